Context: an optimization exercise on an open-source flow, tuned for small area and a short achievable clock period. The choices shown serve that exercise and are no tape-out recipe.
Where RTL was checked, it was by simulation tests only, not by an equivalence proof against the original.
Order is by start time. A run may have started before the one above it ended, and the first run may already hold edits.
Not every run is shown, and edits may drop behaviour that the tests do not exercise.
For run 1, only the layout was checked, not whether the RTL still works.

==> design/flow/config.mk <==
export PLATFORM = sky130hd
export DESIGN_NAME = bv_cp0
export DESIGN_NICKNAME = bv_cp0
export VERILOG_FILES = /design/flow/design.v
export SDC_FILE = /design/flow/constraint.sdc
export NUM_CORES = 4
export LEC_CHECK = 0
export CAP_MARGIN = 20
export CORE_MARGIN = 2
export CORE_UTILIZATION = 40
export SLEW_MARGIN = 20
==> design/flow/constraint.sdc <==
create_clock -name core_clock -period 90.0 [get_ports {clk}]
set_input_delay 18.0000 -clock core_clock [delete_from_list [all_inputs] [get_ports {clk}]]
set_output_delay 18.0000 -clock core_clock [all_outputs]
set_load 0.01 [all_outputs]
==> design/flow/design.v <==
module bv_cp0 (
    input  wire        clk,
    input  wire        rst,         
    input  wire        issue,       
    input  wire [5:0]  op,          
    input  wire [23:0] ga,          
    input  wire [23:0] gb,          
    input  wire [23:0] gd,          
    output reg         r1_valid,    
    output reg  [23:0] r1_data,
    output reg         r1_ill,      
    output reg         r4_valid,    
    output reg  [23:0] r4_data
);
    function [3:0] code_bits(input [2:0] c);
        case (c)
            3'd1: code_bits = 4'd1;
            3'd2: code_bits = 4'd2;
            3'd3: code_bits = 4'd4;
            3'd4: code_bits = 4'd6;
            3'd5: code_bits = 4'd8;
            default: code_bits = 4'd0;
        endcase
    endfunction
    function [2:0] code_at(input [23:0] w, input [2:0] p);
        code_at = w[21 - 3*p +: 3];
    endfunction
    reg [23:0] snr [0:7];
    reg [23:0] thr [0:3];
    reg [23:0] tab [0:2];
    reg        res_rate;
    reg        res_none;
    reg [9:0]  res_d;
    reg [4:0]  res_fc;
    reg [4:0]  code_cnt;            
    reg [23:0] code_tab [0:2];
    reg        code_rate;
    reg        code_none;
    reg [9:0]  code_d;
    reg        eval_pend;
    reg        eval_none;
    reg [9:0]  eval_d;
    reg        ns_v1, ns_v2, ns_v3;
    reg [23:0] ns_q1, ns_q2, ns_q3;
    wire busy = (code_cnt != 5'd0);
    wire [23:0] res_word = {busy, res_rate, res_none, res_d, 6'd0, res_fc};
    wire legal    = (op <= 6'h25);
    wire is_wr    = issue && (op[5:4] == 2'b00);
    wire is_rd    = issue && (op[5:4] == 2'b01);
    wire is_code  = issue && (op == 6'h20);
    wire is_eval  = issue && (op == 6'h21);
    wire is_cnt   = issue && (op == 6'h22);
    wire is_ext   = issue && (op == 6'h23);
    wire is_dep   = issue && (op == 6'h24);
    wire is_nsym  = issue && (op == 6'h25);
    wire [7:0] thr_oct [0:11];
    genvar gi;
    generate
        for (gi = 0; gi < 4; gi = gi + 1) begin : g_thr
            assign thr_oct[3*gi]     = thr[gi][23:16];
            assign thr_oct[3*gi + 1] = thr[gi][15:8];
            assign thr_oct[3*gi + 2] = thr[gi][7:0];
        end
    endgenerate
    wire [8:0] extra = {1'b0, thr_oct[10]} + ((res_fc < 5'd16) ? {1'b0, thr_oct[11]} : 9'd0);
    reg [143:0] cc;                 
    reg [7:0]  sumb0, sumb1;        
    reg [7:0]  snr_k;
    reg [9:0]  lim;
    reg [2:0]  code_k;
    reg [23:0] ctab  [0:2];
    reg        crate;
    reg [9:0]  cd;
    integer r, k, c;
    always @* begin
        sumb0 = 8'd0;
        sumb1 = 8'd0;
        for (r = 0; r < 2; r = r + 1) begin
            for (k = 0; k < 24; k = k + 1) begin
                snr_k = snr[k / 3][23 - 8*(k % 3) -: 8];
                code_k = 3'd0;
                for (c = 1; c <= 5; c = c + 1) begin
                    lim = {2'b00, thr_oct[5*r + c - 1]} + {1'b0, extra};
                    if ({2'b00, snr_k} >= lim)
                        code_k = c[2:0];
                end
                cc[72*r + 3*k +: 3] = code_k;
                if (r == 0)
                    sumb0 = sumb0 + {4'd0, code_bits(code_k)};
                else
                    sumb1 = sumb1 + {4'd0, code_bits(code_k)};
            end
        end
        crate = ({2'b00, sumb1} + {1'b0, sumb1, 1'b0}) > {1'b0, sumb0, 1'b0};
        for (k = 0; k < 3; k = k + 1)
            ctab[k] = 24'd0;
        for (k = 0; k < 24; k = k + 1)
            ctab[k / 8][21 - 3*(k % 8) +: 3] = crate ? cc[72 + 3*k +: 3] : cc[3*k +: 3];
        cd = crate ? ({2'b00, sumb1} + {1'b0, sumb1, 1'b0}) : {1'b0, sumb0, 1'b0};
    end
    reg [7:0] esum;
    reg       eres;
    reg [9:0] ed;
    always @* begin
        esum = 8'd0;
        eres = 1'b0;
        for (k = 0; k < 24; k = k + 1) begin
            esum = esum + {4'd0, code_bits(code_at(tab[k / 8], k % 8))};
            if (code_at(tab[k / 8], k % 8) > 3'd5)
                eres = 1'b1;
        end
        if (eres || esum == 8'd0)
            ed = 10'd0;
        else if (res_rate)
            ed = {2'b00, esum} + {1'b0, esum, 1'b0};
        else
            ed = {1'b0, esum, 1'b0};
    end
    reg [6:0]  cnt_sum;
    reg [23:0] dep_val;
    always @* begin
        cnt_sum = 7'd0;
        for (k = 0; k < 8; k = k + 1)
            cnt_sum = cnt_sum + {3'd0, code_bits(code_at(ga, k))};
        dep_val = gd;
        dep_val[21 - 3*gb[2:0] +: 3] = ga[2:0];
    end
    reg [23:0] rd_val;
    always @* begin
        case (op[3:0])
            4'd0, 4'd1, 4'd2, 4'd3, 4'd4, 4'd5, 4'd6, 4'd7:
                rd_val = snr[op[2:0]];
            4'd8, 4'd9, 4'd10, 4'd11:
                rd_val = thr[op[1:0]];
            4'd12: rd_val = tab[0];
            4'd13: rd_val = tab[1];
            4'd14: rd_val = tab[2];
            default: rd_val = res_word;
        endcase
    end
    wire [27:0] ns_num = {1'b0, ga, 3'b000} + 28'd6 + {18'd0, res_d} - 28'd1;
    wire [27:0] ns_quo = ns_num / {18'd0, res_d};
    wire [23:0] ns_val = (res_d == 10'd0) ? 24'd0 : ns_quo[23:0];
    always @(posedge clk) begin
        if (rst) begin
            for (k = 0; k < 8; k = k + 1) snr[k] <= 24'd0;
            for (k = 0; k < 4; k = k + 1) thr[k] <= 24'd0;
            for (k = 0; k < 3; k = k + 1) tab[k] <= 24'd0;
            res_rate  <= 1'b0;
            res_none  <= 1'b0;
            res_d     <= 10'd0;
            res_fc    <= 5'd0;
            code_cnt  <= 5'd0;
            for (k = 0; k < 3; k = k + 1) code_tab[k] <= 24'd0;
            code_rate <= 1'b0;
            code_none <= 1'b0;
            code_d    <= 10'd0;
            eval_pend <= 1'b0;
            eval_none <= 1'b0;
            eval_d    <= 10'd0;
            r1_valid  <= 1'b0;
            r1_data   <= 24'd0;
            r1_ill    <= 1'b0;
            ns_v1 <= 1'b0; ns_v2 <= 1'b0; ns_v3 <= 1'b0; r4_valid <= 1'b0;
            ns_q1 <= 24'd0; ns_q2 <= 24'd0; ns_q3 <= 24'd0; r4_data <= 24'd0;
        end else begin
            if (code_cnt == 5'd1 && !is_code) begin
                for (k = 0; k < 3; k = k + 1) tab[k] <= code_tab[k];
                res_rate <= code_rate;
                res_none <= code_none;
                res_d    <= code_d;
            end
            if (eval_pend) begin
                res_none <= eval_none;
                res_d    <= eval_d;
            end
            if (is_wr) begin
                case (op[3:0])
                    4'd0, 4'd1, 4'd2, 4'd3, 4'd4, 4'd5, 4'd6, 4'd7:
                        snr[op[2:0]] <= ga;
                    4'd8, 4'd9, 4'd10, 4'd11:
                        thr[op[1:0]] <= ga;
                    4'd12: tab[0] <= ga;
                    4'd13: tab[1] <= ga;
                    4'd14: tab[2] <= ga;
                    default: begin
                        res_rate <= ga[22];
                        res_none <= ga[21];
                        res_d    <= ga[20:11];
                        res_fc   <= ga[4:0];
                    end
                endcase
            end
            if (is_code) begin
                code_cnt <= 5'd27;
                for (k = 0; k < 3; k = k + 1) code_tab[k] <= ctab[k];
                code_rate <= crate;
                code_none <= (cd == 10'd0);
                code_d    <= cd;
            end else if (code_cnt != 5'd0) begin
                code_cnt <= code_cnt - 5'd1;
            end
            eval_pend <= is_eval;
            if (is_eval) begin
                eval_none <= (ed == 10'd0);
                eval_d    <= ed;
            end
            r1_valid <= is_rd | is_cnt | is_ext | is_dep;
            r1_ill   <= issue & ~legal;
            if (is_rd)
                r1_data <= rd_val;
            else if (is_cnt)
                r1_data <= {17'd0, cnt_sum};
            else if (is_ext)
                r1_data <= {21'd0, code_at(ga, gb[2:0])};
            else if (is_dep)
                r1_data <= dep_val;
            ns_v1 <= is_nsym;
            ns_v2 <= ns_v1;
            ns_v3 <= ns_v2;
            r4_valid <= ns_v3;
            if (is_nsym) ns_q1 <= ns_val;
            ns_q2 <= ns_q1;
            ns_q3 <= ns_q2;
            r4_data <= ns_q3;
        end
    end
endmodule
==> design/flow/run.sh <==
#!/bin/bash
# synth_recipe.tcl (not shown) runs the flow's synth.tcl, then flattens the netlist and writes it again
# the make line also repeats each setting of config.mk as NAME=value (left out here)
make -C /OpenROAD-flow-scripts/flow DESIGN_CONFIG=/design/flow/config.mk WORK_HOME=/design/flow/orfs CLKGATE_MAP_FILE= SYNTH_SCRIPT=/design/flow/synth_recipe.tcl finish
==> impl_results.md, run 1 <==
* Run status: no timing/DRC/antenna violations
* Clk Latency, worst-skew pair at just under 0.8 ns
* Die height at approximately 500 microns
* Setup Skew at roughly 0.068 ns
* Grt ovf at 0
* Setup crit end kind: flip-flop
* Flop and latch count out of synthesis at 604
* Final GP Congestion at about 1.1
* Largest net degree at the start of global routing at between 90 and 100
* TritonCTS Buffers at 82
* CTS Root Cell: clkbuf_16
* Ys Warns at 4
* Req. time, crit path at slightly above 90 ns
* Crit path kind: in -> reg
* Post-synthesis sequential area ratio at between 15 and 20%
* Crit path capture: ns_q1[0]
* Row count at approximately 180
* Fin crit share at a little over nine tenths
* Hold path start: ns_v2
* GRT Util Overall at around 37%
* Worst-margin pin slew at about 1.3 ns
* FMAX at roughly 12 MHz
* Max Cap Viol at 0
* Slew margin rel. at between 10% and 20%
* Worst-path cell with the longest stage delay: clkdlybuf4s50_1
* Cells after DPL at roughly 15,000
* Clock sinks at just over 600
* Leading area contributor after synthesis: ha_1
* Deepest clock path buffer count at 3
* Top-count cell post-synth: ha_1
* Setup Viol. Count Final at 0
* Synthesis-to-finish area growth at 11.81%
* Layout Nets at around 15,000
* Synthesized area per cell at ~8.6 sq um
* Starting density of the core at 40.15%
* 1st-iter DRT viols at 10,300
* Crit-path max FO at 22
* EDFF count, synth at around 290
* Horiz. Die Dim at roughly 500 microns
* Asr flop ratio synth at 0%
* R2r setup slk at roughly 20 ns
* Synth top area share at approximately 30%
* Synth area leaders: ha_1 (30%), edfxtp_1 (8.7%), dfxtp_1 (6.4%)
* Routed WL at 477,400 microns
* Antenna Nets Post-Route at 0
* Top cells by count, synth: ha_1 (2,372), a21oi_1 (1,080), nor2_1 (904), o21ai_0 (840), nand2b_1 (778)
* Layout Cells excl Fill at 15,280
* Mapped Area at roughly 100,000 sq um
* Vias at 93,370
* Core area at 248,000 sq um
* Detailed Routing Iterations Pass 1 at 6
* Vias per cell at 6.113
* Max Slew Vio Count at 0
* CP arrival at roughly 87 ns
* Crit start category: primary input
* Clock-pin transition on the worst setup and hold timing paths at ~0.07 ns
* IO Port Bufs at 110
* Synthesized Nets at 14,350
* Hold Violations, Final at 0
* DRC violations left at 0
* Reg2Reg Capture Point: ns_q1[0]
* Die Area at around 250,000 sq um
* Worst path max stage delay at between 0.5 and 0.6 ns
* CTS tree: done
* First-pass GRT wire length at between 600,000 and 700,000 microns
* Post-Synthesis Cells at 11,590
* Util after Layout at between 40 and 50%
* Unique masters post-synth at 130
* CP startpoint: ga[10]
* Wire per inst at 31.26 microns
* Initial antenna violation count at 50
* Vias in the first global route at approximately 90,000
* Worst R2R Path Depth at approximately 370
* H-tree Lvls at 3
* Fraction of layout cells with a size suffix above 1 at between 9 and 10%
* HP Class: reg -> reg
* Primary FF master, synth: dfxtp_1
* Num ports at about 130
* Reg2reg start: res_d[0]
* Final Critical Period at just under 90 ns
* DP Wirelength at roughly 350,000 microns
* Most frequent CP cell: o21a_1
what timing repair did:
action / CTS / global route
setup endpoints to repair: 1 / 2
setup buffers: 2 / 55
hold buffers: 0 / 0
gates resized for setup: 14 / 174
cloned: 0 / 2
pin swaps: 2 / 62
area by class of cell:
type	instances	area, sq um
fill	24020	136600
multi-input combinational	10130	83000
inverter	478	1794
tap	3330	4167
antenna	19	47.55
sequential	604	14970
timing repair buffer	562	4561
clock buffer	110	2316
clock inverter	42	462.9
cell usage in the layout, fill, tap and decap left out, types with 71 or more instances in the layout:
cell / n
a211oi_1: 109
a21o_1: 101
a21oi_1: 1047
and2_1: 259
and3_1: 110
buf_4: 440
clkbuf_16: 86
clkdlybuf4s50_1: 103
dfxtp_1: 316
edfxtp_1: 288
fa_1: 307
ha_1: 2355
inv_1: 475
mux2i_1: 143
mux4_2: 94
nand2_1: 453
nand2b_1: 768
nand3_1: 123
nand4_1: 71
nor2_1: 869
nor2b_1: 614
nor3_1: 293
o21a_1: 130
o21ai_0: 813
xnor2_1: 139
xor2_1: 91
through the flow:
stage	cell area, sq um	hold WS, ns	worst slack [ns]	TNS [ns]
global route	111300	0.4570	-0.5951	-0.5951
global placement	107100	0.4197	-0.2257	-0.2257
CTS	110000	0.4255	0.02759	0
detailed placement	107200	0.4231	-1.801	-1.801
floorplan	99640	0.4138	0.03271	0
finish	111300	0.4250	3.291	0
metal layers:
layer  share of wire [%]  up-vias  global-route usage [%]  wire length, microns
met2                  44     4180                   57.14                208100
met3                 8.7     1226                   8.554                 41590
li1                    -    42730                       -                     -
met4                 8.3        8                   26.18                 39710
met5               0.011        -                       0                    51
met1                  39    45230                   44.95                188000
state kept, by name, indices dropped and copies added (netlist names), 72 cells and up:
register  flops
thr          96
snr         192
code_tab     72
tab          72
logic make-up (layout without fill, tap and decap cells):
kind of cell | Yosys count | count (layout) | share of synthesized area [%]
simple gates | 4021 | 4022 | 21.79
buf+inv | 855 | 1192 | 3.260
flops | 604 | 604 | 15.04
xor+xnor | 285 | 285 | 2.507
other cells | 0 | 19 | 0
compound gates | 2828 | 2828 | 16.92
mux | 313 | 313 | 4.460
fa+ha+maj | 2682 | 2682 | 36.02
worst max-delay path: cells and delay by family:
kind            cells  cell delay [ns]
mux                 9             2.24
compound gates    196            36.45
buf+inv            25             3.93
xor+xnor            1             0.13
simple gates      106            18.07
fa+ha+maj          29             8.43
worst min-delay path by stage:
stage | end | slack, ns | cells past startpoint
after floorplan | ns_q3[0] | 0.41 | 1
after global placement | ns_q3[1] | 0.42 | 1
after detailed placement | ns_v2 | 0.42 | 1
after CTS | ns_v3 | 0.43 | 1
after global routing | ns_v3 | 0.46 | 1
final | ns_v3 | 0.42 | 1
Power of run 1 is left out: the tool's default activity adds up to more than one toggle a clock period on the data nets, which glitch-free logic cannot reach.
==> run 2: changes to the inputs <==
==> design/flow/design.v (replaced) <==
module bv_cp0 (
    input  wire        clk,
    input  wire        rst,         
    input  wire        issue,       
    input  wire [5:0]  op,          
    input  wire [23:0] ga,          
    input  wire [23:0] gb,          
    input  wire [23:0] gd,          
    output reg         r1_valid,    
    output reg  [23:0] r1_data,
    output reg         r1_ill,      
    output reg         r4_valid,    
    output reg  [23:0] r4_data
);
    function [3:0] code_bits(input [2:0] c);
        case (c)
            3'd1: code_bits = 4'd1;
            3'd2: code_bits = 4'd2;
            3'd3: code_bits = 4'd4;
            3'd4: code_bits = 4'd6;
            3'd5: code_bits = 4'd8;
            default: code_bits = 4'd0;
        endcase
    endfunction
    function [2:0] code_at(input [23:0] w, input [2:0] p);
        code_at = w[21 - 3*p +: 3];
    endfunction
    function ge8(input [7:0] a, input [7:0] b);
        integer j;
        reg g;
        begin
            g = 1'b1;
            for (j = 0; j < 8; j = j + 1)
                g = (a[j] & ~b[j]) | ((a[j] | ~b[j]) & g);
            ge8 = g;
        end
    endfunction
    reg [23:0] snr [0:7];
    reg [23:0] thr [0:3];
    reg [23:0] tab [0:2];
    reg        res_rate;
    reg        res_none;
    reg [9:0]  res_d;
    reg [4:0]  res_fc;
    reg [4:0]  code_cnt;            
    reg [7:0]  lim_s   [0:9];       
    reg        lim_sv  [0:9];       
    reg [7:0]  cpend;               
    reg [2:0]  cptr;                
    reg        shv;                 
    reg [2:0]  shi;                 
    reg [23:0] shadow;
    reg [71:0] cbuf0, cbuf1;        
    reg [7:0]  cacc0, cacc1;        
    reg        eval_pend;
    reg [9:0]  eval_d;
    wire busy = (code_cnt != 5'd0);
    wire [23:0] res_word = {busy, res_rate, res_none, res_d, 6'd0, res_fc};
    wire go       = issue & ~rst;
    wire legal    = (op <= 6'h25);
    wire is_wr    = go && (op[5:4] == 2'b00);
    wire is_rd    = (op[5:4] == 2'b01);
    wire is_code  = go && (op == 6'h20);
    wire is_eval  = go && (op == 6'h21);
    wire is_nsym  = go && (op == 6'h25);
    wire r1_op    = is_rd || op == 6'h22 || op == 6'h23 || op == 6'h24;
    wire [7:0] thr_oct [0:11];
    genvar gi;
    generate
        for (gi = 0; gi < 4; gi = gi + 1) begin : g_thr
            assign thr_oct[3*gi]     = thr[gi][23:16];
            assign thr_oct[3*gi + 1] = thr[gi][15:8];
            assign thr_oct[3*gi + 2] = thr[gi][7:0];
        end
    endgenerate
    wire [8:0] extra = {1'b0, thr_oct[10]} + (res_fc[4] ? 9'd0 : {1'b0, thr_oct[11]});
    reg  [7:0] lim   [0:9];
    reg        lim_v [0:9];
    reg  [9:0] lim_t;
    integer r, k, c;
    always @* begin
        for (k = 0; k < 10; k = k + 1) begin
            lim_t    = {2'b00, thr_oct[k]} + {1'b0, extra};
            lim[k]   = lim_t[7:0];
            lim_v[k] = (lim_t[9:8] == 2'b00);
        end
    end
    wire        cact  = shv | cpend[cptr];
    wire [2:0]  cidx  = shv ? shi : cptr;
    wire [23:0] cword = shv ? shadow : snr[cptr];
    reg [8:0]  pc0, pc1;            
    reg [4:0]  ps0, ps1;            
    reg [7:0]  snr_k;
    reg [2:0]  code_k;
    always @* begin
        ps0 = 5'd0;
        ps1 = 5'd0;
        for (k = 0; k < 3; k = k + 1) begin
            snr_k = cword[23 - 8*k -: 8];
            for (r = 0; r < 2; r = r + 1) begin
                code_k = 3'd0;
                for (c = 1; c <= 5; c = c + 1)
                    if (lim_sv[5*r + c - 1] && ge8(snr_k, lim_s[5*r + c - 1]))
                        code_k = c[2:0];
                if (r == 0) begin
                    pc0[8 - 3*k -: 3] = code_k;
                    ps0 = ps0 + {1'b0, code_bits(code_k)};
                end else begin
                    pc1[8 - 3*k -: 3] = code_k;
                    ps1 = ps1 + {1'b0, code_bits(code_k)};
                end
            end
        end
    end
    wire sh_load = is_wr && !op[3] && cpend[op[2:0]] && !(!shv && cptr == op[2:0]);
    wire [9:0] d0 = {1'b0, cacc0, 1'b0};
    wire [9:0] d1 = {2'b00, cacc1} + {1'b0, cacc1, 1'b0};
    wire       crate = d1 > d0;
    wire [9:0] cd    = crate ? d1 : d0;
    reg [7:0] esum;
    reg       eres;
    reg [9:0] ed;
    always @* begin
        esum = 8'd0;
        eres = 1'b0;
        for (k = 0; k < 24; k = k + 1) begin
            esum = esum
                + {7'd0, code_at(tab[k / 8], k % 8) == 3'd1}
                + {6'd0, code_at(tab[k / 8], k % 8) == 3'd2 || code_at(tab[k / 8], k % 8) == 3'd4, 1'b0}
                + {5'd0, code_at(tab[k / 8], k % 8) == 3'd3 || code_at(tab[k / 8], k % 8) == 3'd4, 2'b0}
                + {4'd0, code_at(tab[k / 8], k % 8) == 3'd5, 3'b0};
            if (code_at(tab[k / 8], k % 8) > 3'd5)
                eres = 1'b1;
        end
        if (eres)
            ed = 10'd0;
        else if (res_rate)
            ed = {2'b00, esum} + {1'b0, esum, 1'b0};
        else
            ed = {1'b0, esum, 1'b0};
    end
    reg [6:0]  cnt_sum;
    reg [23:0] dep_val;
    reg [2:0]  ext_val;
    always @* begin
        cnt_sum = 7'd0;
        for (k = 0; k < 8; k = k + 1)
            cnt_sum = cnt_sum
                + {6'd0, code_at(ga, k) == 3'd1}
                + {5'd0, code_at(ga, k) == 3'd2 || code_at(ga, k) == 3'd4, 1'b0}
                + {4'd0, code_at(ga, k) == 3'd3 || code_at(ga, k) == 3'd4, 2'b0}
                + {3'd0, code_at(ga, k) == 3'd5, 3'b0};
        for (k = 0; k < 8; k = k + 1)
            dep_val[21 - 3*k +: 3] = (gb[2:0] == k) ? ga[2:0] : gd[21 - 3*k +: 3];
        case (gb[2:0])
            3'd0: ext_val = ga[23:21];
            3'd1: ext_val = ga[20:18];
            3'd2: ext_val = ga[17:15];
            3'd3: ext_val = ga[14:12];
            3'd4: ext_val = ga[11:9];
            3'd5: ext_val = ga[8:6];
            3'd6: ext_val = ga[5:3];
            default: ext_val = ga[2:0];
        endcase
    end
    reg [23:0] rd_val;
    always @* begin
        case (op[3:0])
            4'd0, 4'd1, 4'd2, 4'd3, 4'd4, 4'd5, 4'd6, 4'd7:
                rd_val = snr[op[2:0]];
            4'd8, 4'd9, 4'd10, 4'd11:
                rd_val = thr[op[1:0]];
            4'd12: rd_val = tab[0];
            4'd13: rd_val = tab[1];
            4'd14: rd_val = tab[2];
            default: rd_val = res_word;
        endcase
    end
    reg [23:0] r1_next;
    always @* begin
        if (!op[5])
            r1_next = rd_val;
        else if (op[2])
            r1_next = dep_val;
        else if (op[0])
            r1_next = {21'd0, ext_val};
        else
            r1_next = {17'd0, cnt_sum};
    end
    localparam S0 = 3, S1 = 8, S2 = 8, S3 = 8;
    localparam E0 = 27 - S0, E1 = E0 - S1, E2 = E1 - S2;    
    wire [26:0] ns_x0 = {ga, 3'b101};
    reg        ns_v1, ns_v2, ns_v3;
    reg [9:0]  ns_r1, ns_r2, ns_r3;
    reg [9:0]  ns_d1, ns_d2, ns_d3;
    reg [26:0] ns_x1, ns_x2, ns_x3;
    wire [9:0]  ns_rem [0:26];      
    wire [26:0] ns_qb;              
    genvar si;
    generate
        for (si = 26; si >= 0; si = si - 1) begin : g_div
            localparam ST = (si >= E0) ? 0 : (si >= E1) ? 1 : (si >= E2) ? 2 : 3;
            wire [26:0] xw = (ST == 0) ? ns_x0 : (ST == 1) ? ns_x1 : (ST == 2) ? ns_x2 : ns_x3;
            wire [9:0]  dv = (ST == 0) ? res_d : (ST == 1) ? ns_d1 : (ST == 2) ? ns_d2 : ns_d3;
            wire [9:0]  ri;
            if (si == 26)
                assign ri = 10'd0;
            else if (si == E0 - 1)
                assign ri = ns_r1;
            else if (si == E1 - 1)
                assign ri = ns_r2;
            else if (si == E2 - 1)
                assign ri = ns_r3;
            else
                assign ri = ns_rem[si + 1];
            wire [10:0] t  = {ri, xw[si]};
            wire [11:0] df = {1'b0, t} - {2'b00, dv};
            assign ns_qb[si] = ~df[11];
            wire [9:0] rf = ns_qb[si] ? df[9:0] : t[9:0];
            if (27 - si < 10)
                assign ns_rem[si] = rf & ((10'd1 << (27 - si)) - 10'd1);
            else
                assign ns_rem[si] = rf;
        end
    endgenerate
    wire [26:0] ns_w1 = {ns_qb[26:E0], ns_x0[E0-1:0]};
    wire [26:0] ns_w2 = {ns_x1[26:E0], ns_qb[E0-1:E1], ns_x1[E1-1:0]};
    wire [26:0] ns_w3 = {ns_x2[26:E1], ns_qb[E1-1:E2], ns_x2[E2-1:0]};
    wire [23:0] ns_q  = {ns_x3[23:E2], ns_qb[E2-1:0]};
    wire [23:0] ns_val = (ns_d3 == 10'd0) ? 24'd0 : ns_q + 24'd1;
    always @(posedge clk) begin
        r1_data <= r1_next;
        shadow  <= rd_val;
        eval_d  <= ed;
        ns_r1 <= ns_rem[E0]; ns_x1 <= ns_w1; ns_d1 <= res_d;
        ns_r2 <= ns_rem[E1]; ns_x2 <= ns_w2; ns_d2 <= ns_d1;
        ns_r3 <= ns_rem[E2]; ns_x3 <= ns_w3; ns_d3 <= ns_d2;
        r4_data <= ns_val;
        if (rst) begin
            for (k = 0; k < 8; k = k + 1) snr[k] <= 24'd0;
            for (k = 0; k < 4; k = k + 1) thr[k] <= 24'd0;
            for (k = 0; k < 3; k = k + 1) tab[k] <= 24'd0;
            res_rate  <= 1'b0;
            res_none  <= 1'b0;
            res_d     <= 10'd0;
            res_fc    <= 5'd0;
            code_cnt  <= 5'd0;
            cpend     <= 8'd0;
            shv       <= 1'b0;
            eval_pend <= 1'b0;
            r1_valid  <= 1'b0;
            r1_ill    <= 1'b0;
            ns_v1 <= 1'b0; ns_v2 <= 1'b0; ns_v3 <= 1'b0; r4_valid <= 1'b0;
        end else begin
            if (code_cnt == 5'd1 && !is_code) begin
                tab[0] <= crate ? cbuf1[71:48] : cbuf0[71:48];
                tab[1] <= crate ? cbuf1[47:24] : cbuf0[47:24];
                tab[2] <= crate ? cbuf1[23:0]  : cbuf0[23:0];
                res_rate <= crate;
                res_none <= (cd == 10'd0);
                res_d    <= cd;
            end
            if (eval_pend) begin
                res_none <= (eval_d == 10'd0);
                res_d    <= eval_d;
            end
            if (is_wr) begin
                case (op[3:0])
                    4'd0, 4'd1, 4'd2, 4'd3, 4'd4, 4'd5, 4'd6, 4'd7:
                        snr[op[2:0]] <= ga;
                    4'd8, 4'd9, 4'd10, 4'd11:
                        thr[op[1:0]] <= ga;
                    4'd12: tab[0] <= ga;
                    4'd13: tab[1] <= ga;
                    4'd14: tab[2] <= ga;
                    default: begin
                        res_rate <= ga[22];
                        res_none <= ga[21];
                        res_d    <= ga[20:11];
                        res_fc   <= ga[4:0];
                    end
                endcase
            end
            if (code_cnt != 5'd0)
                code_cnt <= code_cnt - 5'd1;
            for (k = 0; k < 8; k = k + 1)
                if (cact && cidx == k) begin
                    cbuf0[71 - 9*k -: 9] <= pc0;
                    cbuf1[71 - 9*k -: 9] <= pc1;
                end
            if (!shv)
                cptr <= cptr + 3'd1;
            shv <= sh_load;
            shi <= op[2:0];
            if (is_code) begin
                code_cnt <= 5'd27;
                cpend    <= 8'hFF;
                cacc0    <= 8'd0;
                cacc1    <= 8'd0;
                for (k = 0; k < 10; k = k + 1) begin
                    lim_s[k]  <= lim[k];
                    lim_sv[k] <= lim_v[k];
                end
            end else begin
                if (cact) begin
                    cacc0 <= cacc0 + {3'd0, ps0};
                    cacc1 <= cacc1 + {3'd0, ps1};
                end
                if (!shv)
                    cpend[cptr] <= 1'b0;
                if (sh_load)
                    cpend[op[2:0]] <= 1'b0;
            end
            eval_pend <= is_eval;
            r1_valid <= go & r1_op;
            r1_ill   <= go & ~legal;
            ns_v1 <= is_nsym;
            ns_v2 <= ns_v1;
            ns_v3 <= ns_v2;
            r4_valid <= ns_v3;
        end
    end
endmodule
==> impl_results.md, run 2 <==
* Setup crit end kind: flip-flop (unchanged)
* Vias per cell at 5.941 (was 6.113)
* Most frequent cells in the layout: edfxtp_1 (544), nor2_1 (538), a21oi_1 (429), ha_1 (383), inv_1 (341) (was ha_1 (2,355), a21oi_1 (1,047), nor2_1 (869), o21ai_0 (813), nand2b_1 (768))
* Setup Skew at 0.05334 ns (was 0.06822 ns)
* Synth top area share at 28.06% (was 29.81%)
* CP arrival at 23.69 ns (was 87.35 ns)
* Commonest non-fill, non-tap cell in the layout: edfxtp_1 (was ha_1)
* CTS Root Cell: clkbuf_16 (unchanged)
* Fin crit share at 25.75% (was 96.34%)
* Hold depth at 0 (was 1)
* Area of all sequential standard cells at 22,570 sq um (was 14,970 sq um)
* Hold Violations, Final at 0 (unchanged)
* Mapped Area at 58,210 sq um (was 99,560 sq um)
* Synthesized Nets at 6,440 (was 14,350)
* CTS tree: done (unchanged)
* Top-count cell post-synth: nor2_1 (was ha_1)
* Final hold slack at 0.3227 ns (was 0.4250 ns)
* EDFF count, synth at 544 (was 288)
* Clock-pin transition on the worst setup and hold timing paths at 0.06 ns (was 0.07 ns)
* Final GP Congestion at 0.9528 (was 1.088)
* Antenna Nets Post-Route at 0 (unchanged)
* Deepest clock path buffer count at 3 (unchanged)
* Clk Latency, worst-skew pair at 0.72 ns (was 0.78 ns)
* Die height at 385.5 microns (was 502.9 microns)
* Die Area at 148,600 sq um (was 252,900 sq um)
* Vias in the first global route at 44,400 (was 89,990)
* Flop and latch count out of synthesis at 855 (was 604)
* TritonCTS Buffers at 99 (was 82)
* Largest registers: snr: 192 flops, thr: 96 flops, lim_s: 80 flops (was snr: 192 flops, thr: 96 flops)
* Cell area after layout at 64,860 sq um (was 111,300 sq um)
* 1st-iter DRT viols at 5,306 (was 10,300)
* Setup repair after global routing missed its margin: no
* Worst hold endpoint: g_div[0].xw[4] (was ns_v3)
* Crit-path max FO at 14 (was 22)
* Largest net degree at the start of global routing at 96 (was 94)
* Starting density of the core at 40.42% (was 40.15%)
* Unique masters post-synth at 95 (was 130)
* Reg2reg start: ns_d2[3] (was res_d[0])
* Layout Nets at 6,443 (was 14,620)
* Clock sinks at 855 (was 604)
* Post-synthesis sequential area ratio at 38.76% (was 15.04%)
* Fraction of layout cells with a size suffix above 1 at 10.41% (was 9.693%)
* Post-CTS setup buffers at 0 (was 2)
* Setup_tns at 0 ns (unchanged)
* Core area at 144,000 sq um (was 248,000 sq um)
* Final Critical Period at 23.17 ns (was 86.71 ns)
* Synthesized area per cell at 10.01 sq um (was 8.592 sq um)
* Worst R2R Path Depth at 90 (was 365)
* Routed WL at 200,300 microns (was 477,400 microns)
* DP Wirelength at 142,500 microns (was 348,200 microns)
* Max Slew Vio Count at 0 (unchanged)
* Setup Viol. Count Final at 0 (unchanged)
* Max Cap Viol at 0 (unchanged)
* Post-Synthesis Cells at 5,814 (was 11,590)
* Req. time, crit path at 90.52 ns (was 90.64 ns)
* HP Class: reg -> reg (unchanged)
* Worst-margin pin slew at 1.208 ns (was 1.254 ns)
* Horiz. Die Dim at 385.5 microns (was 502.9 microns)
* Grt ovf at 0 (unchanged)
* Hold_buf cts at 0 (unchanged)
* Crit start category: primary input (unchanged)
* Multi-input logic area at 33,210 sq um (was 83,000 sq um)
* Asr flop ratio synth at 0% (unchanged)
* Ys Warns at 6 (was 4)
* DRC violations left at 0 (unchanged)
* IO Port Bufs at 110 (unchanged)
* Reg2Reg Capture Point: ns_r3[2] (was ns_q1[0])
* Run status: no timing/DRC/antenna violations (unchanged)
* Hold path start: g_div[10].xw[4] (was ns_v2)
* Placed inst area at 61,510 sq um (was 107,200 sq um)
* Vias at 46,370 (was 93,370)
* # resized after CTS at 0 (was 14)
* First-pass GRT wire length at 291,700 microns (was 668,300 microns)
* Detailed Routing Iterations Pass 1 at 10 (was 6)
* Initial antenna violation count at 16 (was 50)
* Crit path kind: in -> reg (unchanged)
* GRT Util Overall at 26.54% (was 36.87%)
* Row count at 139 (was 183)
* Synthesis-to-finish area growth at 11.42% (was 11.81%)
* Num ports at 132 (unchanged)
* Synth area leaders: edfxtp_1 (28%), dfxtp_1 (11%), ha_1 (8.2%) (was ha_1 (30%), edfxtp_1 (8.7%), dfxtp_1 (6.4%))
* FMAX at 43.16 MHz (was 11.53 MHz)
* Primary FF master, synth: edfxtp_1 (was dfxtp_1)
* Wire per inst at 25.66 microns (was 31.26 microns)
* Top cells by count, synth: nor2_1 (547), edfxtp_1 (544), a21oi_1 (434), ha_1 (383), inv_1 (342) (was ha_1 (2,372), a21oi_1 (1,080), nor2_1 (904), o21ai_0 (840), nand2b_1 (778))
* Fillers at 13,440 (was 24,020)
* H-tree Lvls at 3 (unchanged)
* Max reg flops at 192 (unchanged)
* Leading area contributor after synthesis: edfxtp_1 (was ha_1)
* Biggest register: snr (unchanged)
* R2r setup slk at 68.01 ns (was 20.14 ns)
* Slew margin rel. at 18.40% (was 14.04%)
[run 2: cell type report]
type / count / area share, %
clock inverter: 52 / 0.8681
inverter: 347 / 2.020
tap: 1903 / 3.671
timing repair buffer: 243 / 3.195
clock buffer: 130 / 4.238
antenna: 4 / 0.01543
sequential: 855 / 34.79
multi-input combinational: 4271 / 51.20
[run 2: worst max-delay path: stages]
cell and delay, ns:
clkdlybuf4s50_1 0.46, buf_4 0.37, inv_1 0.48, nor3_1 0.30
a21oi_1 0.09, fa_1 0.55, inv_1 0.06, fa_1 0.52
fa_1 0.53, fa_1 0.51, ha_1 0.25, fa_1 0.45
xor2_1 0.18, a221oi_1 0.57, nor2_1 0.33
[run 2: per-stage QoR]
| step | setup WS, ns | std cells | utilization (%) |
|---|---|---|---|
| global placement | 66.35 | 7614 | 42.69 |
| global route | 66.15 | 7803 | 45.04 |
| floorplan | 67.50 | 5814 | - |
| CTS | 67.09 | 7799 | 45.01 |
| finish | 66.83 | 7805 | 45.04 |
| detailed placement | 66.33 | 7617 | 42.71 |
[run 2: routing by layer]
metal / global-route usage, % / wire length (microns) / vias up
li1: - / - / 21060
met1: 36.48 / 83840 / 22540
met2: 39.52 / 85000 / 2363
met3: 6.992 / 22950 / 394
met4: 10.88 / 8407 / 10
met5: 0 / 64 / -
[run 2: worst max-delay path by stage]
| stage | from | to | slack, ns | depth (start not counted) |
|---|---|---|---|---|
| 5_1_grt | ns_d2[3] | ns_r3[2] | 66.15 | 90 |
| 3_3_place_gp | ga[22] | r1_data[5] | 66.35 | 16 |
| 6_report | ga[22] | r1_data[4] | 66.83 | 15 |
| 4_1_cts | ga[22] | r1_data[5] | 67.09 | 16 |
| 2_1_floorplan | op[0] | cacc0[4] | 67.50 | 9 |
| 3_5_place_dp | ga[22] | r1_data[5] | 66.33 | 16 |
[run 2: kinds of logic after synthesis]
family | Yosys count | share of synthesized area (%)
XOR/XNOR | 253 | 3.807
flip-flops | 855 | 38.76
AND/OR/NAND/NOR | 1641 | 13.98
multiplexers | 400 | 8.974
AO/OA/AOI/OAI | 1385 | 15.36
adder cells (fa/ha/maj) | 592 | 14.61
buffers and inverters | 688 | 4.512
Power of run 2 is left out for the same reason.
==> run 3: changes to the inputs <==
--- a/design/flow/config.mk
+++ b/design/flow/config.mk
@@ -9,3 +9,4 @@
 export CORE_MARGIN = 2
-export CORE_UTILIZATION = 40
+export CORE_UTILIZATION = 65
+export PLACE_DENSITY = 0.75
 export SLEW_MARGIN = 20
==> impl_results.md, run 3 <==
* Run status: no timing/DRC/antenna violations (unchanged)
* Setup Viol. Count Final at 0 (unchanged)
* Synthesized area per cell at 10.01 sq um (unchanged)
* GRT met2 Usage at 61.78% (was 39.52%)
* Compound-Gate Fraction of Synth Area at 15.36% (unchanged)
* Primary FF master, synth: edfxtp_1 (unchanged)
* Layout Nets at 6,421 (was 6,443)
* DRC violations left at 0 (unchanged)
* IO Port Bufs at 110 (unchanged)
* Req. time, crit path at 90.58 ns (was 90.52 ns)
* Max reg flops at 192 (unchanged)
* Post-Synthesis Cells at 5,814 (unchanged)
* DP Wirelength at 127,300 microns (was 142,500 microns)
* Initial antenna violation count at 8 (was 16)
* Wire per inst at 25.97 microns (was 25.66 microns)
* CTS tree: done (unchanged)
* Crit start category: primary input (unchanged)
* Met3 usage in global routing at 10.17% (was 6.992%)
* Core area at 88,510 sq um (was 144,000 sq um)
* H-tree Lvls at 3 (unchanged)
* Slew margin rel. at 9.622% (was 18.40%)
* Unique masters post-synth at 95 (unchanged)
* Top cells by count, synth: nor2_1 (547), edfxtp_1 (544), a21oi_1 (434), ha_1 (383), inv_1 (342) (unchanged)
* Most frequent cells in the layout: edfxtp_1 (544), nor2_1 (536), a21oi_1 (429), ha_1 (383), inv_1 (341) (was edfxtp_1 (544), nor2_1 (538), a21oi_1 (429), ha_1 (383), inv_1 (341))
* Max Slew Vio Count at 0 (unchanged)
* Die Area at 91,970 sq um (was 148,600 sq um)
* Grt ovf at 0 (unchanged)
* Clk Latency, worst-skew pair at 0.71 ns (was 0.72 ns)
* Setup Skew at 0.05263 ns (was 0.05334 ns)
* Asr flop ratio synth at 0% (unchanged)
* Vias per cell at 6.610 (was 5.941)
* Largest registers: snr: 192 flops, thr: 96 flops, lim_s: 80 flops (unchanged)
* Clock sinks at 855 (unchanged)
* Crit-path max FO at 14 (unchanged)
* Detailed Routing Iterations Pass 1 at 8 (was 10)
* Synthesized Nets at 6,440 (unchanged)
* CTS Root Cell: clkbuf_16 (unchanged)
* Num ports at 132 (unchanged)
* Final GP Congestion at 0.9810 (was 0.9528)
* Antenna Nets Post-Route at 0 (unchanged)
* Leading area contributor after synthesis: edfxtp_1 (unchanged)
* Setup repair after global routing missed its margin: no (unchanged)
* Routed WL at 182,900 microns (was 200,300 microns)
* Post-synthesis sequential area ratio at 38.76% (unchanged)
* HP Class: reg -> reg (unchanged)
* Flop and latch count out of synthesis at 855 (unchanged)
* Crit path kind: in -> reg (unchanged)
* GRT Util Overall at 39.82% (was 26.54%)
* Mapped Area at 58,210 sq um (unchanged)
* Deepest clock path buffer count at 3 (unchanged)
* Simple-gate share of the synthesized area at 13.98% (unchanged)
* Commonest non-fill, non-tap cell in the layout: edfxtp_1 (unchanged)
* Synthesis-to-finish area growth at 9.513% (was 11.42%)
* Combinational family with the most area after synthesis: compound AO/OA/AOI/OAI gates (unchanged)
* TritonCTS Buffers at 93 (was 99)
* Hold_buf cts at 0 (unchanged)
* EDFF count, synth at 544 (unchanged)
* 1st-iter DRT viols at 5,413 (was 5,306)
* Fillers at 6,524 (was 13,440)
* Ys Warns at 6 (unchanged)
* Synth top area share at 28.06% (unchanged)
* Vias in the first global route at 45,120 (was 44,400)
* Vias at 46,550 (was 46,370)
* Setup_tns at 0 ns (unchanged)
* Met1 usage at 49.16% (was 36.48%)
* Adder and majority cell fraction of the synthesized area at 14.61% (unchanged)
* Largest net degree at the start of global routing at 102 (was 96)
* Setup crit end kind: flip-flop (unchanged)
* CP arrival at 23.02 ns (was 23.69 ns)
* Fin crit share at 24.93% (was 25.75%)
* Hold Violations, Final at 0 (unchanged)
* Final Critical Period at 22.44 ns (was 23.17 ns)
* Crit-path cells: clkdlybuf4s50_1, buf_4, inv_1, nor3_1, a21oi_1, fa_1, inv_1, fa_1, fa_1, fa_1, ha_1, fa_1, a21o_1, a21oi_1, nor2_1, a21oi_1, a21oi_1 (was clkdlybuf4s50_1, buf_4, inv_1, nor3_1, a21oi_1, fa_1, inv_1, fa_1, fa_1, fa_1, ha_1, fa_1, xor2_1, a221oi_1, nor2_1)
* Fraction of layout cells with a size suffix above 1 at 10.47% (was 10.41%)
* Biggest register: snr (unchanged)
* XOR/XNOR Fraction of Synth Area at 3.807% (unchanged)
* Post-CTS setup buffers at 0 (unchanged)
* Post-synthesis mux area share at 8.974% (unchanged)
* Worst-margin pin slew at 1.356 ns (was 1.208 ns)
* Synth area leaders: edfxtp_1 (28%), dfxtp_1 (11%), ha_1 (8.2%) (unchanged)
* Busiest grt layer: met2 (unchanged)
* Worst-path cell with the longest stage delay: fa_1 (was a221oi_1)
* Horiz. Die Dim at 303.3 microns (was 385.5 microns)
* Most frequent CP cell: fa_1 (unchanged)
* Row count at 109 (was 139)
* Starting density of the core at 65.77% (was 40.42%)
* Top-count cell post-synth: nor2_1 (unchanged)
* # resized after CTS at 0 (unchanged)
* Worst path max stage delay at 0.55 ns (was 0.57 ns)
* Die height at 303.3 microns (was 385.5 microns)
* First-pass GRT wire length at 272,200 microns (was 291,700 microns)
* Max Cap Viol at 0 (unchanged)
* FMAX at 44.57 MHz (was 43.16 MHz)
* Clock-pin transition on the worst setup and hold timing paths at 0.06 ns (about the same)
-- run 3: cell counts after synthesis --
No cell type changed its count.
-- run 3: cell families (layout without fill, tap and decap cells) --
family          after synthesis  in the layout
flops                       855            855
fa+ha+maj                   592            592
compound gates             1385           1385
xor+xnor                    253            253
simple gates               1641           1641
mux                         400            400
other cells                   0              3
buf+inv                     688            748
-- run 3: through the flow --
stage	hold WS, ns	worst slack [ns]	util, %	cell area, sq um	std cells
3_3_place_gp	0.3099	66.95	68.19	60350	6859
6_report	0.3253	67.56	72.02	63750	7042
4_1_cts	0.3248	67.63	71.98	63710	7036
2_1_floorplan	0.3096	67.50	-	58210	5814
3_5_place_dp	0.3132	66.92	68.20	60370	6862
5_1_grt	0.3306	65.81	72.02	63740	7039
-- run 3: worst max-delay path, delay by kind of cell --
kind                       cells  cell delay (ns)
adders and majority gates      6             2.76
AOI/OAI and AO/OA              5             0.64
buffers and inverters          4             1.25
and+or+nand+nor                2             0.37
-- run 3: worst paths after layout --
kind	endpoint	from	cells after the start	slack, ns
setup reg to reg	ns_r3[1]	ns_d2[1]	89	67.75
hold / removal	g_div[0].xw[17]	g_div[10].xw[17]	0	0.33
setup / recovery	r1_data[6]	ga[22]	17	67.56
hold reg to reg	g_div[0].xw[17]	g_div[10].xw[17]	0	0.33
-- run 3: area by class of cell --
cell class | instances | area (sq um) | share of cell area (%)
well taps | 1165 | 1458 | 2.287
repair buffers | 227 | 1879 | 2.948
clock inverters | 44 | 570.5 | 0.8950
inverters | 347 | 1310 | 2.055
clock buffers | 130 | 2773 | 4.349
flip-flops and latches | 855 | 22570 | 35.40
multi-input cells | 4271 | 33180 | 52.05
diodes | 3 | 7.507 | 0.01178
-- run 3: metal layers --
metal / up-vias / part of all wire, %
met5: - / 0.015
met4: 4 / 7.8
met3: 649 / 12
met2: 2621 / 44
met1: 22270 / 36
li1: 21010 / -
Power of run 3 is left out for the same reason.
==> run 4: changes to the inputs <==
--- a/design/flow/design.v
+++ b/design/flow/design.v
@@ -24,2 +24,71 @@
     endfunction
+    function [4:0] pair_bits(input [5:0] cc);
+        case (cc)
+            6'd0: pair_bits = 5'd0;
+            6'd1: pair_bits = 5'd1;
+            6'd2: pair_bits = 5'd2;
+            6'd3: pair_bits = 5'd4;
+            6'd4: pair_bits = 5'd6;
+            6'd5: pair_bits = 5'd8;
+            6'd6: pair_bits = 5'd0;
+            6'd7: pair_bits = 5'd0;
+            6'd8: pair_bits = 5'd1;
+            6'd9: pair_bits = 5'd2;
+            6'd10: pair_bits = 5'd3;
+            6'd11: pair_bits = 5'd5;
+            6'd12: pair_bits = 5'd7;
+            6'd13: pair_bits = 5'd9;
+            6'd14: pair_bits = 5'd1;
+            6'd15: pair_bits = 5'd1;
+            6'd16: pair_bits = 5'd2;
+            6'd17: pair_bits = 5'd3;
+            6'd18: pair_bits = 5'd4;
+            6'd19: pair_bits = 5'd6;
+            6'd20: pair_bits = 5'd8;
+            6'd21: pair_bits = 5'd10;
+            6'd22: pair_bits = 5'd2;
+            6'd23: pair_bits = 5'd2;
+            6'd24: pair_bits = 5'd4;
+            6'd25: pair_bits = 5'd5;
+            6'd26: pair_bits = 5'd6;
+            6'd27: pair_bits = 5'd8;
+            6'd28: pair_bits = 5'd10;
+            6'd29: pair_bits = 5'd12;
+            6'd30: pair_bits = 5'd4;
+            6'd31: pair_bits = 5'd4;
+            6'd32: pair_bits = 5'd6;
+            6'd33: pair_bits = 5'd7;
+            6'd34: pair_bits = 5'd8;
+            6'd35: pair_bits = 5'd10;
+            6'd36: pair_bits = 5'd12;
+            6'd37: pair_bits = 5'd14;
+            6'd38: pair_bits = 5'd6;
+            6'd39: pair_bits = 5'd6;
+            6'd40: pair_bits = 5'd8;
+            6'd41: pair_bits = 5'd9;
+            6'd42: pair_bits = 5'd10;
+            6'd43: pair_bits = 5'd12;
+            6'd44: pair_bits = 5'd14;
+            6'd45: pair_bits = 5'd16;
+            6'd46: pair_bits = 5'd8;
+            6'd47: pair_bits = 5'd8;
+            6'd48: pair_bits = 5'd0;
+            6'd49: pair_bits = 5'd1;
+            6'd50: pair_bits = 5'd2;
+            6'd51: pair_bits = 5'd4;
+            6'd52: pair_bits = 5'd6;
+            6'd53: pair_bits = 5'd8;
+            6'd54: pair_bits = 5'd0;
+            6'd55: pair_bits = 5'd0;
+            6'd56: pair_bits = 5'd0;
+            6'd57: pair_bits = 5'd1;
+            6'd58: pair_bits = 5'd2;
+            6'd59: pair_bits = 5'd4;
+            6'd60: pair_bits = 5'd6;
+            6'd61: pair_bits = 5'd8;
+            6'd62: pair_bits = 5'd0;
+            6'd63: pair_bits = 5'd0;
+            default: pair_bits = 5'd0;
+        endcase
+    endfunction
     function [2:0] code_at(input [23:0] w, input [2:0] p);
@@ -145,9 +214,4 @@
     always @* begin
-        cnt_sum = 7'd0;
-        for (k = 0; k < 8; k = k + 1)
-            cnt_sum = cnt_sum
-                + {6'd0, code_at(ga, k) == 3'd1}
-                + {5'd0, code_at(ga, k) == 3'd2 || code_at(ga, k) == 3'd4, 1'b0}
-                + {4'd0, code_at(ga, k) == 3'd3 || code_at(ga, k) == 3'd4, 2'b0}
-                + {3'd0, code_at(ga, k) == 3'd5, 3'b0};
+        cnt_sum = ({2'd0, pair_bits(ga[23:18])} + {2'd0, pair_bits(ga[17:12])})
+                + ({2'd0, pair_bits(ga[11:6])}  + {2'd0, pair_bits(ga[5:0])});
         for (k = 0; k < 8; k = k + 1)
--- a/design/flow/config.mk
+++ b/design/flow/config.mk
@@ -9,4 +9,4 @@
 export CORE_MARGIN = 2
-export CORE_UTILIZATION = 65
-export PLACE_DENSITY = 0.75
+export CORE_UTILIZATION = 70
+export PLACE_DENSITY = 0.8
 export SLEW_MARGIN = 20
==> impl_results.md, run 4 <==
* Ys Warns at 6 (unchanged)
* Crit start category: primary input (unchanged)
* IO Port Bufs at 110 (unchanged)
* Row count at 106 (was 109)
* Crit path kind: in -> reg (unchanged)
* Asr flop ratio synth at 0% (unchanged)
* GRT Util Overall at 41.92% (was 39.82%)
* Multi-input logic area at 33,790 sq um (was 33,180 sq um)
* Synthesized Nets at 6,590 (was 6,440)
* Top-count cell post-synth: nor2_1 (unchanged)
* Synth top area share at 27.78% (was 28.06%)
* Met3 Routed Length at 22,120 microns (was 21,420 microns)
* DR WL met2 at 80,020 microns (was 80,500 microns)
* Synthesis-to-finish area growth at 8.833% (was 9.513%)
* Vias per cell at 6.831 (was 6.610)
* Max Cap Viol at 0 (unchanged)
* DRC violations left at 0 (unchanged)
* Horiz. Die Dim at 293.8 microns (was 303.3 microns)
* Post-Synthesis Cells at 5,949 (was 5,814)
* TritonCTS Buffers at 92 (was 93)
* Reg2reg start: ns_d3[2] (was ns_d2[1])
* Primary FF master, synth: edfxtp_1 (unchanged)
* Run status: no timing/DRC/antenna violations (unchanged)
* Final Critical Period at 22.98 ns (was 22.44 ns)
* Synth area leaders: edfxtp_1 (28%), dfxtp_1 (11%), ha_1 (8.7%) (was edfxtp_1 (28%), dfxtp_1 (11%), ha_1 (8.2%))
* Final GP Congestion at 0.9844 (was 0.9810)
* CP startpoint: ga[7] (was ga[22])
* DP Wirelength at 129,500 microns (was 127,300 microns)
* HP Class: reg -> reg (unchanged)
* Max Slew Vio Count at 0 (unchanged)
* Layout Nets at 6,573 (was 6,421)
* Highest routed layer: met5 (unchanged)
* Slew margin rel. at 5.103% (was 9.622%)
* Largest net degree at the start of global routing at 90 (was 102)
* FMAX at 43.52 MHz (was 44.57 MHz)
* Routed WL at 183,000 microns (was 182,900 microns)
* EDFF count, synth at 544 (unchanged)
* Crit-path max FO at 17 (was 14)
* Max reg flops at 192 (unchanged)
* Hold path start: g_div[16].xw[13] (was g_div[10].xw[17])
* Wire per inst at 25.82 microns (was 25.97 microns)
* CTS tree: done (unchanged)
* Die height at 293.8 microns (was 303.3 microns)
* Num ports at 132 (unchanged)
* Grt ovf at 0 (unchanged)
* Fraction of layout cells with a size suffix above 1 at 8.973% (was 10.47%)
* Deepest clock path buffer count at 3 (unchanged)
* Fillers at 5,641 (was 6,524)
* Post-CTS setup buffers at 0 (unchanged)
* Biggest register: snr (unchanged)
* 1st-iter DRT viols at 6,358 (was 5,413)
* Worst-margin pin slew at 1.423 ns (was 1.356 ns)
* CTS Root Cell: clkbuf_16 (unchanged)
* Area of all sequential standard cells at 22,570 sq um (unchanged)
* Setup Viol. Count Final at 0 (unchanged)
* Starting density of the core at 70.48% (was 65.77%)
* Die Area at 86,330 sq um (was 91,970 sq um)
* Req. time, crit path at 90.53 ns (was 90.58 ns)
* Vias at 48,430 (was 46,550)
* Antenna Nets Post-Route at 0 (unchanged)
* Commonest non-fill, non-tap cell in the layout: nor2_1 (was edfxtp_1)
* Clk Latency, worst-skew pair at 0.71 ns (about the same)
* H-tree Lvls at 3 (unchanged)
* Post-synthesis sequential area ratio at 38.37% (was 38.76%)
* Vias in the first global route at 46,280 (was 45,120)
* Synthesized area per cell at 9.884 sq um (was 10.01 sq um)
* Clock sinks at 855 (unchanged)
* Mapped Area at 58,800 sq um (was 58,210 sq um)
* Setup crit end kind: flip-flop (unchanged)
* Core area at 83,420 sq um (was 88,510 sq um)
* Top cells by count, synth: nor2_1 (583), edfxtp_1 (544), a21oi_1 (499), ha_1 (411), inv_1 (334) (was nor2_1 (547), edfxtp_1 (544), a21oi_1 (434), ha_1 (383), inv_1 (342))
* CP arrival at 23.51 ns (was 23.02 ns)
* Setup Skew at 0.05435 ns (was 0.05263 ns)
* # resized after CTS at 0 (unchanged)
* M1 WL at 66,490 microns (was 66,650 microns)
* R2r setup slk at 68.28 ns (was 67.75 ns)
* Detailed Routing Iterations Pass 1 at 7 (was 8)
* Leading area contributor after synthesis: edfxtp_1 (unchanged)
* Largest registers: snr: 192 flops, thr: 96 flops, lim_s: 80 flops (unchanged)
* First-pass GRT wire length at 273,100 microns (was 272,200 microns)
* Hold_buf cts at 0 (unchanged)
* Clock-pin transition on the worst setup and hold timing paths at 0.06 ns (about the same)
* Hold Violations, Final at 0 (unchanged)
* Setup_tns at 0 ns (unchanged)
* Most frequent cells in the layout: nor2_1 (583), edfxtp_1 (544), a21oi_1 (493), ha_1 (411), inv_1 (333) (was edfxtp_1 (544), nor2_1 (536), a21oi_1 (429), ha_1 (383), inv_1 (341))
* Setup repair after global routing missed its margin: no (unchanged)
* Unique masters post-synth at 99 (was 95)
* Initial antenna violation count at 13 (was 8)
* Flop and latch count out of synthesis at 855 (unchanged)
* Fin crit share at 25.53% (was 24.93%)
-- run 4: path summary, 6_finish.rpt --
| kind | depth (start not counted) | end |
|---|---|---|
| setup / recovery | 20 | r1_data[5] |
| hold / removal | 0 | g_div[10].xw[13] |
| setup reg to reg | 83 | r4_data[20] |
| hold reg to reg | 0 | g_div[10].xw[13] |
-- run 4: routing by layer --
layer  track usage (%)  vias to the layer above
met5                 0                        -
met4             27.44                       14
met3             8.663                      664
met2             64.12                     3047
met1             54.33                    23030
li1                  -                    21680
-- run 4: metrics by stage --
stage	hold slack, ns	cells	worst slack [ns]	cell area [sq um]	utilization [%]
after floorplan	0.3096	5949	66.95	58800	-
after global placement	0.3099	6917	66.57	60930	73.04
after detailed placement	0.3121	6918	66.52	60940	73.05
after CTS	0.3030	7087	67.23	63980	76.69
after global routing	0.3128	7087	66.66	63980	76.70
final	0.3126	7090	67.02	63990	76.71
-- run 4: layout make-up --
type	count	area share [%]
flip-flops and latches	855	35.27
multi-input cells	4416	52.80
well taps	1080	2.112
diodes	3	0.01173
clock buffers	126	4.087
clock inverters	43	0.6628
repair buffers	224	3.042
inverters	343	2.020
-- run 4: cells by family (layout without fill, tap and decap cells) --
kind of cell | Yosys count | after routing | synth area share [%]
other | 0 | 3 | 0
AOI/OAI and AO/OA | 1440 | 1440 | 15.74
DFF | 855 | 855 | 38.37
muxes | 380 | 380 | 8.412
adders and majority gates | 625 | 625 | 14.93
and+or+nand+nor | 1699 | 1699 | 14.10
xor gates and xnor gates | 272 | 272 | 4.052
buffers and inverters | 678 | 736 | 4.396
-- run 4: worst max-delay path, stage by stage --
cell and delay [ns]:
clkdlybuf4s50_1 0.98, inv_1 0.61, ha_1 0.37, nand2_1 0.10
a21boi_0 0.32, o21ai_0 0.14, o31ai_1 0.11, a21oi_1 0.08
a21o_1 0.18, fa_1 0.50, fa_1 0.57, ha_1 0.17
inv_1 0.06, fa_1 0.40, inv_1 0.08, a21o_1 0.11
a21oi_1 0.07, xnor2_1 0.13, a21oi_1 0.33, a21oi_1 0.20
Power of run 4 is left out for the same reason.
==> run 5: changes to the inputs <==
--- a/design/flow/design.v
+++ b/design/flow/design.v
@@ -9,3 +9,3 @@
     output reg         r1_valid,    
-    output reg  [23:0] r1_data,
+    output reg  [23:0] r1_data,     
     output reg         r1_ill,      
@@ -128,5 +128,10 @@
     wire go       = issue & ~rst;
-    wire legal    = (op <= 6'h25);
+    wire legal    = ~op[5] | (~op[4] & ~op[3] & ~(op[2] & op[1]));    
     wire is_wr    = go && (op[5:4] == 2'b00);
     wire is_rd    = (op[5:4] == 2'b01);
+    reg  [15:0] wsel;
+    integer wj;
+    always @*
+        for (wj = 0; wj < 16; wj = wj + 1)
+            wsel[wj] = issue & ~op[5] & ~op[4] & (op[3:0] == wj);
     wire is_code  = go && (op == 6'h20);
@@ -210,3 +215,2 @@
     end
-    reg [6:0]  cnt_sum;
     reg [23:0] dep_val;
@@ -214,4 +218,2 @@
     always @* begin
-        cnt_sum = ({2'd0, pair_bits(ga[23:18])} + {2'd0, pair_bits(ga[17:12])})
-                + ({2'd0, pair_bits(ga[11:6])}  + {2'd0, pair_bits(ga[5:0])});
         for (k = 0; k < 8; k = k + 1)
@@ -251,5 +253,15 @@
         else
-            r1_next = {17'd0, cnt_sum};
+            r1_next = {pair_bits(ga[23:18]), pair_bits(ga[17:12]),
+                       pair_bits(ga[11:6]), pair_bits(ga[5:0]), 4'd0};
     end
-    localparam S0 = 3, S1 = 8, S2 = 8, S3 = 8;
+    reg [23:0] r1_q;
+    reg        r1_cnt;
+    always @* begin
+        if (r1_cnt)
+            r1_data = {17'd0, ({2'd0, r1_q[23:19]} + {2'd0, r1_q[18:14]})
+                            + ({2'd0, r1_q[13:9]}  + {2'd0, r1_q[8:4]})};
+        else
+            r1_data = r1_q;
+    end
+    localparam S0 = 2, S1 = 10, S2 = 7, S3 = 8;
     localparam E0 = 27 - S0, E1 = E0 - S1, E2 = E1 - S2;    
@@ -295,3 +307,4 @@
     always @(posedge clk) begin
-        r1_data <= r1_next;
+        r1_q    <= r1_next;
+        r1_cnt  <= op[5] & ~op[2] & ~op[0];
         shadow  <= rd_val;
@@ -330,18 +343,13 @@
             end
-            if (is_wr) begin
-                case (op[3:0])
-                    4'd0, 4'd1, 4'd2, 4'd3, 4'd4, 4'd5, 4'd6, 4'd7:
-                        snr[op[2:0]] <= ga;
-                    4'd8, 4'd9, 4'd10, 4'd11:
-                        thr[op[1:0]] <= ga;
-                    4'd12: tab[0] <= ga;
-                    4'd13: tab[1] <= ga;
-                    4'd14: tab[2] <= ga;
-                    default: begin
-                        res_rate <= ga[22];
-                        res_none <= ga[21];
-                        res_d    <= ga[20:11];
-                        res_fc   <= ga[4:0];
-                    end
-                endcase
+            for (k = 0; k < 8; k = k + 1)
+                if (wsel[k]) snr[k] <= ga;
+            for (k = 0; k < 4; k = k + 1)
+                if (wsel[8 + k]) thr[k] <= ga;
+            for (k = 0; k < 3; k = k + 1)
+                if (wsel[12 + k]) tab[k] <= ga;
+            if (wsel[15]) begin
+                res_rate <= ga[22];
+                res_none <= ga[21];
+                res_d    <= ga[20:11];
+                res_fc   <= ga[4:0];
             end
==> impl_results.md, run 5 <==
* Run status: no timing/DRC/antenna violations (unchanged)
* Biggest register: snr (unchanged)
* 1st-iter DRT viols at 8,027 (was 6,358)
* XOR/XNOR Fraction of Synth Area at 3.567% (was 4.052%)
* Synthesized area per cell at 8.710 sq um (was 9.884 sq um)
* Fin crit share at 24.87% (was 25.53%)
* Max reg flops at 192 (unchanged)
* Clk Latency, worst-skew pair at 0.70 ns (was 0.71 ns)
* Max Slew Vio Count at 0 (unchanged)
* Crit path kind: reg -> reg (was in -> reg)
* Synthesis-to-finish area growth at 9.133% (was 8.833%)
* Crit start category: flip-flop (was primary input)
* Antenna Nets Post-Route at 0 (unchanged)
* Leading area contributor after synthesis: dfxtp_1 (was edfxtp_1)
* Post-synthesis sequential area ratio at 33.74% (was 38.37%)
* Layout Nets at 7,280 (was 6,573)
* Final GP Congestion at 1.004 (was 0.9844)
* Worst path max stage delay at 0.70 ns (was 0.98 ns)
* Most frequent CP cell: a21oi_1 (unchanged)
* DRC violations left at 0 (unchanged)
* Req. time, crit path at 90.52 ns (was 90.53 ns)
* Vias in the first global route at 50,950 (was 46,280)
* Combinational family with the most area after synthesis: compound AO/OA/AOI/OAI gates (unchanged)
* Worst-path cell with the longest stage delay: nor2_1 (was clkdlybuf4s50_1)
* Row count at 105 (was 106)
* Max Cap Viol at 0 (unchanged)
* Hold_buf cts at 0 (unchanged)
* Synthesized Nets at 7,339 (was 6,590)
* First-pass GRT wire length at 301,000 microns (was 273,100 microns)
* Simple-gate share of the synthesized area at 15.59% (was 14.10%)
* Reg2reg start: ns_d1[0] (was ns_d3[2])
* Hold Violations, Final at 0 (unchanged)
* Top-count cell post-synth: nand2_1 (was nor2_1)
* Mapped Area at 58,200 sq um (was 58,800 sq um)
* IO Port Bufs at 110 (unchanged)
* Clock-pin transition on the worst setup and hold timing paths at 0.06 ns (about the same)
* Crit-path max FO at 12 (was 17)
* Num ports at 132 (unchanged)
* Horiz. Die Dim at 292.3 microns (was 293.8 microns)
* EDFF count, synth at 256 (was 544)
* Die Area at 85,460 sq um (was 86,330 sq um)
* Commonest non-fill, non-tap cell in the layout: nand2_1 (was nor2_1)
* HP Class: reg -> reg (unchanged)
* Largest registers: snr: 192 flops, thr: 96 flops, lim_s: 80 flops (unchanged)
* Vias per cell at 6.849 (was 6.831)
* GRT Util Overall at 46.32% (was 41.92%)
* Largest net degree at the start of global routing at 110 (was 90)
* H-tree Lvls at 3 (unchanged)
* Adder and majority cell fraction of the synthesized area at 15.62% (was 14.93%)
* Primary FF master, synth: dfxtp_1 (was edfxtp_1)
* Initial antenna violation count at 12 (was 13)
* Final Critical Period at 22.39 ns (was 22.98 ns)
* Setup crit end kind: flip-flop (unchanged)
* CTS Root Cell: clkbuf_16 (unchanged)
* Grt ovf at 0 (unchanged)
* Layout Cells excl Fill at 7,774 (was 7,090)
* # resized after CTS at 0 (unchanged)
* Ys Warns at 8 (was 6)
* Starting density of the core at 70.77% (was 70.48%)
* Worst-margin pin slew at 1.287 ns (was 1.423 ns)
* Final hold slack at 0.3204 ns (was 0.3126 ns)
* Post-synthesis mux area share at 5.342% (was 8.412%)
* Most frequent cells in the layout: nand2_1 (915), a21oi_1 (728), dfxtp_1 (596), nor2_1 (495), ha_1 (423) (was nor2_1 (583), edfxtp_1 (544), a21oi_1 (493), ha_1 (411), inv_1 (333))
* TritonCTS Buffers at 92 (unchanged)
* Detailed Routing Iterations Pass 1 at 10 (was 7)
* Core area at 82,240 sq um (was 83,420 sq um)
* FMAX at 44.67 MHz (was 43.52 MHz)
* Top cells by count, synth: nand2_1 (915), a21oi_1 (731), dfxtp_1 (597), nor2_1 (504), ha_1 (427) (was nor2_1 (583), edfxtp_1 (544), a21oi_1 (499), ha_1 (411), inv_1 (334))
* Vias at 53,250 (was 48,430)
* Setup Viol. Count Final at 0 (unchanged)
* Flop and latch count out of synthesis at 853 (was 855)
* Synth top area share at 20.54% (was 27.78%)
* Setup_tns at 0 ns (unchanged)
* Compound-Gate Fraction of Synth Area at 21.09% (was 15.74%)
* Fraction of layout cells with a size suffix above 1 at 8.180% (was 8.973%)
* Wire per inst at 26.00 microns (was 25.82 microns)
* DP Wirelength at 139,200 microns (was 129,500 microns)
* Unique masters post-synth at 97 (was 99)
* Hold path start: g_div[10].xw[7] (was g_div[16].xw[13])
* Setup repair after global routing missed its margin: no (unchanged)
* Cells after DPL at 7,592 (was 6,918)
* Post-CTS setup buffers at 0 (unchanged)
* Setup Skew at 0.05501 ns (was 0.05435 ns)
* Post-Synthesis Cells at 6,682 (was 5,949)
* CP startpoint: ns_d1[0] (was ga[7])
* CTS tree: done (unchanged)
* Routed WL at 202,200 microns (was 183,000 microns)
* Die height at 292.3 microns (was 293.8 microns)
* Deepest clock path buffer count at 3 (unchanged)
* Fillers at 5,873 (was 5,641)
* Synth area leaders: dfxtp_1 (21%), edfxtp_1 (13%), ha_1 (9.2%) (was edfxtp_1 (28%), dfxtp_1 (11%), ha_1 (8.7%))
* Slew margin rel. at 13.67% (was 5.103%)
* CP arrival at 22.91 ns (was 23.51 ns)
* Asr flop ratio synth at 0% (unchanged)
* Clock sinks at 853 (was 855)
[run 5: path summary, 6_finish.rpt]
kind	end	slack [ns]	depth (start not counted)
worst max-delay path	ns_r2[7]	67.61	91
worst min-delay path	g_div[0].xw[7]	0.32	0
worst max register to register	ns_r2[7]	67.61	91
worst min register to register	g_div[0].xw[7]	0.32	0
[run 5: cells by family after synthesis]
group	Yosys count
muxes	286
adders and majority gates	651
xor gates and xnor gates	237
AOI/OAI and AO/OA	1869
buffers and inverters	773
and+or+nand+nor	2013
DFF	853
[run 5: layout make-up]
class	instances	area, sq um	area share [%]
antenna	5	12.51	0.01970
clock buffer	127	2669	4.202
multi-input combinational	5056	35800	56.36
tap	1070	1339	2.108
clock inverter	43	469.2	0.7387
timing repair buffer	251	2198	3.461
sequential	853	19640	30.92
inverter	369	1388	2.185
[run 5: metrics by stage]
step           worst slack [ns]  area (sq um)  util (%)
5_1_grt                   65.88         63500     77.22
2_1_floorplan             67.58         58200         -
4_1_cts                   67.53         63370     77.05
6_report                  67.61         63510     77.23
3_3_place_gp              67.42         60220     73.23
3_5_place_dp              67.37         60230     73.24
[run 5: worst max-delay path: cells and delay by family, from the launching register on]
kind	cells	cell delay, ns
flops	1	0.54
fa+ha+maj	11	3.82
simple gates	13	3.23
mux	8	3.00
buf+inv	6	1.26
compound gates	53	10.32
[run 5: metal layers]
metal	global-route usage (%)	share of wire [%]	routed length, microns	up-vias
met5	0	0.054	110	-
met4	34.23	8.8	17830	10
met3	13.14	14	28510	1030
met2	69.09	42	84030	3720
met1	57.36	35	71680	24750
li1	-	-	-	23740
Power of run 5 is left out for the same reason.
==> run 6: changes to the inputs <==
--- a/design/flow/design.v
+++ b/design/flow/design.v
@@ -12,3 +12,3 @@
     output reg         r4_valid,    
-    output reg  [23:0] r4_data
+    output reg  [23:0] r4_data      
 );
@@ -231,15 +231,7 @@
     end
-    reg [23:0] rd_val;
-    always @* begin
-        case (op[3:0])
-            4'd0, 4'd1, 4'd2, 4'd3, 4'd4, 4'd5, 4'd6, 4'd7:
-                rd_val = snr[op[2:0]];
-            4'd8, 4'd9, 4'd10, 4'd11:
-                rd_val = thr[op[1:0]];
-            4'd12: rd_val = tab[0];
-            4'd13: rd_val = tab[1];
-            4'd14: rd_val = tab[2];
-            default: rd_val = res_word;
-        endcase
-    end
+    wire [23:0] rd_q0 = op[1] ? (op[0] ? snr[3] : snr[2]) : (op[0] ? snr[1] : snr[0]);
+    wire [23:0] rd_q1 = op[1] ? (op[0] ? snr[7] : snr[6]) : (op[0] ? snr[5] : snr[4]);
+    wire [23:0] rd_q2 = op[1] ? (op[0] ? thr[3] : thr[2]) : (op[0] ? thr[1] : thr[0]);
+    wire [23:0] rd_q3 = op[1] ? (op[0] ? res_word : tab[2]) : (op[0] ? tab[1] : tab[0]);
+    wire [23:0] rd_val = op[3] ? (op[2] ? rd_q3 : rd_q2) : (op[2] ? rd_q1 : rd_q0);
     reg [23:0] r1_next;
@@ -265,3 +257,3 @@
     end
-    localparam S0 = 2, S1 = 10, S2 = 7, S3 = 8;
+    localparam S0 = 2, S1 = 9, S2 = 8, S3 = 8;
     localparam E0 = 27 - S0, E1 = E0 - S1, E2 = E1 - S2;    
@@ -305,3 +297,6 @@
     wire [23:0] ns_q  = {ns_x3[23:E2], ns_qb[E2-1:0]};
-    wire [23:0] ns_val = (ns_d3 == 10'd0) ? 24'd0 : ns_q + 24'd1;
+    reg  [23:0] r4_q;
+    reg         r4_dz;
+    always @*
+        r4_data = r4_dz ? 24'd0 : r4_q + 24'd1;
     always @(posedge clk) begin
@@ -314,3 +309,4 @@
         ns_r3 <= ns_rem[E2]; ns_x3 <= ns_w3; ns_d3 <= ns_d2;
-        r4_data <= ns_val;
+        r4_q    <= ns_q;
+        r4_dz   <= (ns_d3 == 10'd0);
         if (rst) begin
==> impl_results.md, run 6 <==
* Largest registers: snr: 192 flops, thr: 96 flops, lim_s: 80 flops (unchanged)
* CTS tree: done (unchanged)
* Commonest non-fill, non-tap cell in the layout: nand2_1 (unchanged)
* Hold path start: g_div[16].xw[15] (was g_div[10].xw[7])
* Post-CTS setup buffers at 0 (unchanged)
* Horiz. Die Dim at 291.1 microns (was 292.3 microns)
* Run status: no timing/DRC/antenna violations (unchanged)
* Final setup margin at 67.81 ns (was 67.61 ns)
* Clock-pin transition on the worst setup and hold timing paths at 0.05 ns (was 0.06 ns)
* Deepest clock path buffer count at 3 (unchanged)
* Req. time, crit path at 72.00 ns (was 90.52 ns)
* Util after Layout at 76.83% (was 77.23%)
* 1st-iter DRT viols at 5,720 (was 8,027)
* Synth top area share at 20.75% (was 20.54%)
* Primary FF master, synth: dfxtp_1 (unchanged)
* GRT Util Overall at 41.54% (was 46.32%)
* Antenna Nets Post-Route at 0 (unchanged)
* Initial antenna violation count at 14 (was 12)
* Mapped Area at 57,690 sq um (was 58,200 sq um)
* Setup Viol. Count Final at 0 (unchanged)
* Slew margin rel. at 6.065% (was 13.67%)
* EDFF count, synth at 256 (unchanged)
* Routed WL at 180,200 microns (was 202,200 microns)
* Leading area contributor after synthesis: dfxtp_1 (unchanged)
* Die Area at 84,720 sq um (was 85,460 sq um)
* Setup repair after global routing missed its margin: no (unchanged)
* Reg2reg start: ns_d2[1] (was ns_d1[0])
* H-tree Lvls at 3 (unchanged)
* Setup crit end kind: primary output (was flip-flop)
* Synthesized Nets at 6,980 (was 7,339)
* Top-count cell post-synth: nand2_1 (unchanged)
* Buf/Inv on CP at 1 (was 6)
* Layout Nets at 6,931 (was 7,280)
* Flop and latch count out of synthesis at 854 (was 853)
* Crit-path leading delay family: simple AND/OR/NAND/NOR gates (was compound AO/OA/AOI/OAI gates)
* Post-synthesis sequential area ratio at 34.08% (was 33.74%)
* Biggest register: snr (unchanged)
* First-pass GRT wire length at 270,700 microns (was 301,000 microns)
* Hold_buf cts at 0 (unchanged)
* DRC violations left at 0 (unchanged)
* HP Class: reg -> reg (unchanged)
* Row count at 105 (unchanged)
* Crit-path max FO at 4 (was 12)
* Grt ovf at 0 (unchanged)
* Most frequent cells in the layout: nand2_1 (850), a21oi_1 (722), dfxtp_1 (597), nor2_1 (526), ha_1 (423) (was nand2_1 (915), a21oi_1 (728), dfxtp_1 (596), nor2_1 (495), ha_1 (423))
* # resized after CTS at 0 (unchanged)
* Crit path kind: reg -> out (was reg -> reg)
* Hold Violations, Final at 0 (unchanged)
* Starting density of the core at 70.48% (was 70.77%)
* Final Critical Period at 22.19 ns (was 22.39 ns)
* Worst-path cell with the longest stage delay: clkdlybuf4s50_1 (was nor2_1)
* Max Slew Vio Count at 0 (unchanged)
* Detailed Routing Iterations Pass 1 at 10 (unchanged)
* Final GP Congestion at 0.9625 (was 1.004)
* Synthesized area per cell at 9.117 sq um (was 8.710 sq um)
* Worst-margin pin slew at 1.394 ns (was 1.287 ns)
* Crit start category: flip-flop (unchanged)
* Ys Warns at 8 (unchanged)
* Largest net degree at the start of global routing at 93 (was 110)
* Dpl ws at 68.24 ns (was 67.37 ns)
* Worst hold endpoint: g_div[10].xw[15] (was g_div[0].xw[7])
* Max reg flops at 192 (unchanged)
* CP arrival at 4.19 ns (was 22.91 ns)
* Hold depth at 0 (unchanged)
* Fraction of layout cells with a size suffix above 1 at 9.157% (was 8.180%)
* Num ports at 132 (unchanged)
* Final hold slack at 0.3238 ns (was 0.3204 ns)
* Clk Latency, worst-skew pair at 0.69 ns (was 0.70 ns)
* Vias per cell at 6.607 (was 6.849)
* Synthesis-to-finish area growth at 9.008% (was 9.133%)
* Worst R2R Path Depth at 91 (unchanged)
* Unique masters post-synth at 99 (was 97)
* FMAX at 45.07 MHz (was 44.67 MHz)
* IO Port Bufs at 110 (unchanged)
* Reg2Reg Capture Point: ns_r3[5] (was ns_r2[7])
* Worst path max stage delay at 0.60 ns (was 0.70 ns)
* Setup_tns at 0 ns (unchanged)
* Synth area leaders: dfxtp_1 (21%), edfxtp_1 (13%), ha_1 (9.2%) (unchanged)
* Die height at 291.1 microns (was 292.3 microns)
* Vias in the first global route at 47,640 (was 50,950)
* Post-Synthesis Cells at 6,327 (was 6,682)
* R2r setup slk at 69.41 ns (was 67.61 ns)
* Wire per inst at 24.25 microns (was 26.00 microns)
* Core area at 81,850 sq um (was 82,240 sq um)
* DP Wirelength at 124,900 microns (was 139,200 microns)
* Crit-path cells: and3_1, and3_1, nand3_1, nor2_1, and4_1, nand3_1, nor2_1, nand4_1, or3_1, a21oi_1, clkdlybuf4s50_1
* Fin crit share at 24.66% (was 24.87%)
* Vias at 49,090 (was 53,250)
* Max Cap Viol at 0 (unchanged)
* Top cells by count, synth: nand2_1 (850), a21oi_1 (724), dfxtp_1 (598), nor2_1 (526), ha_1 (423) (was nand2_1 (915), a21oi_1 (731), dfxtp_1 (597), nor2_1 (504), ha_1 (427))
* Clock sinks at 854 (was 853)
* Asr flop ratio synth at 0% (unchanged)
* CTS Root Cell: clkbuf_16 (unchanged)
* Setup Skew at 0.03893 ns (was 0.05501 ns)
* TritonCTS Buffers at 91 (was 92)
run 6: cell types whose count changed in the layout (fill, tap and decap cells not counted), moves of 18 or more:
cell      change
a222oi_1     -47
mux2_2       -27
a21boi_0     -19
nor2_1       +31
a22o_1       -27
or3b_2       -18
mux2i_1      +30
mux4_2      +113
nand2_1      -65
xor2_1       +28
a22oi_1      -67
nor3_1       -20
a221oi_1     -26
inv_1        -53
run 6: kinds of logic after synthesis:
kind of cell / synth area share (%)
adders and majority gates: 15.55
AOI/OAI and AO/OA: 16.96
xor gates and xnor gates: 4.145
and+or+nand+nor: 14.56
DFF: 34.08
buffers and inverters: 4.672
muxes: 10.03
run 6: worst register-to-register path: cells and delay by family, from the launching register on:
kind | cells | cell delay, ns
adder cells (fa/ha/maj) | 8 | 2.42
flip-flops | 1 | 0.74
AO/OA/AOI/OAI | 51 | 11.40
multiplexers | 2 | 0.79
AND/OR/NAND/NOR | 23 | 3.99
buffers and inverters | 7 | 1.12
run 6: how the worst max path moves through the flow:
stage	cells past startpoint	start	endpoint	slack [ns]
floorplan	9	op[0]	cacc1[4]	67.55
global placement	11	op[0]	tab[1][15]	68.32
detailed placement	11	op[0]	tab[0][11]	68.24
CTS	11	r4_q[3]	r4_data[22]	67.81
global route	11	r4_q[3]	r4_data[22]	67.58
finish	11	r4_q[3]	r4_data[22]	67.81
run 6: per-layer routing:
layer | global-route usage (%) | wire (microns) | up-vias
met5 | 0 | 105 | -
met4 | 27.09 | 13240 | 16
met3 | 11.78 | 22940 | 724
met2 | 64.24 | 78630 | 2970
met1 | 50.99 | 65280 | 23100
li1 | - | - | 22280
run 6: stage by stage:
stage / instances / instance area, sq um
after floorplan: 6327 / 57690
after global placement: 7255 / 59600
after CTS: 7426 / 62830
after detailed placement: 7255 / 59600
final: 7430 / 62880
after global routing: 7426 / 62870
run 6: layout make-up:
class | count | area (sq um)
timing repair buffer | 236 | 2039
clock inverter | 43 | 634.4
fill | 5748 | 18970
multi-input combinational | 4777 | 35400
antenna | 4 | 10.01
tap | 1070 | 1339
inverter | 318 | 1196
sequential | 854 | 19660
clock buffer | 128 | 2599
Power of run 6 is left out for the same reason.
==> run 7: changes to the inputs <==
--- a/design/flow/design.v
+++ b/design/flow/design.v
@@ -114,4 +114,4 @@
     reg [4:0]  code_cnt;            
-    reg [7:0]  lim_s   [0:9];       
-    reg        lim_sv  [0:9];       
+    reg [7:0]  th_s    [0:9];       
+    reg [8:0]  ex_s;                
     reg [7:0]  cpend;               
@@ -150,13 +150,3 @@
     wire [8:0] extra = {1'b0, thr_oct[10]} + (res_fc[4] ? 9'd0 : {1'b0, thr_oct[11]});
-    reg  [7:0] lim   [0:9];
-    reg        lim_v [0:9];
-    reg  [9:0] lim_t;
     integer r, k, c;
-    always @* begin
-        for (k = 0; k < 10; k = k + 1) begin
-            lim_t    = {2'b00, thr_oct[k]} + {1'b0, extra};
-            lim[k]   = lim_t[7:0];
-            lim_v[k] = (lim_t[9:8] == 2'b00);
-        end
-    end
     wire        cact  = shv | cpend[cptr];
@@ -167,2 +157,3 @@
     reg [7:0]  snr_k;
+    reg [9:0]  snr_m;               
     reg [2:0]  code_k;
@@ -173,2 +164,3 @@
             snr_k = cword[23 - 8*k -: 8];
+            snr_m = {2'b00, snr_k} - {1'b0, ex_s};
             for (r = 0; r < 2; r = r + 1) begin
@@ -176,3 +168,3 @@
                 for (c = 1; c <= 5; c = c + 1)
-                    if (lim_sv[5*r + c - 1] && ge8(snr_k, lim_s[5*r + c - 1]))
+                    if (!snr_m[9] && ge8(snr_m[7:0], th_s[5*r + c - 1]))
                         code_k = c[2:0];
@@ -367,6 +359,5 @@
                 cacc1    <= 8'd0;
-                for (k = 0; k < 10; k = k + 1) begin
-                    lim_s[k]  <= lim[k];
-                    lim_sv[k] <= lim_v[k];
-                end
+                for (k = 0; k < 10; k = k + 1)
+                    th_s[k] <= thr_oct[k];
+                ex_s <= extra;
             end else begin
==> impl_results.md, run 7 <==
* Run status: no timing/DRC/antenna violations (unchanged)
* XOR/XNOR Fraction of Synth Area at 3.728% (was 4.145%)
* Detailed Routing Iterations Pass 1 at 9 (was 10)
* EDFF count, synth at 255 (was 256)
* Synthesized Nets at 6,522 (was 6,980)
* Asr flop ratio synth at 0% (unchanged)
* Core area at 77,720 sq um (was 81,850 sq um)
* Num ports at 132 (unchanged)
* Slew margin rel. at 15.81% (was 6.065%)
* Setup Skew at 0.02446 ns (was 0.03893 ns)
* IO Port Bufs at 110 (unchanged)
* Setup_tns at 0 ns (unchanged)
* Combinational family with the most area after synthesis: adder cells (was compound AO/OA/AOI/OAI gates)
* Crit path kind: in -> reg (was reg -> out)
* Synthesized area per cell at 9.307 sq um (was 9.117 sq um)
* Crit-path max FO at 66 (was 4)
* Commonest non-fill, non-tap cell in the layout: nand2_1 (unchanged)
* Setup Viol. Count Final at 0 (unchanged)
* TritonCTS Buffers at 90 (was 91)
* Die height at 284.8 microns (was 291.1 microns)
* Horiz. Die Dim at 284.8 microns (was 291.1 microns)
* Post-synthesis sequential area ratio at 35.55% (was 34.08%)
* Clock sinks at 853 (was 854)
* Worst path max stage delay at 0.64 ns (was 0.60 ns)
* Layout Nets at 6,481 (was 6,931)
* Largest net degree at the start of global routing at 95 (was 93)
* Synthesis-to-finish area growth at 9.142% (was 9.008%)
* Vias per cell at 6.630 (was 6.607)
* Routed WL at 173,800 microns (was 180,200 microns)
* Primary FF master, synth: dfxtp_1 (unchanged)
* Worst-margin pin slew at 1.263 ns (was 1.394 ns)
* Crit-path cells: buf_6, inv_1, ha_1, nand3_1, buf_4, and3_4, buf_4, buf_4, or3_1, nor2_1, a2111oi_0 (was and3_1, and3_1, nand3_1, nor2_1, and4_1, nand3_1, nor2_1, nand4_1, or3_1, a21oi_1, clkdlybuf4s50_1)
* Max Slew Vio Count at 0 (unchanged)
* CTS tree: done (unchanged)
* Unique masters post-synth at 92 (was 99)
* Max Cap Viol at 0 (unchanged)
* Antenna Nets Post-Route at 0 (unchanged)
* Ys Warns at 5 (was 8)
* Starting density of the core at 71.04% (was 70.48%)
* Deepest clock path buffer count at 3 (unchanged)
* Vias at 46,480 (was 49,090)
* First-pass GRT wire length at 261,700 microns (was 270,700 microns)
* Crit start category: primary input (was flip-flop)
* Leading area contributor after synthesis: dfxtp_1 (unchanged)
* Final GP Congestion at 0.9700 (was 0.9625)
* Compound-Gate Fraction of Synth Area at 14.72% (was 16.96%)
* 1st-iter DRT viols at 5,703 (was 5,720)
* Fraction of layout cells with a size suffix above 1 at 9.656% (was 9.157%)
* Synth top area share at 21.68% (was 20.75%)
* Setup crit end kind: flip-flop (was primary output)
* Post-CTS setup buffers at 0 (unchanged)
* R2r setup slk at 69.42 ns (was 69.41 ns)
* Setup repair after global routing missed its margin: no (unchanged)
* Most frequent CP cell: buf_4
* # resized after CTS at 0 (unchanged)
* H-tree Lvls at 3 (unchanged)
* Grt ovf at 0 (unchanged)
* Reg2reg start: ns_d3[1] (was ns_d2[1])
* Final Critical Period at 22.47 ns (was 22.19 ns)
* Hold_buf cts at 0 (unchanged)
* Initial antenna violation count at 8 (was 14)
* Hold depth at 0 (unchanged)
* DP Wirelength at 119,300 microns (was 124,900 microns)
* FMAX at 44.50 MHz (was 45.07 MHz)
* Hold path start: g_div[0].xw[14] (was g_div[16].xw[15])
* GRT Util Overall at 42.11% (was 41.54%)
* Synth area leaders: dfxtp_1 (22%), edfxtp_1 (14%), ha_1 (8.3%) (was dfxtp_1 (21%), edfxtp_1 (13%), ha_1 (9.2%))
* Placed inst area at 57,180 sq um (was 59,600 sq um)
* Worst hold endpoint: r4_q[14] (was g_div[10].xw[15])
* CP arrival at 23.02 ns (was 4.19 ns)
* Req. time, crit path at 90.55 ns (was 72.00 ns)
* Adder and majority cell fraction of the synthesized area at 16.69% (was 15.55%)
* Simple-gate share of the synthesized area at 14.34% (was 14.56%)
* Fin crit share at 24.97% (was 24.66%)
* Wire per inst at 24.80 microns (was 24.25 microns)
* Top-count cell post-synth: nand2_1 (unchanged)
* Biggest register: snr (unchanged)
* Post-Synthesis Cells at 5,932 (was 6,327)
* Hold Violations, Final at 0 (unchanged)
* Clock-pin transition on the worst setup and hold timing paths at 0.06 ns (was 0.05 ns)
* Post-synthesis mux area share at 10.54% (was 10.03%)
* Mapped Area at 55,210 sq um (was 57,690 sq um)
* Max reg flops at 192 (unchanged)
* Cell area after layout at 60,260 sq um (was 62,880 sq um)
* CTS Root Cell: clkbuf_16 (unchanged)
* Worst-path cell with the longest stage delay: nand3_1 (was clkdlybuf4s50_1)
* Die Area at 81,130 sq um (was 84,720 sq um)
* Flop and latch count out of synthesis at 853 (was 854)
* Most frequent cells in the layout: nand2_1 (804), a21oi_1 (633), dfxtp_1 (597), nor2_1 (493), ha_1 (367) (was nand2_1 (850), a21oi_1 (722), dfxtp_1 (597), nor2_1 (526), ha_1 (423))
* Worst R2R Path Depth at 88 (was 91)
* Vias in the first global route at 45,010 (was 47,640)
* HP Class: reg -> reg (unchanged)
* Clk Latency, worst-skew pair at 0.67 ns (was 0.69 ns)
* Largest registers: snr: 192 flops, thr: 96 flops, th_s: 80 flops (was snr: 192 flops, thr: 96 flops, lim_s: 80 flops)
* Row count at 102 (was 105)
* Reg2Reg Capture Point: r4_q[0] (was ns_r3[5])
* Top cells by count, synth: nand2_1 (804), a21oi_1 (638), dfxtp_1 (598), nor2_1 (504), ha_1 (367) (was nand2_1 (850), a21oi_1 (724), dfxtp_1 (598), nor2_1 (526), ha_1 (423))
* DRC violations left at 0 (unchanged)
==> run 7: routing by layer <==
layer	vias to the layer above	routed length, microns	GRT usage [%]
met5	-	101	0
met4	14	14420	30.17
met3	742	20060	10.49
met2	2802	76990	65.75
met1	22100	62260	51.08
li1	20820	-	-
==> run 7: worst max-delay path by stage <==
stage / start / endpoint / slack, ns
floorplan: op[1] / cacc1[4] / 67.35
global placement: op[5] / res_d[3] / 67.09
detailed placement: op[5] / res_d[2] / 66.94
CTS: op[5] / res_d[2] / 67.64
global route: ns_d3[1] / r4_q[0] / 67.17
finish: op[0] / res_d[2] / 67.53
==> run 7: logic make-up after synthesis <==
group                    after synthesis
AND/OR/NAND/NOR                     1781
multiplexers                         404
flip-flops                           853
buffers and inverters                638
XOR/XNOR                             235
adder cells (fa/ha/maj)              687
AO/OA/AOI/OAI                       1334
==> run 7: through the flow <==
stage                     setup WS, ns  cells  utilization (%)  hold WS (ns)
after floorplan                  67.35   5932                -        0.3096
after global placement           67.09   6837            73.56        0.3097
after detailed placement         66.94   6837            73.57        0.3121
after CTS                        67.64   7003            77.43        0.3216
after global routing             67.17   7005            77.51        0.3267
final                            67.53   7010            77.53        0.3203
==> run 7: worst max-delay path: cells and delay by family <==
kind | cells | cell delay, ns
adders and majority gates | 1 | 0.51
buffers and inverters | 5 | 2.31
AOI/OAI and AO/OA | 1 | 0.36
and+or+nand+nor | 4 | 1.69
==> run 7: cell type report <==
| type | instances | area [sq um] |
|---|---|---|
| clock buffers | 130 | 2661 |
| inverters | 288 | 1084 |
| fillers | 5359 | 17460 |
| repair buffers | 217 | 1932 |
| well taps | 1040 | 1301 |
| diodes | 5 | 12.51 |
| multi-input cells | 4441 | 33300 |
| flip-flops and latches | 853 | 19630 |
| clock inverters | 36 | 339.1 |
Power of run 7 is left out for the same reason.
==> run 8: changes to the inputs <==
--- a/design/flow/design.v
+++ b/design/flow/design.v
@@ -244,4 +244,4 @@
         if (r1_cnt)
-            r1_data = {17'd0, ({2'd0, r1_q[23:19]} + {2'd0, r1_q[18:14]})
-                            + ({2'd0, r1_q[13:9]}  + {2'd0, r1_q[8:4]})};
+            r1_data = {17'd0, {2'd0, r1_q[23:19]} + {2'd0, r1_q[18:14]}
+                            + {2'd0, r1_q[13:9]}  + {2'd0, r1_q[8:4]}};
         else
@@ -288,3 +288,6 @@
     wire [26:0] ns_w3 = {ns_x2[26:E1], ns_qb[E1-1:E2], ns_x2[E2-1:0]};
-    wire [23:0] ns_q  = {ns_x3[23:E2], ns_qb[E2-1:0]};
+    wire [23-E2:0] ns_qh  = ns_x3[23:E2];
+    wire [23-E2:0] ns_qh1 = ns_qh + 1'b1;
+    wire [E2-1:0]  ns_ql  = ns_qb[E2-1:0];
+    wire [23:0]    ns_q1  = {(&ns_ql) ? ns_qh1 : ns_qh, ns_ql};
     reg  [23:0] r4_q;
@@ -292,3 +295,3 @@
     always @*
-        r4_data = r4_dz ? 24'd0 : r4_q + 24'd1;
+        r4_data = r4_dz ? 24'd0 : {r4_q[23:E2], r4_q[E2-1:0] + 1'b1};
     always @(posedge clk) begin
@@ -301,3 +304,3 @@
         ns_r3 <= ns_rem[E2]; ns_x3 <= ns_w3; ns_d3 <= ns_d2;
-        r4_q    <= ns_q;
+        r4_q    <= ns_q1;
         r4_dz   <= (ns_d3 == 10'd0);
==> impl_results.md, run 8 <==
* Setup crit end kind: flip-flop (unchanged)
* Compound-Gate Fraction of Synth Area at 15.55% (was 14.72%)
* Wire per inst at 23.99 microns (was 24.80 microns)
* Clk Latency, worst-skew pair at 0.69 ns (was 0.67 ns)
* Horiz. Die Dim at 286.8 microns (was 284.8 microns)
* Adder and majority cell fraction of the synthesized area at 16.47% (was 16.69%)
* Deepest clock path buffer count at 3 (unchanged)
* Clock sinks at 853 (unchanged)
* Largest registers: snr: 192 flops, thr: 96 flops, th_s: 80 flops (unchanged)
* CP startpoint: ns_d3[8] (was op[0])
* Ys Warns at 5 (unchanged)
* 1st-iter DRT viols at 6,143 (was 5,703)
* Worst-margin pin slew at 1.138 ns (was 1.263 ns)
* Vias in the first global route at 46,110 (was 45,010)
* Fillers at 5,530 (was 5,359)
* Die Area at 82,250 sq um (was 81,130 sq um)
* Vias at 47,500 (was 46,480)
* DP Wirelength at 118,600 microns (was 119,300 microns)
* CTS Root Cell: clkbuf_16 (unchanged)
* CP arrival at 22.58 ns (was 23.02 ns)
* Commonest non-fill, non-tap cell in the layout: nand2_1 (unchanged)
* Biggest register: snr (unchanged)
* Crit path kind: reg -> reg (was in -> reg)
* Most frequent cells in the layout: nand2_1 (825), a21oi_1 (667), dfxtp_1 (597), nor2_1 (501), ha_1 (369) (was nand2_1 (804), a21oi_1 (633), dfxtp_1 (597), nor2_1 (493), ha_1 (367))
* Combinational family with the most area after synthesis: adder cells (unchanged)
* DRC violations left at 0 (unchanged)
* Primary FF master, synth: dfxtp_1 (unchanged)
* Final GP Congestion at 0.9728 (was 0.9700)
* XOR/XNOR Fraction of Synth Area at 3.599% (was 3.728%)
* Slew margin rel. at 23.35% (was 15.81%)
* Crit start category: flip-flop (was primary input)
* TritonCTS Buffers at 87 (was 90)
* Core area at 79,130 sq um (was 77,720 sq um)
* Grt ovf at 0 (unchanged)
* Reg2reg start: ns_d3[8] (was ns_d3[1])
* Die height at 286.8 microns (was 284.8 microns)
* Post-synthesis sequential area ratio at 35.07% (was 35.55%)
* Unique masters post-synth at 102 (was 92)
* Vias per cell at 6.630 (about the same)
* Row count at 103 (was 102)
* Leading area contributor after synthesis: dfxtp_1 (unchanged)
* Final hold slack at 0.3190 ns (was 0.3203 ns)
* First-pass GRT wire length at 262,000 microns (was 261,700 microns)
* Post-synthesis mux area share at 10.25% (was 10.54%)
* Most frequent CP cell: o21ai_0 (was buf_4)
* Largest net degree at the start of global routing at 140 (was 95)
* # resized after CTS at 0 (unchanged)
* Synth area leaders: dfxtp_1 (21%), edfxtp_1 (14%), ha_1 (8.2%) (was dfxtp_1 (22%), edfxtp_1 (14%), ha_1 (8.3%))
* H-tree Lvls at 3 (unchanged)
* Max Cap Viol at 0 (unchanged)
* Setup_tns at 0 ns (unchanged)
* CTS tree: done (unchanged)
* IO Port Bufs at 110 (unchanged)
* Mapped Area at 55,980 sq um (was 55,210 sq um)
* EDFF count, synth at 255 (unchanged)
* Synthesized area per cell at 9.210 sq um (was 9.307 sq um)
* Clock-pin transition on the worst setup and hold timing paths at 0.07 ns (was 0.06 ns)
* R2r setup slk at 67.96 ns (was 69.42 ns)
* Setup repair after global routing missed its margin: no (unchanged)
* Detailed Routing Iterations Pass 1 at 12 (was 9)
* Hold_buf cts at 0 (unchanged)
* Max reg flops at 192 (unchanged)
* FMAX at 45.36 MHz (was 44.50 MHz)
* Synthesis-to-finish area growth at 9.064% (was 9.142%)
* Post-Synthesis Cells at 6,078 (was 5,932)
* Hold Violations, Final at 0 (unchanged)
* Starting density of the core at 70.74% (was 71.04%)
* Asr flop ratio synth at 0% (unchanged)
* Top-count cell post-synth: nand2_1 (unchanged)
* Worst path max stage delay at 0.87 ns (was 0.64 ns)
* Setup Skew at 0.05270 ns (was 0.02446 ns)
* Routed WL at 171,900 microns (was 173,800 microns)
* Num ports at 132 (unchanged)
* Final Critical Period at 22.04 ns (was 22.47 ns)
* Final setup margin at 67.96 ns (was 67.53 ns)
* Req. time, crit path at 90.54 ns (was 90.55 ns)
* Fraction of layout cells with a size suffix above 1 at 9.274% (was 9.656%)
* Crit path capture: r4_q[9] (was res_d[2])
* Synthesized Nets at 6,670 (was 6,522)
* Dpl ws at 67.85 ns (was 66.94 ns)
* HP Class: reg -> reg (unchanged)
* Run status: no timing/DRC/antenna violations (unchanged)
* Post-CTS setup buffers at 0 (unchanged)
* Util after Layout at 77.15% (was 77.53%)
* Top cells by count, synth: nand2_1 (826), a21oi_1 (668), dfxtp_1 (598), nor2_1 (510), ha_1 (369) (was nand2_1 (804), a21oi_1 (638), dfxtp_1 (598), nor2_1 (504), ha_1 (367))
* Simple-gate share of the synthesized area at 14.64% (was 14.34%)
* Flop and latch count out of synthesis at 853 (unchanged)
* Antenna Nets Post-Route at 0 (unchanged)
* Max Slew Vio Count at 0 (unchanged)
* Initial antenna violation count at 10 (was 8)
* Synth top area share at 21.39% (was 21.68%)
* Worst R2R Path Depth at 81 (was 88)
* Reg2Reg Capture Point: r4_q[9] (was r4_q[0])
* Crit-path max FO at 17 (was 66)
* Setup Viol. Count Final at 0 (unchanged)
* Fin crit share at 24.49% (was 24.97%)
* Layout Nets at 6,634 (was 6,481)
* Worst-path cell with the longest stage delay: a21oi_1 (was nand3_1)
* GRT Util Overall at 41.33% (was 42.11%)
-- run 8: cell type report --
cell class / instances / area [sq um] / share of cell area (%)
diodes: 1 / 2.502 / 0.004099
clock buffers: 121 / 2517 / 4.123
clock inverters: 40 / 510.5 / 0.8362
inverters: 296 / 1116 / 1.828
multi-input cells: 4578 / 33960 / 55.62
flip-flops and latches: 853 / 19630 / 32.15
well taps: 1050 / 1314 / 2.152
repair buffers: 226 / 2003 / 3.281
-- run 8: layer usage --
metal  wire (microns)  vias to the layer above  GRT usage (%)
li1                 -                    21440              -
met2            75040                     2858          63.33
met1            64390                    22600          53.94
met5               76                        -              0
met3            22610                      598          11.53
met4             9737                       12          20.79
-- run 8: worst min path at each step --
stage / start / to / slack [ns] / cells past startpoint
6_report: g_div[16].xw[11] / g_div[10].xw[11] / 0.32 / 0
5_1_grt: g_div[10].xw[21] / g_div[0].xw[21] / 0.33 / 0
4_1_cts: g_div[16].xw[11] / g_div[10].xw[11] / 0.32 / 0
3_5_place_dp: g_div[10].xw[20] / g_div[0].xw[20] / 0.31 / 0
3_3_place_gp: g_div[16].xw[8] / g_div[10].xw[8] / 0.31 / 0
2_1_floorplan: g_div[10].xw[16] / g_div[0].xw[16] / 0.31 / 0
-- run 8: logic make-up after synthesis --
| logic type | Yosys count |
|---|---|
| fa+ha+maj | 687 |
| buf+inv | 647 |
| mux | 404 |
| xor+xnor | 230 |
| simple gates | 1841 |
| compound gates | 1416 |
| flops | 853 |
-- run 8: critical path: cells and delay by family, from the launching register on --
| kind | cells | cell delay, ns |
|---|---|---|
| and+or+nand+nor | 17 | 3.33 |
| buffers and inverters | 7 | 1.67 |
| muxes | 5 | 1.56 |
| adders and majority gates | 9 | 2.83 |
| DFF | 1 | 0.47 |
| AOI/OAI and AO/OA | 43 | 11.99 |
-- run 8: metrics by stage --
stage	std cells	cell area, sq um
after floorplan	6078	55980
after global placement	6999	57940
after detailed placement	6999	57940
after CTS	7160	60970
after global routing	7164	61050
final	7165	61050
Power of run 8 is left out for the same reason.

[port drivers added, routing unchanged]
No port has a modelled driver above. Below, the same layouts with a new extraction and two added sets of constraints.
Step 1, drivers: a clkbuf_16 drives clk and a buf_2 each remaining input, both assumed.
Step 2 moves the port delays by t, midway between the first and last clock arrival at a register: inputs arrive t later, outputs are due t later. That takes back most of the time a late clock gives input paths.
a / b / c = ideal / step 1 / step 2; a / b = the first two.
run | t (ns) | slack for setup (ns) | clock arrival spread, ns
run 1 | 0.847 | 3.291 / 3.335 / 2.488 | 0.079 / 0.078
run 2 | 0.788 | 66.828 / 66.888 / 66.100 | 0.055 / 0.055
run 3 | 0.761 | 67.565 / 67.610 / 66.849 | 0.054 / 0.054
run 4 | 0.755 | 67.023 / 67.070 / 66.315 | 0.058 / 0.058
run 5 | 0.741 | 67.614 / 67.614 / 67.085 | 0.062 / 0.062
run 6 | 0.744 | 67.810 / 67.736 / 68.050 | 0.040 / 0.039
run 7 | 0.730 | 67.529 / 67.554 / 66.824 | 0.025 / 0.024
run 8 | 0.734 | 67.956 / 67.939 / 67.643 | 0.053 / 0.053
After both steps setup and hold are still met in every run listed. The setup slack of run 1, which loses most, moves by +0.044 ns with the drivers and by -0.803 ns with both steps.
